This design comes from an exercise in tuning for small area, a short achievable clock period and few clock cycles per item on the open sky130 flow, not from production work. RTL that was checked went through simulation tests only; none was proved equivalent to the original. The runs stand in the order in which they began. Some may have run side by side, so a run need not build on the results above it, and the first need not be the original design. Not every run is shown, and edits may drop behaviour that the tests do not exercise. For runs 3 and 5, only the layout was checked, not whether the RTL still works.

--- flow/config.mk ---
export PLATFORM = sky130hd
export DESIGN_NAME = bfp_encoder
export DESIGN_NICKNAME = bfp_encoder
export VERILOG_FILES = /design/flow/design.v
export SDC_FILE = /design/flow/constraint.sdc
export NUM_CORES = 8
export LEC_CHECK = 0
export ABC_CLOCK_PERIOD_IN_PS = 40000
export CAP_MARGIN = 20
export CORE_MARGIN = 2
export CORE_UTILIZATION = 40
export SETUP_SLACK_MARGIN = 1.0
export SLEW_MARGIN = 20
--- flow/constraint.sdc ---
create_clock -name core_clock -period 55.0 [get_ports {clk}]
set_input_delay 11.0000 -clock core_clock [delete_from_list [all_inputs] [get_ports {clk}]]
set_output_delay 11.0000 -clock core_clock [all_outputs]
set_load 0.01 [all_outputs]
--- flow/design.v ---
module bfp_encoder (
    input  wire          clk,
    input  wire          rst,
    input  wire          in_valid,
    output wire          in_ready,
    input  wire [1023:0] in_data,      
    input  wire [1:0]    in_fmt,       
    input  wire          in_nudge,     
    input  wire          in_stoch,     
    input  wire          in_reseed,    
    input  wire [15:0]   in_seed,
    output wire          out_valid,
    input  wire          out_ready,
    output reg  [527:0]  out_block,    
    output wire [3:0]    out_flags     
);
    localparam [1:0] S_IDLE = 2'd0, S_ANALYZE = 2'd1, S_ROUND = 2'd2, S_DONE = 2'd3;
    localparam [15:0] SEED_DEFAULT = 16'hACE1;
    function [15:0] lfsr_step;
        input [15:0] s;
        begin
            lfsr_step = s[0] ? ((s >> 1) ^ 16'hB400) : (s >> 1);
        end
    endfunction
    function [24:0] round_q;
        input [23:0] m;
        input [5:0]  sh;
        input        stoch;
        input [15:0] r;
        reg   [63:0] x;
        reg   [23:0] ip;
        reg   [15:0] f;
        reg          sticky;
        reg          up;
        reg   [16:0] sum;
        begin
            x      = {m, 40'd0} >> sh;
            ip     = x[63:40];
            f      = x[39:24];
            sticky = |x[23:0];
            sum    = {1'b0, f} + {1'b0, r};
            if (stoch)
                up = sum[16];
            else
                up = f[15] & ((|f[14:0]) | sticky | ip[0]);
            round_q = {1'b0, ip} + {24'd0, up};
        end
    endfunction
    function [5:0] shift_amt;
        input [4:0] base;    
        input [7:0] e_blk;
        input [7:0] ex;
        input [1:0] n;
        reg   [9:0] s;
        begin
            s = {5'd0, base} + {2'd0, e_blk} - {2'd0, ex} - {8'd0, n};
            shift_amt = (s > 10'd63) ? 6'd63 : s[5:0];
        end
    endfunction
    reg  [1:0]    state;
    reg  [4:0]    idx;
    reg  [1023:0] data;
    reg  [1:0]    fmt;
    reg           nudge_en;
    reg           stoch;
    reg  [15:0]   lfsr;
    reg  [7:0]    blk_e;
    reg  [1:0]    nud [0:3];
    reg           cls_nan;
    reg           cls_zero;
    reg           has_inf;
    reg           f_ftz;
    reg           f_sat;
    reg           f_loss;
    reg           kept;
    reg           el_sign [0:31];
    reg  [14:0]   el_mag  [0:31];
    assign in_ready  = (state == S_IDLE);
    assign out_valid = (state == S_DONE);
    reg [4:0]  base_sh;    
    reg [14:0] top;        
    always @(*) begin
        case (fmt)
            2'd1:    begin base_sh = 5'd21; top = 15'h0007; end
            2'd2:    begin base_sh = 5'd17; top = 15'h007F; end
            default: begin base_sh = 5'd9;  top = 15'h7FFF; end
        endcase
    end
    reg        a_nan, a_inf, a_sub, a_fin;
    reg [30:0] sub_max [0:3];
    reg [30:0] blk_max;
    reg [24:0] rq;
    reg [8:0]  e_raw;
    reg [7:0]  e_sel;
    reg        e_cap;
    reg [1:0]  n_sel [0:3];
    integer    i, j, n;
    reg [31:0] w;
    reg [7:0]  wex;
    reg [22:0] wfr;
    always @(*) begin
        a_nan = 1'b0;
        a_inf = 1'b0;
        a_sub = 1'b0;
        a_fin = 1'b0;
        for (j = 0; j < 4; j = j + 1)
            sub_max[j] = 31'd0;
        for (i = 0; i < 32; i = i + 1) begin
            w   = data[32*i +: 32];
            wex = w[30:23];
            wfr = w[22:0];
            if (wex == 8'hFF) begin
                if (wfr != 23'd0) a_nan = 1'b1;
                else              a_inf = 1'b1;
            end else if (wex == 8'h00) begin
                if (wfr != 23'd0) a_sub = 1'b1;
            end else begin
                a_fin = 1'b1;
                if (w[30:0] > sub_max[i/8])
                    sub_max[i/8] = w[30:0];
            end
        end
        blk_max = sub_max[0];
        for (j = 1; j < 4; j = j + 1)
            if (sub_max[j] > blk_max)
                blk_max = sub_max[j];
        rq    = round_q({1'b1, blk_max[22:0]}, {1'b0, base_sh}, 1'b0, 16'd0);
        e_raw = {1'b0, blk_max[30:23]} + ((rq > {10'd0, top}) ? 9'd1 : 9'd0);
        e_cap = (e_raw > 9'd254);
        e_sel = e_cap ? 8'd254 : e_raw[7:0];
        if (a_inf)
            e_sel = 8'd254;
        for (j = 0; j < 4; j = j + 1) begin
            n_sel[j] = 2'd0;
            if (nudge_en && !a_inf && sub_max[j] != 31'd0) begin
                for (n = 1; n < 4; n = n + 1) begin
                    rq = round_q({1'b1, sub_max[j][22:0]},
                                 shift_amt(base_sh, e_sel, sub_max[j][30:23], n[1:0]),
                                 1'b0, 16'd0);
                    if (rq <= {10'd0, top})
                        n_sel[j] = n[1:0];
                end
            end
        end
    end
    reg [31:0] cur;
    reg [15:0] draw;
    reg [24:0] mq;
    reg        r_sat, r_loss, r_kept;
    reg        r_sign;
    reg [14:0] r_mag;
    always @(*) begin
        cur    = data[32*idx +: 32];
        draw   = lfsr_step(lfsr);
        r_sat  = 1'b0;
        r_loss = 1'b0;
        r_kept = 1'b0;
        r_sign = 1'b0;
        r_mag  = 15'd0;
        mq     = 25'd0;
        if (cur[30:23] == 8'hFF) begin
            r_sign = cur[31];
            r_mag  = top;
            r_kept = 1'b1;
        end else if (cur[30:23] != 8'h00) begin
            mq = round_q({1'b1, cur[22:0]},
                         shift_amt(base_sh, blk_e, cur[30:23], nud[idx[4:3]]),
                         stoch, draw);
            if (mq > {10'd0, top}) begin
                r_mag = top;
                r_sat = 1'b1;
            end else begin
                r_mag = mq[14:0];
            end
            if (r_mag == 15'd0) begin
                r_loss = 1'b1;
            end else begin
                r_sign = cur[31];
                r_kept = 1'b1;
            end
        end
    end
    integer k;
    always @(posedge clk) begin
        if (rst) begin
            state <= S_IDLE;
            idx   <= 5'd0;
            lfsr  <= SEED_DEFAULT;
        end else begin
            case (state)
                S_IDLE: begin
                    if (in_valid) begin
                        data     <= in_data;
                        fmt      <= in_fmt;
                        nudge_en <= in_nudge;
                        stoch    <= in_stoch;
                        if (in_reseed)
                            lfsr <= (in_seed == 16'd0) ? SEED_DEFAULT : in_seed;
                        state    <= S_ANALYZE;
                    end
                end
                S_ANALYZE: begin
                    blk_e    <= e_sel;
                    for (k = 0; k < 4; k = k + 1)
                        nud[k] <= n_sel[k];
                    cls_nan  <= a_nan;
                    cls_zero <= !a_nan && !a_inf && !a_fin;
                    has_inf  <= a_inf;
                    f_ftz    <= a_sub;
                    f_sat    <= a_inf || (e_cap && !a_inf);
                    f_loss   <= 1'b0;
                    kept     <= 1'b0;
                    idx      <= 5'd0;
                    state    <= S_ROUND;
                end
                S_ROUND: begin
                    if (stoch)
                        lfsr <= draw;
                    el_sign[idx] <= r_sign;
                    el_mag[idx]  <= r_mag;
                    if (r_sat)  f_sat  <= 1'b1;
                    if (r_loss) f_loss <= 1'b1;
                    if (r_kept) kept   <= 1'b1;
                    idx <= idx + 5'd1;
                    if (idx == 5'd31)
                        state <= S_DONE;
                end
                S_DONE: begin
                    if (out_ready)
                        state <= S_IDLE;
                end
            endcase
        end
    end
    reg [3:0] flags;
    assign out_flags = flags;
    always @(*) begin
        out_block = 528'd0;
        flags     = 4'd0;
        if (cls_nan) begin
            out_block[7:0] = 8'hFF;
            flags[3]       = 1'b1;
        end else if (cls_zero) begin
            flags[1]       = f_ftz;
        end else if (!kept) begin
            flags[1]       = f_ftz;
            flags[2]       = f_sat;
            flags[0]       = 1'b1;
        end else begin
            flags[0]        = f_loss;
            flags[1]        = f_ftz;
            flags[2]        = f_sat;
            out_block[7:0]  = blk_e;
            out_block[15:8] = {nud[3], nud[2], nud[1], nud[0]};
            for (i = 0; i < 32; i = i + 1) begin
                case (fmt)
                    2'd1: out_block[16 + 4*i +: 4]  = {el_sign[i], el_mag[i][2:0]};
                    2'd2: out_block[16 + 8*i +: 8]  = {el_sign[i], el_mag[i][6:0]};
                    default:
                          out_block[16 + 16*i +: 16] = {el_sign[i], el_mag[i][14:0]};
                endcase
            end
        end
    end
endmodule
--- flow/run.sh ---
#!/bin/bash
# synth_recipe.tcl (not shown) runs the flow's synth.tcl, then flattens the netlist and writes it again
# the make line also repeats each setting of config.mk as NAME=value (left out here)
make -C /OpenROAD-flow-scripts/flow DESIGN_CONFIG=/design/flow/config.mk WORK_HOME=/design/flow/orfs CLKGATE_MAP_FILE= SYNTH_SCRIPT=/design/flow/synth_recipe.tcl finish
==> results of run 1 <==
[cells in the mapped netlist, types with 194 or more instances]
library cell  number  area, um^2
mux2i_1          510        5100
edfxtp_1        1562       46900
a21oi_1         1272        6370
nand4_1          423        2650
nor4_1           432        2700
o22ai_1          194        1210
o21ai_0          830        4150
clkbuf_1         634        2380
nor3_1           358        1790
and2_1           340        2130
nand2_1         1292        4850
a21o_1           262        1970
nand3_1          382        1910
mux2_2           276        3110
inv_1            868        3260
a22oi_1          241        1810
mux4_2           259        5830
nor2_1          1740        6530
xnor2_1          242        2120
ha_1            1178       14700
[path summary, 6_finish.rpt]
check | endpoint | slack [ps] | depth (start not counted)
worst min-delay path | lfsr[11] | 490 | 1
worst max-delay path | nud[1][1] | 4210 | 240
worst max register to register | nud[1][1] | 4210 | 240
worst min register to register | lfsr[11] | 490 | 1
[flip-flops by register name, summed over array words and instances (netlist names)]
register / cells
data: 1024
el_mag: 480
el_sign: 32
lfsr: 16
blk_e: 8
nud: 8
idx: 5
fmt: 2
state: 2
cls_nan: 1
cls_zero: 1
f_ftz: 1
f_loss: 1
f_sat: 1
kept: 1
nudge_en: 1
stoch: 1
[area by class of cell]
cell class / instances / area share, %
tap: 4773 / 3.46
clock buffer: 219 / 2.81
sequential: 1585 / 27.5
timing repair buffer: 1958 / 10.8
inverter: 899 / 1.96
antenna: 92 / 0.133
multi-input combinational: 12800 / 52.7
clock inverter: 117 / 0.673
[worst max-delay path, delay by kind of cell, from the launching register on]
| kind | cells | cell delay [ps] |
|---|---|---|
| multiplexers | 7 | 2820 |
| AO/OA/AOI/OAI | 107 | 22290 |
| buffers and inverters | 12 | 4400 |
| AND/OR/NAND/NOR | 93 | 13900 |
| adder cells (fa/ha/maj) | 18 | 5900 |
| flip-flops | 1 | 510 |
| XOR/XNOR | 3 | 500 |
[layer usage]
metal	global-route usage, %	routed length, um
met5	0.679	652
met4	38.0	89300
met3	12.2	88900
met2	67.3	360000
met1	48.4	284000
[logic make-up (layout without fill, tap and decap cells)]
| kind of cell | after synthesis | count (layout) | share of synthesized area [%] |
|---|---|---|---|
| simple gates | 5811 | 5811 | 19.8 |
| compound gates | 4359 | 4361 | 19.8 |
| buf+inv | 1770 | 3193 | 4.78 |
| flops | 1585 | 1585 | 32.8 |
| fa+ha+maj | 1203 | 1203 | 10.5 |
| mux | 1062 | 1062 | 9.92 |
| xor+xnor | 398 | 398 | 2.42 |
| other cells | 0 | 92 | 0 |
[stage by stage]
step,std cells,utilization (%)
floorplan,16200,-
global placement,22000,46.2
detailed placement,22000,46.3
CTS,22400,47.9
global route,22400,48.0
finish,22500,48.1
[repair_timing]
item	CTS	global route
setup endpoints to repair	0	8
hold buffers	0	0
gates resized for setup	0	23
setup buffers	0	6
==> impl_metrics.json, run 1 <==
{
  "preCtsSetupSlack_ps": 3800,
  "first_pass_iters": 9,
  "syn_area_um2": 144000,
  "start_kind": "flop",
  "worstPathArrival_ps": 51510,
  "die_y_um": 604,
  "fin_area_um2": 173000,
  "synth.net_count": 18400,
  "hp-start": "lfsr[11]",
  "clock_latency_ps": 940,
  "io_buffers": 1582,
  "fillCellCount": 34600,
  "yosysWarnings": 4,
  "fin_crit_sh_pct": 92.3,
  "core_um2": 359000,
  "grt.overflow.total": 0,
  "dpl.hpwl_mm": 662,
  "crit_slowest_cell": "mux2i_1",
  "area_growth_pct": 19.7,
  "crit_path_max_incr_delay_ps": 830,
  "synth_seq_area_share_pct": 32.8,
  "grt_util_all_layers_pct": 43.2,
  "cp_data_required_time_ps": 55720,
  "post_dp_cell_area_um2": 166000,
  "drive_above_1_share_pct": 9.37,
  "hold_slack_ps": 491,
  "drc_errors": 0,
  "cts_tree": "built",
  "synth_edf_count": 1562,
  "drt_wl_total_mm": 823,
  "status": "timing/DRC/antenna clean",
  "fin_setup_tns_ps": 0,
  "worst_slack_ps": 4210,
  "final_cell_mix": "nor2_1 (1,716), clkdlybuf4s50_1 (1,582), edfxtp_1 (1,562), nand2_1 (1,288), a21oi_1 (1,265)",
  "antenna_found_initial": 140,
  "skew_ps": 92.9,
  "critPathKind": "reg2reg",
  "wl_per_cell_um": 36.6,
  "grt_max_degree": 220,
  "worst_path_most_repeated_cell": "o21ai_0",
  "multi_input_area_um2": 90900,
  "layout_commonest_cell": "nor2_1",
  "synth_cells": 16200,
  "gp_congestion": 1.12,
  "synth_cell_types": 148,
  "grt_pass1_vias": 138000,
  "finalMaxSlewViolations": 0,
  "dieArea_um2": 365000,
  "ioPinCount": 1583,
  "cts_max_path_buffers": 4,
  "path_clk_slew_ps": 60,
  "r2r-start": "data[537]",
  "hp-class": "reg2reg",
  "vias_per_cell": 6.60,
  "worstMarginPinSlew_ps": 1290,
  "cts-root-buf": "clkbuf_16",
  "h-tree-depth": 4,
  "crit_start": "data[537]",
  "fmax_ghz": 0.0197,
  "path_max_fanout": 62,
  "relSlewSlack_pct": 11.7,
  "ant_nets": 0,
  "synth-seq-cells": 1585,
  "finalSetupViolations": 0,
  "synth_flop_cell": "edfxtp_1",
  "finalNetCount": 19700,
  "synth-async-reset-ratio_pct": 0,
  "vias": 148000,
  "rsz0062_at_grt": "false",
  "cts_buffers": 187,
  "start_util_pct": 40.2,
  "finalHoldViolCount": 0,
  "dieWidth_um": 604,
  "end_kind": "flop",
  "maxCapViolCount": 0,
  "regArea_um2": 47400,
  "grt_pass1_wl_mm": 1110,
  "rows": 220,
  "synth.avg_cell_area_um2": 8.91,
  "first_iter_violations": 20200,
  "fin_crit_ps": 50790,
  "cts.sinks": 1585
}
Testbench counts, summed over its fixed seeds: cycles 143,368, blocks 4,096.
Power of run 1 is not shown: default switching activity piles up to over one toggle a cycle in this logic, so the estimate is an artifact.
==> run 2: changes to the inputs <==
==> flow/design.v (replaced) <==
module bfp_encoder (
    input  wire          clk,
    input  wire          rst,
    input  wire          in_valid,
    output wire          in_ready,
    input  wire [1023:0] in_data,      
    input  wire [1:0]    in_fmt,       
    input  wire          in_nudge,     
    input  wire          in_stoch,     
    input  wire          in_reseed,    
    input  wire [15:0]   in_seed,
    output wire          out_valid,
    input  wire          out_ready,
    output wire [527:0]  out_block,    
    output wire [3:0]    out_flags     
);
    localparam [15:0] SEED_DEFAULT = 16'hACE1;
    function [15:0] lfsr_step;
        input [15:0] s;
        begin
            lfsr_step = s[0] ? ((s >> 1) ^ 16'hB400) : (s >> 1);
        end
    endfunction
    function [8:0] max9;
        input [8:0] a;
        input [8:0] b;
        begin
            max9 = (a > b) ? a : b;
        end
    endfunction
    wire fmt4 = (in_fmt == 2'd1);
    wire fmt8 = (in_fmt == 2'd2);
    reg  [15:0] lfsr;
    wire [15:0] s0 = in_reseed ? ((in_seed == 16'd0) ? SEED_DEFAULT : in_seed) : lfsr;
    wire [15:0] draw [0:32];
    assign draw[0] = s0;
    genvar gi;
    generate
        for (gi = 0; gi < 32; gi = gi + 1) begin : g_draw
            assign draw[gi+1] = lfsr_step(draw[gi]);
        end
    endgenerate
    wire [31:0] e_nrm, e_nan, e_inf, e_sub;
    wire [8:0]  key [0:31];
    generate
        for (gi = 0; gi < 32; gi = gi + 1) begin : g_cls
            wire [31:0] x   = in_data[32*gi +: 32];
            wire        exz = ~|x[30:23];
            wire        exo = &x[30:23];
            wire        frz = ~|x[22:0];
            wire        ovf = (&x[22:20]) & (fmt4 | ((&x[19:16]) & (fmt8 | (&x[15:8]))));
            assign e_nrm[gi] = ~exz & ~exo;
            assign e_nan[gi] = exo & ~frz;
            assign e_inf[gi] = exo & frz;
            assign e_sub[gi] = exz & ~frz;
            assign key[gi]   = e_nrm[gi] ? {x[30:23], ovf} : 9'd0;
        end
    endgenerate
    wire has_nan = |e_nan;
    wire has_inf = |e_inf;
    wire has_nrm = |e_nrm;
    wire has_sub = |e_sub;
    wire [8:0] smax [0:3];
    generate
        for (gi = 0; gi < 4; gi = gi + 1) begin : g_smax
            wire [8:0] m01 = max9(key[8*gi+0], key[8*gi+1]);
            wire [8:0] m23 = max9(key[8*gi+2], key[8*gi+3]);
            wire [8:0] m45 = max9(key[8*gi+4], key[8*gi+5]);
            wire [8:0] m67 = max9(key[8*gi+6], key[8*gi+7]);
            assign smax[gi] = max9(max9(m01, m23), max9(m45, m67));
        end
    endgenerate
    wire [8:0] bmax = max9(max9(smax[0], smax[1]), max9(smax[2], smax[3]));
    wire [7:0] k_blk = bmax[8:1] + {7'd0, bmax[0]};       
    wire       e_cap = &k_blk;
    wire [7:0] blk_e = (has_inf | e_cap) ? 8'd254 : k_blk;
    wire [4:0] fmt_c = fmt4 ? 5'd12 : (fmt8 ? 5'd8 : 5'd0);
    wire [1:0] nud [0:3];
    wire [8:0] sbase [0:3];
    generate
        for (gi = 0; gi < 4; gi = gi + 1) begin : g_nud
            wire [7:0] sk   = smax[gi][8:1] + {7'd0, smax[gi][0]};
            wire [8:0] diff = {1'b0, blk_e} - {1'b0, sk};
            wire       en   = in_nudge & ~has_inf & (smax[gi] != 9'd0) & ~diff[8];
            assign nud[gi]   = ~en ? 2'd0 : ((diff[7:2] != 6'd0) ? 2'd3 : diff[1:0]);
            assign sbase[gi] = {1'b0, blk_e} - {7'd0, nud[gi]} + {4'd0, fmt_c};
        end
    endgenerate
    wire [15:0] el_code [0:31];
    wire [31:0] el_sat, el_loss;
    generate
        for (gi = 0; gi < 32; gi = gi + 1) begin : g_rnd
            wire [31:0] x    = in_data[32*gi +: 32];
            wire [23:0] mant = {1'b1, x[22:0]};
            wire [8:0]  t    = sbase[gi/8] - {1'b0, x[30:23]};
            wire        tbig = (t[8:5] != 4'd0) | (&t[4:0]);       
            wire [30:0] v    = tbig ? 31'd0 : ({mant, 7'd0} >> t[4:0]);
            wire [7:0]  pre;
            assign pre[0] = mant[0];
            genvar gk;
            for (gk = 1; gk < 8; gk = gk + 1) begin : g_pre
                assign pre[gk] = pre[gk-1] | mant[gk];
            end
            wire        stk  = (t[8:3] == 6'd1) & pre[t[2:0]];
            wire [16:0] ssum = {1'b0, v[15:0]} + {1'b0, draw[gi+1]};
            wire        up   = in_stoch ? ssum[16]
                                        : (v[15] & (v[16] | (|v[14:0]) | stk));
            wire [15:0] mi   = {1'b0, v[30:16]} + {15'd0, up};
            wire        sat  = fmt4 ? mi[3] : (fmt8 ? mi[7] : mi[15]);
            wire [14:0] top  = fmt4 ? 15'h0007 : (fmt8 ? 15'h007F : 15'h7FFF);
            wire [14:0] mag  = e_inf[gi] ? top
                             : ~e_nrm[gi] ? 15'd0
                             : sat ? top : mi[14:0];
            wire        mz   = (mag == 15'd0);
            assign el_code[gi] = {x[31] & ~mz, mag};
            assign el_sat[gi]  = e_nrm[gi] & sat;
            assign el_loss[gi] = e_nrm[gi] & mz;
        end
    endgenerate
    reg [527:0] blk;
    reg [3:0]   flg;
    integer i;
    always @(*) begin
        blk = 528'd0;
        flg = 4'd0;
        if (has_nan) begin
            blk[7:0] = 8'hFF;
            flg[3]   = 1'b1;
        end else if (!has_nrm && !has_inf) begin
            flg[1]   = has_sub;
        end else begin
            flg[0]    = |el_loss;
            flg[1]    = has_sub;
            flg[2]    = has_inf | e_cap | (|el_sat);
            blk[7:0]  = blk_e;
            blk[15:8] = {nud[3], nud[2], nud[1], nud[0]};
            for (i = 0; i < 32; i = i + 1) begin
                if (fmt4)      blk[16 + 4*i +: 4]   = {el_code[i][15], el_code[i][2:0]};
                else if (fmt8) blk[16 + 8*i +: 8]   = {el_code[i][15], el_code[i][6:0]};
                else           blk[16 + 16*i +: 16] = el_code[i];
            end
        end
    end
    reg         ov;
    reg [527:0] ob;
    reg [3:0]   of;
    wire        free = ~ov | out_ready;
    wire        take = in_valid & free & ~rst;
    assign in_ready  = free & ~rst;
    assign out_valid = ov;
    assign out_block = ob;
    assign out_flags = of;
    always @(posedge clk) begin
        if (rst) begin
            ov   <= 1'b0;
            lfsr <= SEED_DEFAULT;
        end else begin
            if (take) begin
                ov   <= 1'b1;
                lfsr <= in_stoch ? draw[32] : s0;
            end else if (out_ready) begin
                ov   <= 1'b0;
            end
        end
        if (free) begin
            ob <= blk;
            of <= flg;
        end
    end
endmodule
==> run 2 against run 1 <==
Final cell count is 8.0% higher. Register-to-register slack improved by 38000 ps. Sequential share of layout area shrank 17 points. Critical path depth down 137. Critical path type is now in2reg. Sequential cell count decreased by 1036. Global-route usage is 8.3 points higher. Non-clock buffer count increased by 224. Still clean.
==> impl_metrics.json, run 2 <==
{
  "largest_reg_flops": 528,
  "grt.overflow.total": 0,
  "wl_met1_mm": 324,
  "synth_seq_area_share_pct": 12.5,
  "finalSetupViolations": 0,
  "grt_max_degree": 124,
  "cts_setup_buffers": 0,
  "area_growth_pct": 20.4,
  "postCtsHoldBufs": 0,
  "synth_cells": 18400,
  "dieWidth_um": 575,
  "status": "timing/DRC/antenna clean",
  "cts-root-buf": "clkbuf_16",
  "yosysWarnings": 1,
  "relSlewSlack_pct": 8.18,
  "wl_per_cell_um": 36.9,
  "dp.cells": 23900,
  "cts_resized": 0,
  "synth_flop_cell": "edfxtp_1",
  "synth_cell_types": 114,
  "antenna_found_initial": 287,
  "end_kind": "flop",
  "grt_pass1_vias": 146000,
  "grt_util_all_layers_pct": 51.5,
  "start_util_pct": 40.2,
  "r2r-start": "lfsr[3]",
  "crit_slowest_cell": "a221oi_1",
  "ioPinCount": 1583,
  "skew_ps": 113,
  "path_max_fanout": 19,
  "path_clk_slew_ps": 70,
  "synth-async-reset-ratio_pct": 0,
  "vias_per_cell": 6.79,
  "drt_wl_total_mm": 896,
  "rows": 209,
  "fillCellCount": 33100,
  "h-tree-depth": 3,
  "first_pass_iters": 7,
  "cts_max_path_buffers": 4,
  "worstMarginPinSlew_ps": 1380,
  "netlist_top_cells_count": "nand2_1 (2,234), nor2_1 (2,127), a21oi_1 (1,715)",
  "cts_buffers": 80,
  "fmax_ghz": 0.0245,
  "cts_tree": "built",
  "first_iter_violations": 25700,
  "io_buffers": 1582,
  "yosysTopAreaCell": "edfxtp_1",
  "grt_pass1_wl_mm": 1200,
  "synth.net_count": 20600,
  "cp_data_required_time_ps": 55580,
  "synthTopCellsByArea": "edfxtp_1 (12%), ha_1 (11%), mux2i_1 (7.1%)",
  "fin_util_pct": 48.5,
  "netlist.area_leader.share_pct": 12.2,
  "worstPathArrival_ps": 41350,
  "crit_path_max_incr_delay_ps": 1110,
  "finalNetCount": 21900,
  "dieArea_um2": 331000,
  "synth.most_common_cell": "nand2_1",
  "layout_commonest_cell": "nand2_1",
  "die_y_um": 575,
  "critPathKind": "in2reg",
  "gp_congestion": 1.15,
  "synth.avg_cell_area_um2": 7.09,
  "ant_nets": 0,
  "start_kind": "input pin",
  "drive_above_1_share_pct": 8.10,
  "fin_setup_tns_ps": 0,
  "crit_start": "in_fmt[0]",
  "fin_crit_ps": 40770,
  "worst_path_most_repeated_cell": "ha_1",
  "cts.sinks": 549,
  "clock_latency_ps": 900,
  "syn_area_um2": 130000,
  "hp-class": "reg2reg",
  "synth_edf_count": 532,
  "fin_crit_sh_pct": 74.1,
  "drc_errors": 0,
  "maxCapViolCount": 0,
  "hp-start": "lfsr[14]",
  "final_cell_mix": "nand2_1 (2,230), nor2_1 (2,112), a21oi_1 (1,703), clkdlybuf4s50_1 (1,581), ha_1 (1,147)",
  "vias": 165000,
  "largestRegisters": "ob: 528 flops, lfsr: 16 flops, of: 4 flops",
  "wl_met3_mm": 125,
  "highest-signal-layer": "met5",
  "rsz0062_at_grt": "false",
  "finalMaxSlewViolations": 0,
  "instances_no_fill": 24300,
  "synth-seq-cells": 549,
  "finalHoldViolCount": 0,
  "dpl.hpwl_mm": 737,
  "top_register": "ob",
  "core_um2": 324000,
  "route.met2.wl_mm": 348
}
[run 2: changes by cell type after synthesis, moves of 220 or more]
cell      delta
nand2_1    +942
a21oi_1    +443
clkbuf_1   +220
a211oi_1   +287
nand3_1    +306
nor2_1     +387
edfxtp_1  -1030
xnor2_1    +243
mux2i_1    +415
[run 2: metal layers]
metal / track usage (%) / vias to the layer above
met5: 0 / -
met4: 48.5 / 94
met3: 19.7 / 2913
met2: 70.0 / 12300
met1: 61.6 / 78300
li1: - / 71100
[run 2: metrics by stage]
| step | hold WS, ps | setup slack (ps) | area, um^2 |
|---|---|---|---|
| floorplan | 446 | 21830 | 130000 |
| global placement | 462 | 13700 | 154000 |
| detailed placement | 466 | 14890 | 154000 |
| CTS | 482 | 15710 | 156000 |
| global route | 508 | 13390 | 157000 |
| finish | 484 | 14230 | 157000 |
[run 2: cell families after synthesis]
| group | synth area share [%] |
|---|---|
| flip-flops | 12.5 |
| adder cells (fa/ha/maj) | 11.6 |
| AO/OA/AOI/OAI | 23.5 |
| multiplexers | 12.9 |
| XOR/XNOR | 5.95 |
| buffers and inverters | 5.01 |
| AND/OR/NAND/NOR | 28.4 |
[run 2: path summary, 6_finish.rpt]
check / end / slack (ps) / cells after the start
worst max register to register: of[0] / 42710 / 35
worst min register to register: lfsr[14] / 480 / 2
worst max-delay path: of[0] / 14230 / 103
worst min-delay path: lfsr[14] / 480 / 2
[run 2: critical path, delay by kind of cell]
kind | cells | cell delay (ps)
compound gates | 41 | 10870
xor+xnor | 3 | 390
fa+ha+maj | 14 | 4400
buf+inv | 9 | 2270
mux | 4 | 2650
simple gates | 32 | 9610
[run 2: final cells by class]
type	count	area [um^2]	area share, %
multi-input combinational	16100	109000	69.5
timing repair buffer	2182	20400	13.0
sequential	549	16300	10.4
tap	4325	5410	3.44
inverter	713	2710	1.72
clock buffer	91	2060	1.31
antenna	260	651	0.414
clock inverter	47	472	0.300
Testbench counts for the RTL of run 2, summed over its fixed seeds: cycles 4,112, blocks 4,096.
Power of run 2 is left out for the same reason.
==> run 3: changes to the inputs <==
==> flow/design.v (replaced) <==
module bfp_encoder (
    input  wire          clk,
    input  wire          rst,
    input  wire          in_valid,
    output wire          in_ready,
    input  wire [1023:0] in_data,      
    input  wire [1:0]    in_fmt,       
    input  wire          in_nudge,     
    input  wire          in_stoch,     
    input  wire          in_reseed,    
    input  wire [15:0]   in_seed,
    output wire          out_valid,
    input  wire          out_ready,
    output wire [527:0]  out_block,    
    output wire [3:0]    out_flags     
);
    localparam [15:0] SEED_DEFAULT = 16'hACE1;
    function [15:0] lfsr_step;
        input [15:0] s;
        begin
            lfsr_step = s[0] ? ((s >> 1) ^ 16'hB400) : (s >> 1);
        end
    endfunction
    function [15:0] lfsr_step32;
        input [15:0] s;
        integer k;
        begin
            lfsr_step32 = s;
            for (k = 0; k < 32; k = k + 1)
                lfsr_step32 = lfsr_step(lfsr_step32);
        end
    endfunction
    reg          a_v;
    reg [1023:0] a_data;
    reg [1:0]    a_fmt;
    reg          a_nudge, a_stoch, a_reseed;
    reg [15:0]   a_seed;
    reg          b_v;
    reg [1023:0] b_data;
    reg [1:0]    b_fmt;
    reg          b_stoch;
    reg [15:0]   b_s0;
    reg [31:0]   b_em;
    reg [7:0]    b_e;
    reg [7:0]    b_nud;
    reg          b_nan, b_inf, b_zero, b_sub, b_cap;
    reg  [15:0]  lfsr;
    reg          ov, vs;
    reg  [531:0] o_r, s_r;
    wire adv = ~vs;
    wire [15:0] s0 = a_reseed ? ((a_seed == 16'd0) ? SEED_DEFAULT : a_seed) : lfsr;
    wire [7:0]  an_e;
    wire [7:0]  an_nud;
    wire [31:0] an_em;
    wire        an_nan, an_inf, an_nrm, an_sub, an_cap;
    bfp_analyze u_an (
        .data(a_data), .fmt(a_fmt), .nudge(a_nudge),
        .e(an_e), .nud(an_nud), .em_o(an_em),
        .has_nan(an_nan), .has_inf(an_inf), .has_nrm(an_nrm), .has_sub(an_sub),
        .e_cap(an_cap)
    );
    wire [527:0] rc_blk;
    wire [3:0]   rc_flg;
    bfp_round u_rd (
        .data(b_data), .fmt(b_fmt), .stoch(b_stoch), .s0(b_s0),
        .em(b_em), .e(b_e), .nud(b_nud),
        .has_nan(b_nan), .has_inf(b_inf), .all_zero(b_zero), .has_sub(b_sub),
        .e_cap(b_cap),
        .blk(rc_blk), .flg(rc_flg)
    );
    assign in_ready  = adv;
    assign out_valid = ov;
    assign out_block = o_r[527:0];
    assign out_flags = o_r[531:528];
    always @(posedge clk) begin
        if (rst) begin
            a_v  <= 1'b0;
            b_v  <= 1'b0;
            ov   <= 1'b0;
            vs   <= 1'b0;
            lfsr <= SEED_DEFAULT;
        end else begin
            if (adv) begin
                a_v <= in_valid;
                b_v <= a_v;
                if (a_v)
                    lfsr <= a_stoch ? lfsr_step32(s0) : s0;
            end
            if (~ov | out_ready) begin
                ov <= vs | (adv & b_v);
                vs <= 1'b0;
            end else if (adv & b_v) begin
                vs <= 1'b1;
            end
        end
        if (adv) begin
            a_data   <= in_data;
            a_fmt    <= in_fmt;
            a_nudge  <= in_nudge;
            a_stoch  <= in_stoch;
            a_reseed <= in_reseed;
            a_seed   <= in_seed;
            b_data   <= a_data;
            b_fmt    <= a_fmt;
            b_stoch  <= a_stoch;
            b_s0     <= s0;
            b_em     <= an_em;
            b_e      <= an_e;
            b_nud    <= an_nud;
            b_nan    <= an_nan;
            b_inf    <= an_inf;
            b_zero   <= ~an_nrm & ~an_inf;
            b_sub    <= an_sub;
            b_cap    <= an_cap;
            s_r      <= {rc_flg, rc_blk};
        end
        if (~ov | out_ready)
            o_r <= vs ? s_r : {rc_flg, rc_blk};
    end
endmodule
module bfp_analyze (
    input  wire [1023:0] data,
    input  wire [1:0]    fmt,
    input  wire          nudge,
    output wire [7:0]    e,
    output wire [7:0]    nud,
    output wire [31:0]   em_o,
    output wire          has_nan,
    output wire          has_inf,
    output wire          has_nrm,
    output wire          has_sub,
    output wire          e_cap
);
    wire fmt4 = (fmt == 2'd1);
    wire fmt8 = (fmt == 2'd2);
    wire [31:0] e_nrm, e_nan, e_inf, e_sub;
    wire [8:0]  key [0:31];
    genvar gi, gb;
    generate
        for (gi = 0; gi < 32; gi = gi + 1) begin : g_cls
            wire [31:0] x   = data[32*gi +: 32];
            wire        exz = ~|x[30:23];
            wire        exo = &x[30:23];
            wire        frz = ~|x[22:0];
            wire        ovf = (&x[22:20]) & (fmt4 | ((&x[19:16]) & (fmt8 | (&x[15:8]))));
            assign e_nrm[gi] = ~exz & ~exo;
            assign e_nan[gi] = exo & ~frz;
            assign e_inf[gi] = exo & frz;
            assign e_sub[gi] = exz & ~frz;
            assign key[gi]   = {x[30:23], ovf & ~exz & ~exo};
        end
    endgenerate
    assign has_nan = |e_nan;
    assign has_inf = |e_inf;
    assign has_nrm = |e_nrm;
    assign has_sub = |e_sub;
    wire [8:0] smax [0:3];
    generate
        for (gi = 0; gi < 4; gi = gi + 1) begin : g_smax
            wire [7:0] alive [0:9];
            assign alive[9] = 8'hFF;
            for (gb = 8; gb >= 0; gb = gb - 1) begin : g_bit
                wire [7:0] kb;
                genvar gl;
                for (gl = 0; gl < 8; gl = gl + 1) begin : g_l
                    assign kb[gl] = key[8*gi+gl][gb];
                end
                assign smax[gi][gb] = |(alive[gb+1] & kb);
                assign alive[gb] = alive[gb+1] & (kb | {8{~smax[gi][gb]}});
            end
        end
    endgenerate
    wire [8:0] bmax;
    generate
        wire [3:0] balive [0:9];
        assign balive[9] = 4'hF;
        for (gb = 8; gb >= 0; gb = gb - 1) begin : g_bmax
            wire [3:0] kb = {smax[3][gb], smax[2][gb], smax[1][gb], smax[0][gb]};
            assign bmax[gb] = |(balive[gb+1] & kb);
            assign balive[gb] = balive[gb+1] & (kb | {4{~bmax[gb]}});
        end
    endgenerate
    wire [7:0] k_blk = bmax[8:1] + {7'd0, bmax[0]};       
    assign e_cap = (bmax == {8'd254, 1'b1});
    assign e     = (has_inf | e_cap) ? 8'd254 : k_blk;
    wire [7:0] em3 = e - 8'd3;
    generate
        for (gi = 0; gi < 4; gi = gi + 1) begin : g_nud
            wire [7:0] sk   = smax[gi][8:1] + {7'd0, smax[gi][0]};
            wire       en   = nudge & ~has_inf & (smax[gi] != 9'd0) & ~(smax[gi] == {8'd254, 1'b1});
            wire       ge3  = (sk <= em3) & (e >= 8'd3);
            wire [1:0] n    = ~en ? 2'd0 : (ge3 ? 2'd3 : (e[1:0] - sk[1:0]));
            wire [7:0] em   = ~en ? e : (ge3 ? em3 : sk);
            assign nud[2*gi +: 2] = n;
            assign em_o[8*gi +: 8] = em;
        end
    endgenerate
endmodule
module bfp_round (
    input  wire [1023:0] data,
    input  wire [1:0]    fmt,
    input  wire          stoch,
    input  wire [15:0]   s0,
    input  wire [31:0]   em,
    input  wire [7:0]    e,
    input  wire [7:0]    nud,
    input  wire          has_nan,
    input  wire          has_inf,
    input  wire          all_zero,
    input  wire          has_sub,
    input  wire          e_cap,
    output reg  [527:0]  blk,
    output reg  [3:0]    flg
);
    function [15:0] lfsr_step;
        input [15:0] s;
        begin
            lfsr_step = s[0] ? ((s >> 1) ^ 16'hB400) : (s >> 1);
        end
    endfunction
    wire fmt4 = (fmt == 2'd1);
    wire fmt8 = (fmt == 2'd2);
    wire [15:0] draw [0:32];
    assign draw[0] = s0;
    genvar gi, gk;
    generate
        for (gi = 0; gi < 32; gi = gi + 1) begin : g_draw
            assign draw[gi+1] = lfsr_step(draw[gi]);
        end
    endgenerate
    wire [4:0] fmt_c = fmt4 ? 5'd12 : (fmt8 ? 5'd8 : 5'd0);
    wire [8:0] sbase [0:3];
    wire [3:0] sbh   [0:3];
    wire [3:0] sbh1  [0:3];
    generate
        for (gi = 0; gi < 4; gi = gi + 1) begin : g_sbh
            assign sbase[gi] = {1'b0, em[8*gi +: 8]} + {4'd0, fmt_c};
            assign sbh[gi]   = sbase[gi][8:5];
            assign sbh1[gi]  = sbase[gi][8:5] - 4'd1;
        end
    endgenerate
    wire [15:0] el_code [0:31];
    wire [31:0] el_sat, el_loss;
    generate
        for (gi = 0; gi < 32; gi = gi + 1) begin : g_rnd
            wire [31:0] x    = data[32*gi +: 32];
            wire        exz  = ~|x[30:23];
            wire        exo  = &x[30:23];
            wire        nrm  = ~exz & ~exo;
            wire        inf  = exo & ~|x[22:0];
            wire [23:0] mant = {1'b1, x[22:0]};
            wire [5:0]  tlo  = {1'b1, sbase[gi/8][4:0]} - {1'b0, x[27:23]};
            wire [4:0]  t    = tlo[4:0];
            wire        hieq = tlo[5] ? (sbh[gi/8]  == {1'b0, x[30:28]})
                                      : (sbh1[gi/8] == {1'b0, x[30:28]});
            wire        tbig = ~hieq | (&t) | ~nrm;           
            wire [30:0] v0 = {mant, 7'd0};
            wire [30:0] v1 = t[0] ? {1'b0,  v0[30:1]}  : v0;
            wire [30:0] v2 = t[1] ? {2'b0,  v1[30:2]}  : v1;
            wire [30:0] v3 = t[2] ? {4'b0,  v2[30:4]}  : v2;
            wire        stk = t[3] & (|v3[7:0]);
            wire [30:0] v4 = t[3] ? {8'b0,  v3[30:8]}  : v3;
            wire [30:0] v5 = t[4] ? {16'b0, v4[30:16]} : v4;
            wire [30:0] v  = tbig ? 31'd0 : v5;
            wire [15:0] r  = draw[gi+1];
            wire [15:0] g0 = v[15:0] & r;
            wire [15:0] p0 = v[15:0] | r;
            wire [7:0]  g1, p1;
            wire [3:0]  g2, p2;
            wire [1:0]  g3, p3;
            for (gk = 0; gk < 8; gk = gk + 1) begin : g_c1
                assign g1[gk] = g0[2*gk+1] | (p0[2*gk+1] & g0[2*gk]);
                assign p1[gk] = p0[2*gk+1] & p0[2*gk];
            end
            for (gk = 0; gk < 4; gk = gk + 1) begin : g_c2
                assign g2[gk] = g1[2*gk+1] | (p1[2*gk+1] & g1[2*gk]);
                assign p2[gk] = p1[2*gk+1] & p1[2*gk];
            end
            for (gk = 0; gk < 2; gk = gk + 1) begin : g_c3
                assign g3[gk] = g2[2*gk+1] | (p2[2*gk+1] & g2[2*gk]);
                assign p3[gk] = p2[2*gk+1] & p2[2*gk];
            end
            wire        cst = g3[1] | (p3[1] & g3[0]);
            wire        up  = stoch ? cst : (v[15] & (v[16] | (|v[14:0]) | (stk & ~tbig)));
            wire [15:0] pa;                                  
            assign pa[0] = 1'b1;
            for (gk = 1; gk < 16; gk = gk + 1) begin : g_pa
                assign pa[gk] = pa[gk-1] & v[16+gk-1];
            end
            wire [14:0] mi  = v[30:16] ^ ({15{up}} & pa[14:0]);
            wire        sat = up & (fmt4 ? pa[3] : (fmt8 ? pa[7] : pa[15]));
            wire        mz  = ~up & ~|v[30:16] & ~inf;
            assign el_code[gi] = {x[31] & ~mz, mi | {15{sat | inf}}};
            assign el_sat[gi]  = sat;
            assign el_loss[gi] = nrm & mz;
        end
    endgenerate
    integer i;
    always @(*) begin
        blk = 528'd0;
        flg = 4'd0;
        if (has_nan) begin
            blk[7:0] = 8'hFF;
            flg[3]   = 1'b1;
        end else if (all_zero) begin
            flg[1]   = has_sub;
        end else begin
            flg[0]    = |el_loss;
            flg[1]    = has_sub;
            flg[2]    = has_inf | e_cap | (|el_sat);
            blk[7:0]  = e;
            blk[15:8] = nud;
            for (i = 0; i < 32; i = i + 1) begin
                if (fmt4)      blk[16 + 4*i +: 4]   = {el_code[i][15], el_code[i][2:0]};
                else if (fmt8) blk[16 + 8*i +: 8]   = {el_code[i][15], el_code[i][6:0]};
                else           blk[16 + 16*i +: 16] = el_code[i];
            end
        end
    end
endmodule
==> run 3 against run 2 <==
Still clean. Sequential cell count up 2676. Setup slack improved by 25000 ps. Final cell count rose by 16%. Cell area rose by 48%. Hold slack got worse by 72 ps. Global-route usage shrank 7.9 points. Count of clock-buffer cells in the layout increased by 371. Sequential share of layout area increased by 29 points. Synthesized cell count is 6.5% higher. Wire length rose by 24%. Synthesized area grew 48%. Critical path type is now reg2reg.
==> impl_metrics.json, run 3 <==
{
  "relSlewSlack_pct": 9.69,
  "crit_slowest_cell": "nor3_4",
  "fin_crit_ps": 15470,
  "drc_errors": 0,
  "die_y_um": 698,
  "largestRegisters": "a_data: 1024 flops, b_data: 1024 flops",
  "skew_ps": 112,
  "synth_comb_area_leader": "simple AND/OR/NAND/NOR gates",
  "worstMarginPinSlew_ps": 1350,
  "hp-start": "a_data[287]",
  "wl_per_cell_um": 39.3,
  "h-tree-depth": 5,
  "synth_mux_area_share_pct": 9.15,
  "synth-async-reset-ratio_pct": 0,
  "grt_util_all_layers_pct": 43.6,
  "vias_per_cell": 6.43,
  "fin_crit_sh_pct": 28.1,
  "r2r-end": "b_em[31]",
  "hp-class": "reg2reg",
  "synth_simple_gate_area_share_pct": 17.7,
  "holdPathEnd": "b_data[287]",
  "worst_path_most_repeated_cell": "buf_4",
  "netlist.area_leader.share_pct": 41.7,
  "grt.overflow.total": 0,
  "synthAdderAreaFrac_pct": 2.80,
  "dieWidth_um": 698,
  "rows": 254,
  "area_growth_pct": 20.7,
  "start_kind": "flop",
  "drt_wl_total_mm": 1110,
  "end_kind": "flop",
  "worstRegToRegCells": 45,
  "maxCapViolCount": 0,
  "antenna_found_initial": 221,
  "synth.avg_cell_area_um2": 9.83,
  "yosysWarnings": 3,
  "postCtsHoldBufs": 0,
  "synthXorXnorAreaFrac_pct": 4.12,
  "io_buffers": 1582,
  "worstPathArrival_ps": 16250,
  "grt_max_degree": 136,
  "synth_seq_area_share_pct": 47.4,
  "synth-seq-cells": 3225,
  "netlist_top_cells_count": "edfxtp_1 (2,673), nand2_1 (2,385), nor2_1 (1,842)",
  "cts_resized": 0,
  "crit_path_max_incr_delay_ps": 860,
  "cts_max_path_buffers": 4,
  "cts_tree": "built",
  "cts_buffers": 352,
  "synth.net_count": 20900,
  "finalNetCount": 22600,
  "drive_above_1_share_pct": 10.3,
  "grt_pass1_vias": 163000,
  "layout_commonest_cell": "edfxtp_1",
  "dieArea_um2": 487000,
  "ioPinCount": 1583,
  "fmax_ghz": 0.0647,
  "final_cell_mix": "edfxtp_1 (2,673), nand2_1 (2,379), nor2_1 (1,821), clkdlybuf4s50_1 (1,582), a21oi_1 (1,265)",
  "synth_cell_types": 121,
  "gp_congestion": 1.12,
  "dpl.hpwl_mm": 900,
  "finalMaxSlewViolations": 0,
  "first_iter_violations": 28100,
  "synthTopCellsByArea": "edfxtp_1 (42%), dfxtp_1 (5.7%), mux2i_1 (5.5%)",
  "cts.sinks": 3225,
  "fin_setup_tns_ps": 0,
  "cts-root-buf": "clkbuf_16",
  "ant_nets": 0,
  "first_pass_iters": 9,
  "path_clk_slew_ps": 60,
  "synth-compound-area-share_pct": 15.6,
  "hold_depth": 0,
  "rsz0062_at_grt": "false",
  "status": "timing/DRC/antenna clean",
  "start_util_pct": 40.2,
  "finalHoldViolCount": 0,
  "grt_pass1_wl_mm": 1460,
  "r2r-start": "a_data[894]",
  "path_max_fanout": 21,
  "synth_edf_count": 2673,
  "vias": 181000,
  "syn_area_um2": 193000,
  "synth_flop_cell": "edfxtp_1",
  "core_um2": 479000,
  "clock_latency_ps": 1080,
  "yosysTopAreaCell": "edfxtp_1",
  "cts_setup_buffers": 0,
  "synth.most_common_cell": "edfxtp_1",
  "finalSetupViolations": 0,
  "reg2reg_slack_ps": 39530,
  "critPathKind": "reg2reg",
  "synth_cells": 19600,
  "cp_data_required_time_ps": 55780
}
==> run 3: how the worst max path moves through the flow <==
stage / start / to / slack [ps] / cells after the start
2_1_floorplan: vs / in_ready / 2450 / 2
3_3_place_gp: out_ready / o_r[296] / 38670 / 7
3_5_place_dp: out_ready / o_r[440] / 38640 / 7
4_1_cts: out_ready / o_r[439] / 39740 / 7
5_1_grt: a_data[894] / b_em[31] / 39020 / 46
6_report: a_data[894] / b_em[31] / 39530 / 45
==> run 3: logic make-up (layout without fill, tap and decap cells) <==
group	after synthesis	count (layout)
AO/OA/AOI/OAI	4715	4715
flip-flops	3225	3225
adder cells (fa/ha/maj)	437	437
XOR/XNOR	898	898
multiplexers	1503	1503
AND/OR/NAND/NOR	7236	7236
buffers and inverters	1580	3505
other	0	250
==> run 3: critical path, delay by kind of cell (launching register included) <==
family                     cells  cell delay, ps
DFF                            1             540
AOI/OAI and AO/OA             17            5980
and+or+nand+nor               16            4730
muxes                          2             650
buffers and inverters          6            1320
xor gates and xnor gates       1             830
adders and majority gates      3            1060
==> run 3: layer usage <==
metal | vias to the layer above | share of wire [%] | track usage, %
li1 | 77300 | - | -
met4 | 88 | 8.3 | 31.7
met2 | 11300 | 41 | 60.8
met1 | 90200 | 40 | 57.3
met3 | 2189 | 11 | 12.9
met5 | - | 0.064 | 0
==> run 3: area by class of cell <==
type	count	area, um^2
clock inverter	195	2370
fill	45000	246000
sequential	3225	91300
tap	6400	8010
inverter	553	2090
timing repair buffer	2295	21300
multi-input combinational	14800	97100
antenna	250	626
clock buffer	462	9680
==> run 3: metrics by stage <==
stage	setup slack, ps	hold WS (ps)	cells	util, %	cell area, um^2
after floorplan	2450	400	19600	-	193000
after global placement	38670	402	27300	45.8	220000
after detailed placement	38640	405	27300	45.9	220000
after CTS	39740	417	27900	48.4	232000
after global routing	39020	426	28000	48.4	232000
final	39530	412	28200	48.5	232000
Power of run 3 is not shown: the default activity estimate is doubtful for this run.
==> run 4: changes to the inputs <==
--- a/flow/design.v
+++ b/flow/design.v
@@ -22,13 +22,4 @@
         end
     endfunction
-    function [15:0] lfsr_step32;
-        input [15:0] s;
-        integer k;
-        begin
-            lfsr_step32 = s;
-            for (k = 0; k < 32; k = k + 1)
-                lfsr_step32 = lfsr_step(lfsr_step32);
-        end
-    endfunction
     reg          a_v;
     reg [1023:0] a_data;
@@ -49,5 +40,7 @@
     reg  [531:0] o_r, s_r;
     wire adv = ~vs;
-    wire [15:0] s0 = a_reseed ? ((a_seed == 16'd0) ? SEED_DEFAULT : a_seed) : lfsr;
+    wire [15:0] rc_next;
+    wire [15:0] g_cur = b_v ? (b_stoch ? rc_next : b_s0) : lfsr;
+    wire [15:0] s0    = a_reseed ? ((a_seed == 16'd0) ? SEED_DEFAULT : a_seed) : g_cur;
     wire [7:0]  an_e;
     wire [7:0]  an_nud;
@@ -67,5 +60,5 @@
         .has_nan(b_nan), .has_inf(b_inf), .all_zero(b_zero), .has_sub(b_sub),
         .e_cap(b_cap),
-        .blk(rc_blk), .flg(rc_flg)
+        .blk(rc_blk), .flg(rc_flg), .s_next(rc_next)
     );
     assign in_ready  = adv;
@@ -83,7 +76,6 @@
             if (adv) begin
                 a_v <= in_valid;
-                b_v <= a_v;
-                if (a_v)
-                    lfsr <= a_stoch ? lfsr_step32(s0) : s0;
+                b_v  <= a_v;
+                lfsr <= g_cur;
             end
             if (~ov | out_ready) begin
@@ -211,5 +203,6 @@
     input  wire          e_cap,
     output reg  [527:0]  blk,
-    output reg  [3:0]    flg
+    output reg  [3:0]    flg,
+    output wire [15:0]   s_next        
 );
     function [15:0] lfsr_step;
@@ -229,4 +222,5 @@
         end
     endgenerate
+    assign s_next = draw[32];
     wire [4:0] fmt_c = fmt4 ? 5'd12 : (fmt8 ? 5'd8 : 5'd0);
     wire [8:0] sbase [0:3];
@@ -283,11 +277,12 @@
             wire        cst = g3[1] | (p3[1] & g3[0]);
             wire        up  = stoch ? cst : (v[15] & (v[16] | (|v[14:0]) | (stk & ~tbig)));
-            wire [15:0] pa;                                  
-            assign pa[0] = 1'b1;
-            for (gk = 1; gk < 16; gk = gk + 1) begin : g_pa
-                assign pa[gk] = pa[gk-1] & v[16+gk-1];
+            wire [15:0] cy;
+            wire [14:0] mi;
+            assign cy[0] = up;
+            for (gk = 0; gk < 15; gk = gk + 1) begin : g_inc
+                assign mi[gk]   = v[16+gk] ^ cy[gk];
+                assign cy[gk+1] = v[16+gk] & cy[gk];
             end
-            wire [14:0] mi  = v[30:16] ^ ({15{up}} & pa[14:0]);
-            wire        sat = up & (fmt4 ? pa[3] : (fmt8 ? pa[7] : pa[15]));
+            wire        sat = fmt4 ? cy[3] : (fmt8 ? cy[7] : cy[15]);
             wire        mz  = ~up & ~|v[30:16] & ~inf;
             assign el_code[gi] = {x[31] & ~mz, mi | {15{sat | inf}}};
==> flow/flow/run.sh (new file) <==
#!/bin/bash
# Layout flow: the standard synthesis unchanged, then the standard ORFS
# layout with plain buffers on the ports and timing repair aimed at the
# period the design can reach (a larger setup margin at the same clock).
set -euo pipefail
MARGIN=${MARGIN:-42}
bash standard.sh synth > synth.log 2>&1
bash standard.sh SETUP_SLACK_MARGIN=$MARGIN \
    BUFFER_PORTS_ARGS="-buffer_cell sky130_fd_sc_hd__buf_2" finish > layout.log 2>&1
==> flow/standard.sh (new file) <==
#!/bin/bash
# synth_recipe.tcl (not shown) runs the flow's synth.tcl, then flattens the netlist and writes it again
# the make line also repeats each setting of config.mk as NAME=value (left out here)
make -C /OpenROAD-flow-scripts/flow DESIGN_CONFIG=/design/flow/config.mk WORK_HOME=/design/flow/orfs CLKGATE_MAP_FILE= SYNTH_SCRIPT=/design/flow/synth_recipe.tcl "${@:-finish}"
removed: flow/run.sh
==> run 4 against run 3 <==
First-iteration DRC count down 6.6%. Clock skew down 3.8 ps. Hold slack better by 1.4 ps. Sequential share of layout area up 1.4 points. Via count down 4.4%. Die area down 0.22%. Core utilization down 1.7 points. Non-clock buffer count up 15. Fmax up 19%. Global-route usage down 2.2 points. Highest routed layer unchanged.
==> impl_metrics.json, run 4 <==
{
  "grt_util_all_layers_pct": 41.4,
  "synth_cell_types": 122,
  "postCtsHoldBufs": 0,
  "final_cell_mix": "edfxtp_1 (2,673), nand2_1 (2,292), nor2_1 (1,734), buf_2 (1,580), o21ai_0 (1,277)",
  "synth_flop_cell": "edfxtp_1",
  "cts_max_path_buffers": 4,
  "drc_errors": 0,
  "cp_num_buf_inv": 1,
  "synth_cells": 18800,
  "crit_path_max_incr_delay_ps": 750,
  "fin_setup_tns_ps": 0,
  "finalHoldViolCount": 0,
  "rsz0062_at_grt": "false",
  "drive_above_1_share_pct": 19.1,
  "cts_buffers": 351,
  "post_dp_cell_area_um2": 211000,
  "finalSetupViolations": 0,
  "synthTopCellsByArea": "edfxtp_1 (42%), dfxtp_1 (5.8%), mux2i_1 (5.2%)",
  "critPathKind": "reg2out",
  "skew_ps": 108,
  "path_clk_slew_ps": 60,
  "yosysTopAreaCell": "edfxtp_1",
  "fillCellCount": 45400,
  "grt.overflow.total": 0,
  "synth.avg_cell_area_um2": 10.2,
  "wl_per_cell_um": 38.5,
  "path_max_fanout": 1,
  "synth.net_count": 20600,
  "relSlewSlack_pct": 10.1,
  "grt_max_degree": 189,
  "fin_area_um2": 224000,
  "grt_pass1_vias": 159000,
  "rows": 254,
  "vias": 173000,
  "path_cells": "buf_6",
  "layout_commonest_cell": "edfxtp_1",
  "finalNetCount": 22200,
  "reg2reg_slack_ps": 42030,
  "synth_seq_area_share_pct": 47.5,
  "drt_wl_total_mm": 1050,
  "fin_crit_sh_pct": 23.6,
  "gp_congestion": 1.06,
  "first_iter_violations": 26200,
  "start_util_pct": 40.1,
  "hp-class": "reg2reg",
  "antenna_found_initial": 179,
  "cts-root-buf": "clkbuf_16",
  "ant_nets": 0,
  "fin_util_pct": 46.8,
  "netlist_top_cells_count": "edfxtp_1 (2,673), nand2_1 (2,302), nor2_1 (1,776)",
  "dieArea_um2": 486000,
  "syn_area_um2": 192000,
  "first_pass_iters": 9,
  "netlist.area_leader.share_pct": 41.8,
  "area_growth_pct": 16.7,
  "h-tree-depth": 5,
  "maxCapViolCount": 0,
  "yosysWarnings": 3,
  "synth_edf_count": 2673,
  "die_y_um": 697,
  "status": "timing/DRC/antenna clean",
  "hp-start": "a_data[991]",
  "core_um2": 479000,
  "cts.sinks": 3225,
  "worstPathArrival_ps": 1990,
  "worstMarginPinSlew_ps": 1340,
  "io_buffers": 1582,
  "cts_tree": "built",
  "fin_crit_ps": 12990,
  "synth-async-reset-ratio_pct": 0,
  "fmax_ghz": 0.0770,
  "cp_data_required_time_ps": 44000,
  "end_kind": "output pin",
  "dieWidth_um": 697,
  "ioPinCount": 1583,
  "critPathTopFamily": "flip-flops",
  "grt_pass1_wl_mm": 1390,
  "dpl.hpwl_mm": 852,
  "largestRegisters": "a_data: 1024 flops, b_data: 1024 flops",
  "crit_start": "o_r[120]",
  "finalMaxSlewViolations": 0,
  "vias_per_cell": 6.36,
  "crit_slowest_cell": "edfxtp_1",
  "clock_latency_ps": 1080,
  "synth.most_common_cell": "edfxtp_1",
  "r2r-start": "b_s0[0]",
  "start_kind": "flop",
  "synth-seq-cells": 3225
}
-- run 4: repair_timing --
item,in CTS,in global routing
cloned,1,1
setup buffers,34,32
pin swaps,13,12
setup endpoints to repair,302,510
resized for setup,59,51
-- run 4: worst paths after layout --
kind | endpoint | cells after the start
worst min register to register | b_data[991] | 0
worst min-delay path | b_data[991] | 0
worst max-delay path | out_block[120] | 1
worst max register to register | o_r[268] | 43
-- run 4: cell families after synthesis --
| logic type | count (synthesis) | synth area share, % |
|---|---|---|
| fa+ha+maj | 883 | 5.71 |
| flops | 3225 | 47.5 |
| xor+xnor | 462 | 2.15 |
| simple gates | 6637 | 16.2 |
| mux | 1607 | 10.5 |
| compound gates | 4413 | 14.9 |
| buf+inv | 1541 | 3.08 |
-- run 4: layout make-up --
type / count / area, um^2 / area share [%]
sequential: 3225 / 91300 / 40.7
tap: 6400 / 8010 / 3.57
clock buffer: 446 / 9510 / 4.24
clock inverter: 204 / 2260 / 1.01
multi-input combinational: 14000 / 97100 / 43.3
timing repair buffer: 2310 / 13700 / 6.11
inverter: 532 / 2030 / 0.905
antenna: 105 / 263 / 0.117
timing repair inverter: 1 / 16.3 / 0.00725
-- run 4: stage by stage --
| step | setup slack [ps] | instances | hold WS [ps] |
|---|---|---|---|
| 2_1_floorplan | 39070 | 18800 | 400 |
| 3_3_place_gp | 38510 | 26400 | 405 |
| 3_5_place_dp | 38520 | 26400 | 405 |
| 4_1_cts | 41860 | 27100 | 415 |
| 5_1_grt | 41970 | 27200 | 423 |
| 6_report | 42010 | 27200 | 414 |
-- run 4: routing by layer --
layer | share of wire (%) | up-vias | wire, um | track usage, %
li1 | - | 74800 | - | -
met1 | 40 | 86100 | 420000 | 55.2
met2 | 41 | 10200 | 429000 | 58.7
met3 | 10 | 1982 | 105000 | 9.78
met4 | 8.7 | 70 | 91500 | 30.2
met5 | 0.045 | - | 474 | 0
Testbench counts for the RTL of run 4, summed over its fixed seeds: cycles 4,128, blocks 4,096.
Power of run 4 is not shown: the default activity estimate is doubtful for this run.
==> run 5: changes to the inputs <==
--- a/flow/design.v
+++ b/flow/design.v
@@ -22,4 +22,13 @@
         end
     endfunction
+    function [15:0] lfsr_step16;
+        input [15:0] s;
+        integer k;
+        begin
+            lfsr_step16 = s;
+            for (k = 0; k < 16; k = k + 1)
+                lfsr_step16 = lfsr_step(lfsr_step16);
+        end
+    endfunction
     reg          a_v;
     reg [1023:0] a_data;
@@ -32,4 +41,5 @@
     reg          b_stoch;
     reg [15:0]   b_s0;
+    reg [15:0]   b_s16;        
     reg [31:0]   b_em;
     reg [7:0]    b_e;
@@ -56,5 +66,5 @@
     wire [3:0]   rc_flg;
     bfp_round u_rd (
-        .data(b_data), .fmt(b_fmt), .stoch(b_stoch), .s0(b_s0),
+        .data(b_data), .fmt(b_fmt), .stoch(b_stoch), .s0(b_s0), .s16(b_s16),
         .em(b_em), .e(b_e), .nud(b_nud),
         .has_nan(b_nan), .has_inf(b_inf), .all_zero(b_zero), .has_sub(b_sub),
@@ -97,4 +107,5 @@
             b_stoch  <= a_stoch;
             b_s0     <= s0;
+            b_s16    <= lfsr_step16(s0);
             b_em     <= an_em;
             b_e      <= an_e;
@@ -194,4 +205,5 @@
     input  wire          stoch,
     input  wire [15:0]   s0,
+    input  wire [15:0]   s16,
     input  wire [31:0]   em,
     input  wire [7:0]    e,
@@ -219,5 +231,8 @@
     generate
         for (gi = 0; gi < 32; gi = gi + 1) begin : g_draw
-            assign draw[gi+1] = lfsr_step(draw[gi]);
+            if (gi == 15)
+                assign draw[gi+1] = s16;
+            else
+                assign draw[gi+1] = lfsr_step(draw[gi]);
         end
     endgenerate
@@ -277,12 +292,11 @@
             wire        cst = g3[1] | (p3[1] & g3[0]);
             wire        up  = stoch ? cst : (v[15] & (v[16] | (|v[14:0]) | (stk & ~tbig)));
-            wire [15:0] cy;
-            wire [14:0] mi;
-            assign cy[0] = up;
-            for (gk = 0; gk < 15; gk = gk + 1) begin : g_inc
-                assign mi[gk]   = v[16+gk] ^ cy[gk];
-                assign cy[gk+1] = v[16+gk] & cy[gk];
+            wire [15:0] pa;
+            assign pa[0] = 1'b1;
+            for (gk = 1; gk < 16; gk = gk + 1) begin : g_pa
+                assign pa[gk] = pa[gk-1] & v[16+gk-1];
             end
-            wire        sat = fmt4 ? cy[3] : (fmt8 ? cy[7] : cy[15]);
+            wire [14:0] mi  = v[30:16] ^ ({15{up}} & pa[14:0]);
+            wire        sat = up & (fmt4 ? pa[3] : (fmt8 ? pa[7] : pa[15]));
             wire        mz  = ~up & ~|v[30:16] & ~inf;
             assign el_code[gi] = {x[31] & ~mz, mi | {15{sat | inf}}};
==> flow/flow/run.sh (replaced) <==
#!/bin/bash
# Layout flow: the standard synthesis unchanged, then the standard ORFS
# layout with plain buffers on the ports, a denser floorplan, a smaller clock
# buffer, and timing repair aimed at the period the design can reach (a
# larger setup margin at the same clock).
set -euo pipefail
MARGIN=${MARGIN:-42.5}
bash standard.sh synth > synth.log 2>&1
bash standard.sh SETUP_SLACK_MARGIN=$MARGIN CORE_UTILIZATION=55 \
    CTS_BUF_LIST=sky130_fd_sc_hd__clkbuf_8 \
    BUFFER_PORTS_ARGS="-buffer_cell sky130_fd_sc_hd__buf_2" finish > layout.log 2>&1
==> run 5 against run 4 <==
Sequential share of layout area increased by 0.20 points. Critical endpoint is now in_ready. Wire length is 4.0% lower. Die area decreased by 26%. Critical path type unchanged. Synthesized area rose by 2.0%.
==> impl_metrics.json, run 5 <==
{
  "finalSetupViolations": 0,
  "yosysWarnings": 3,
  "synth.most_common_cell": "edfxtp_1",
  "drive_above_1_share_pct": 18.7,
  "yosysTopAreaCell": "edfxtp_1",
  "postCtsHoldBufs": 0,
  "start_kind": "flop",
  "grt.overflow.total": 0,
  "cts_max_path_buffers": 4,
  "relSlewSlack_pct": 0.948,
  "dieWidth_um": 601,
  "area_growth_pct": 14.4,
  "synth_edf_count": 2689,
  "drc_errors": 0,
  "cts_tree": "built",
  "skew_ps": 104,
  "fin_util_pct": 63.1,
  "layout_commonest_cell": "edfxtp_1",
  "antenna_found_initial": 179,
  "cts_buffers": 535,
  "vias_per_cell": 7.11,
  "fin_crit_sh_pct": 23.7,
  "finalHoldViolCount": 0,
  "grt_max_degree": 199,
  "io_buffers": 1582,
  "largestRegisters": "a_data: 1024 flops, b_data: 1024 flops",
  "ioPinCount": 1583,
  "gp_congestion": 1.16,
  "synth_cells": 19600,
  "rsz0062_at_grt": "true",
  "first_iter_violations": 35900,
  "die_y_um": 601,
  "first_pass_iters": 9,
  "status": "timing/DRC/antenna clean",
  "h-tree-depth": 6,
  "synthTopCellsByArea": "edfxtp_1 (41%), dfxtp_1 (5.6%), mux2i_1 (5.5%)",
  "cts.sinks": 3241,
  "synth_cell_types": 115,
  "final_cell_mix": "edfxtp_1 (2,689), nand2_1 (2,329), nor2_1 (1,776), buf_2 (1,518), o21ai_0 (1,157)",
  "rows": 219,
  "fin_crit_ps": 13050,
  "finalNetCount": 22700,
  "grt_pass1_wl_mm": 1350,
  "syn_area_um2": 196000,
  "vias": 190000,
  "end_kind": "output pin",
  "clock_latency_ps": 1290,
  "hp-class": "reg2reg",
  "fin_setup_tns_ps": 0,
  "netlist_top_cells_count": "edfxtp_1 (2,689), nand2_1 (2,332), nor2_1 (1,789)",
  "worstPathArrival_ps": 2050,
  "finalMaxSlewViolations": 0,
  "cp_data_required_time_ps": 44000,
  "path_clk_slew_ps": 70,
  "ant_nets": 0,
  "synth-seq-cells": 3241,
  "maxCapViolCount": 0,
  "synth-async-reset-ratio_pct": 0,
  "path_max_fanout": 2,
  "synth_seq_area_share_pct": 46.8,
  "wl_per_cell_um": 37.7,
  "worstMarginPinSlew_ps": 1490,
  "fillCellCount": 28200,
  "fmax_ghz": 0.0766,
  "dpl.hpwl_mm": 788,
  "critPathKind": "reg2out",
  "synth_flop_cell": "edfxtp_1",
  "synth.net_count": 21000,
  "cts-root-buf": "clkbuf_8",
  "grt_util_all_layers_pct": 53.3,
  "synth.avg_cell_area_um2": 9.98,
  "grt_pass1_vias": 169000,
  "netlist.area_leader.share_pct": 41.2,
  "core_um2": 355000,
  "start_util_pct": 55.1,
  "drt_wl_total_mm": 1010,
  "dieArea_um2": 361000
}
## run 5: cell count changes after synthesis, moves of 44 or more
cell,change
nor2b_1,+46
xnor2_1,+242
o21ai_0,-142
xor2_1,+144
ha_1,-448
nand3_1,+148
a21oi_1,+137
o211ai_1,-99
nor3_1,+96
a22o_1,+48
clkbuf_1,+44
mux2i_1,+64
inv_1,+45
## run 5: through the flow
| stage | hold slack [ps] | area, um^2 | setup WS, ps | instances |
|---|---|---|---|---|
| CTS | 396 | 223000 | 41950 | 26500 |
| floorplan | 400 | 196000 | 39160 | 19600 |
| global placement | 402 | 212000 | 40840 | 25500 |
| global route | 394 | 224000 | 42010 | 26600 |
| finish | 387 | 224000 | 41950 | 26700 |
| detailed placement | 405 | 212000 | 40740 | 25500 |
## run 5: path summary, 6_finish.rpt
| check | from | endpoint | cells past startpoint | slack, ps |
|---|---|---|---|---|
| max | vs | in_ready | 2 | 41950 |
| min | a_data[415] | b_data[415] | 0 | 390 |
| max reg2reg | a_data[30] | b_em[23] | 45 | 42970 |
| min reg2reg | a_data[415] | b_data[415] | 0 | 390 |
## run 5: worst max-delay path: stages, from the launching register on
cell and delay (ps):
dfxtp_4 520, clkinv_16 120, buf_6 140
## run 5: logic make-up after synthesis
group                    share of synthesized area, %
flip-flops                                       46.8
AO/OA/AOI/OAI                                    15.7
adder cells (fa/ha/maj)                          2.55
AND/OR/NAND/NOR                                  17.4
buffers and inverters                            3.19
XOR/XNOR                                         3.77
multiplexers                                     10.6
## run 5: repair_timing
| item | CTS | global route |
|---|---|---|
| pin swaps | 5 | 4 |
| setup endpoints to repair | 809 | 731 |
| setup buffers | 18 | 17 |
| hold endpoints to repair | 0 | 0 |
| gates cloned | 4 | 0 |
| resized for setup | 129 | 40 |
## run 5: cell type report
| cell class | count | area [um^2] | area share (%) |
|---|---|---|---|
| clock buffer | 582 | 8010 | 3.57 |
| tap | 4751 | 5940 | 2.65 |
| sequential | 3241 | 91800 | 40.9 |
| clock inverter | 390 | 2960 | 1.32 |
| timing repair buffer | 2232 | 13400 | 5.99 |
| multi-input combinational | 14800 | 99500 | 44.4 |
| timing repair inverter | 3 | 48.8 | 0.0218 |
| inverter | 581 | 2210 | 0.986 |
| antenna | 137 | 343 | 0.153 |
## run 5: per-layer routing
layer	GRT usage (%)	part of all wire [%]	vias to the layer above
met5	0.264	0.075	-
met4	44.4	10	94
met3	25.0	17	3711
met2	69.2	38	17400
met1	66.7	35	90400
li1	-	-	78100
Power of run 5 is not shown: the default activity estimate is doubtful for this run.
==> run 6: changes to the inputs <==
--- a/flow/design.v
+++ b/flow/design.v
@@ -48,4 +48,5 @@
     reg  [15:0]  lfsr;
     reg          ov, vs;
+    reg          rdy;           
     reg  [531:0] o_r, s_r;
     wire adv = ~vs;
@@ -72,5 +73,5 @@
         .blk(rc_blk), .flg(rc_flg), .s_next(rc_next)
     );
-    assign in_ready  = adv;
+    assign in_ready  = rdy;
     assign out_valid = ov;
     assign out_block = o_r[527:0];
@@ -82,4 +83,5 @@
             ov   <= 1'b0;
             vs   <= 1'b0;
+            rdy  <= 1'b1;
             lfsr <= SEED_DEFAULT;
         end else begin
@@ -90,8 +92,10 @@
             end
             if (~ov | out_ready) begin
-                ov <= vs | (adv & b_v);
-                vs <= 1'b0;
+                ov  <= vs | (adv & b_v);
+                vs  <= 1'b0;
+                rdy <= 1'b1;
             end else if (adv & b_v) begin
-                vs <= 1'b1;
+                vs  <= 1'b1;
+                rdy <= 1'b0;
             end
         end
==> flow/flow/run.sh (replaced) <==
#!/bin/bash
# Layout flow: the standard synthesis unchanged, then the standard ORFS
# layout with plain buffers on the ports, larger clock-sink clusters (a
# smaller, shallower clock tree), and timing repair aimed at the period the
# design can reach (a larger setup margin at the same clock).
set -euo pipefail
MARGIN=${MARGIN:-42.5}
bash standard.sh synth > synth.log 2>&1
bash standard.sh SETUP_SLACK_MARGIN=$MARGIN CORE_UTILIZATION=40 \
    CAP_MARGIN=30 SLEW_MARGIN=30 \
    CTS_CLUSTER_SIZE=24 CTS_CLUSTER_DIAMETER=80 \
    BUFFER_PORTS_ARGS="-buffer_cell sky130_fd_sc_hd__buf_2" finish > layout.log 2>&1
==> run 6 against run 5 <==
Still clean. Global-route usage fell by 11 points. Synthesized cell count fell by 0.25%. Wire length rose by 7.5%. Setup slack improved by 220 ps. Sequential cell count rose by 1. Register-to-register slack got worse by 340 ps. Hold slack improved by 39 ps. Fmax rose by 1.7%. Via count fell by 5.3%. Final cell count rose by 4.6%. Non-clock buffer count rose by 167.
==> impl_metrics.json, run 6 <==
{
  "rows": 255,
  "fin_crit_sh_pct": 23.3,
  "worstMarginPinSlew_ps": 1270,
  "wl_per_cell_um": 38.7,
  "drive_above_1_share_pct": 17.9,
  "fin_crit_ps": 12830,
  "start_kind": "flop",
  "fillCellCount": 46500,
  "grt_max_degree": 219,
  "gp_congestion": 1.14,
  "dp.cells": 27200,
  "clock_latency_ps": 1020,
  "path_cells": "buf_2",
  "dieWidth_um": 701,
  "largestRegisters": "a_data: 1024 flops, b_data: 1024 flops",
  "yosysTopAreaCell": "edfxtp_1",
  "end_kind": "output pin",
  "finalNetCount": 22500,
  "core_um2": 483000,
  "ant_nets": 0,
  "finalHoldViolCount": 0,
  "synth_edf_count": 2689,
  "cts_buffers": 204,
  "grt.overflow.total": 0,
  "antenna_found_initial": 244,
  "hold_slack_ps": 426,
  "drt_wl_total_mm": 1080,
  "netlist.area_leader.share_pct": 41.6,
  "critPathKind": "reg2out",
  "finalSetupViolations": 0,
  "grt_util_all_layers_pct": 42.2,
  "dpl.hpwl_mm": 882,
  "cp_data_required_time_ps": 44000,
  "skew_ps": 71.7,
  "grt_pass1_wl_mm": 1420,
  "postCtsHoldBufs": 0,
  "worstPathArrival_ps": 1830,
  "synth-seq-cells": 3242,
  "netlist_top_cells_count": "edfxtp_1 (2,689), nand2_1 (2,442), nor2_1 (1,817)",
  "crit_path_max_incr_delay_ps": 590,
  "layout_commonest_cell": "edfxtp_1",
  "status": "timing/DRC/antenna clean",
  "area_growth_pct": 15.3,
  "grt_pass1_vias": 162000,
  "final_cell_mix": "edfxtp_1 (2,689), nand2_1 (2,431), nor2_1 (1,797), buf_2 (1,437), a21oi_1 (1,149)",
  "synth.net_count": 20900,
  "cts.sinks": 3242,
  "vias": 180000,
  "cts_max_path_buffers": 4,
  "first_pass_iters": 9,
  "drc_errors": 0,
  "synth.most_common_cell": "edfxtp_1",
  "rsz0062_at_grt": "true",
  "hp-class": "reg2reg",
  "yosysWarnings": 3,
  "relSlewSlack_pct": 14.9,
  "instances_no_fill": 27900,
  "synth_cell_types": 113,
  "finalMaxSlewViolations": 0,
  "crit_slowest_cell": "edfxtp_1",
  "synth_seq_area_share_pct": 47.3,
  "syn_area_um2": 194000,
  "vias_per_cell": 6.44,
  "dieArea_um2": 491000,
  "maxCapViolCount": 0,
  "die_y_um": 701,
  "synth_cells": 19600,
  "path_clk_slew_ps": 100,
  "cp_num_buf_inv": 1,
  "cts_tree": "built",
  "fmax_ghz": 0.0779,
  "io_buffers": 1582,
  "synth-async-reset-ratio_pct": 0,
  "synthTopCellsByArea": "edfxtp_1 (42%), mux2i_1 (5.7%), dfxtp_1 (5.7%)",
  "first_iter_violations": 27000,
  "fin_setup_tns_ps": 0,
  "critPathTopFamily": "flip-flops",
  "ioPinCount": 1583,
  "h-tree-depth": 4,
  "synth.avg_cell_area_um2": 9.92,
  "fin_area_um2": 224000,
  "start_util_pct": 40.2,
  "cts-root-buf": "clkbuf_16",
  "post_dp_cell_area_um2": 213000,
  "path_max_fanout": 1,
  "synth_flop_cell": "edfxtp_1"
}
[run 6: layer usage]
| metal | part of all wire [%] | global-route usage (%) |
|---|---|---|
| met3 | 11 | 11.1 |
| met4 | 8.7 | 30.1 |
| met5 | 0.070 | 0.186 |
| met2 | 41 | 59.3 |
| met1 | 40 | 56.2 |
[run 6: worst paths after layout]
kind | from | end | slack, ps | depth (start not counted)
worst max-delay path | o_r[326] | out_block[326] | 42170 | 1
worst min-delay path | a_data[63] | b_data[63] | 430 | 0
worst max register to register | b_fmt[1] | o_r[528] | 42630 | 34
worst min register to register | a_data[63] | b_data[63] | 430 | 0
[run 6: logic make-up after synthesis]
group / share of synthesized area, %
adders and majority gates: 2.72
DFF: 47.3
and+or+nand+nor: 17.6
AOI/OAI and AO/OA: 15.4
xor gates and xnor gates: 3.83
buffers and inverters: 3.17
muxes: 10.0
[run 6: area by class of cell]
type	instances	area [um^2]	share of cell area, %
Multi-Input combinational cell	14700	99100	44.3
Sequential cell	3242	91800	41.0
Timing Repair Buffer	2399	15400	6.89
Tap cell	6425	8040	3.59
Clock buffer	281	5510	2.46
Inverter	569	2170	0.969
Clock inverter	94	1440	0.644
Antenna cell	146	365	0.163
[run 6: what timing repair did]
item,4_1_cts,5_1_grt
resized for setup,312,150
setup buffers,69,63
cloned,2,4
pin swaps,14,27
endpoints found under the setup margin,962,806
[run 6: stage by stage]
stage | utilization [%] | setup slack, ps
global route | 46.3 | 42160
finish | 46.3 | 42170
detailed placement | 44.2 | 38930
global placement | 44.1 | 38740
floorplan | - | 39810
CTS | 46.0 | 42140
Testbench counts for the RTL of run 6, summed over its fixed seeds: cycles 4,128, blocks 4,096.
Power of run 6 is not shown: the default activity estimate is doubtful for this run.
==> run 7: changes to the inputs <==
--- a/flow/flow/run.sh
+++ b/flow/flow/run.sh
@@ -5,7 +5,7 @@
 # design can reach (a larger setup margin at the same clock).
 set -euo pipefail
-MARGIN=${MARGIN:-42.5}
+MARGIN=${MARGIN:-43}
 bash standard.sh synth > synth.log 2>&1
-bash standard.sh SETUP_SLACK_MARGIN=$MARGIN CORE_UTILIZATION=40 \
+bash standard.sh SETUP_SLACK_MARGIN=$MARGIN CORE_UTILIZATION=45 \
     CAP_MARGIN=30 SLEW_MARGIN=30 \
     CTS_CLUSTER_SIZE=24 CTS_CLUSTER_DIAMETER=80 \
==> run 7 against run 6 <==
Sequential cell count did not move. Critical path depth stayed put. Final cell count down 2.5%. Hold slack better by 1.8 ps. First-iteration DRC count grew 8.3%. Highest routed layer unchanged. Still clean on timing, DRC and antenna. Clock skew up 47 ps.
==> impl_metrics.json, run 7 <==
{
  "synth.net_count": 20900,
  "synthTopCellsByArea": "edfxtp_1 (42%), mux2i_1 (5.7%), dfxtp_1 (5.7%)",
  "skew_ps": 119,
  "grt_pass1_wl_mm": 1370,
  "netlist_top_cells_count": "edfxtp_1 (2,689), nand2_1 (2,442), nor2_1 (1,817)",
  "drt_wl_total_mm": 1040,
  "cts_tree": "built",
  "crit_path_max_incr_delay_ps": 610,
  "netlist.area_leader.share_pct": 41.6,
  "area_growth_pct": 14.7,
  "maxCapViolCount": 0,
  "first_iter_violations": 29200,
  "crit_slowest_cell": "edfxtp_1",
  "end_kind": "output pin",
  "critPathKind": "reg2out",
  "fin_crit_ps": 12890,
  "drive_above_1_share_pct": 17.9,
  "gp_congestion": 1.12,
  "core_um2": 430000,
  "vias": 181000,
  "largestRegisters": "a_data: 1024 flops, b_data: 1024 flops",
  "wl_per_cell_um": 38.1,
  "grt_max_degree": 249,
  "layout_commonest_cell": "edfxtp_1",
  "finalSetupViolations": 0,
  "synth_edf_count": 2689,
  "synth_flop_cell": "edfxtp_1",
  "fin_crit_sh_pct": 23.4,
  "io_buffers": 1582,
  "dieArea_um2": 437000,
  "cts_max_path_buffers": 4,
  "cp_num_buf_inv": 1,
  "grt_pass1_vias": 161000,
  "critPathTopFamily": "flip-flops",
  "synth-seq-cells": 3242,
  "worstPathArrival_ps": 1890,
  "finalMaxSlewViolations": 0,
  "path_cells": "buf_2",
  "cts_buffers": 199,
  "rows": 241,
  "ioPinCount": 1583,
  "ant_nets": 0,
  "cts.sinks": 3242,
  "finalNetCount": 22500,
  "final_cell_mix": "edfxtp_1 (2,689), nand2_1 (2,429), nor2_1 (1,795), buf_2 (1,489), a21oi_1 (1,142)",
  "synth_cell_types": 113,
  "first_pass_iters": 7,
  "path_max_fanout": 1,
  "grt.overflow.total": 0,
  "antenna_found_initial": 206,
  "dieWidth_um": 661,
  "fmax_ghz": 0.0776,
  "status": "timing/DRC/antenna clean",
  "cp_data_required_time_ps": 44000,
  "cts-root-buf": "clkbuf_16",
  "synth.most_common_cell": "edfxtp_1",
  "synth.avg_cell_area_um2": 9.92,
  "path_clk_slew_ps": 90,
  "finalHoldViolCount": 0,
  "start_util_pct": 45.1,
  "yosysTopAreaCell": "edfxtp_1",
  "fillCellCount": 39700,
  "grt_util_all_layers_pct": 45.6,
  "synth_cells": 19600,
  "drc_errors": 0,
  "synth-async-reset-ratio_pct": 0,
  "hp-class": "reg2reg",
  "synth_seq_area_share_pct": 47.3,
  "die_y_um": 661,
  "yosysWarnings": 3,
  "clock_latency_ps": 1060,
  "relSlewSlack_pct": 15.7,
  "vias_per_cell": 6.66,
  "rsz0062_at_grt": "true",
  "syn_area_um2": 194000,
  "dpl.hpwl_mm": 839,
  "worstMarginPinSlew_ps": 1230,
  "start_kind": "flop",
  "fin_setup_tns_ps": 0,
  "h-tree-depth": 4
}
==> run 7: path summary, 6_finish.rpt <==
| check | from | endpoint | slack (ps) | cells past startpoint |
|---|---|---|---|---|
| setup / recovery | o_r[249] | out_block[249] | 42110 | 1 |
| hold / removal | a_data[639] | b_data[639] | 430 | 0 |
| setup reg to reg | b_fmt[0] | o_r[528] | 43000 | 32 |
| hold reg to reg | a_data[639] | b_data[639] | 430 | 0 |
==> run 7: area by class of cell <==
cell class / count / area (um^2) / area share (%)
flip-flops and latches: 3242 / 91800 / 41.2
inverters: 569 / 2170 / 0.974
clock inverters: 91 / 1460 / 0.657
well taps: 5710 / 7140 / 3.21
repair buffers: 2399 / 15100 / 6.80
multi-input cells: 14700 / 99200 / 44.5
clock buffers: 280 / 5320 / 2.39
diodes: 174 / 435 / 0.196
==> run 7: cell families (layout without fill, tap and decap cells) <==
group | Yosys count | after routing | share of synthesized area [%]
simple gates | 7246 | 7250 | 17.6
compound gates | 4626 | 4628 | 15.4
flops | 3242 | 3242 | 47.3
buf+inv | 1600 | 3339 | 3.17
mux | 1596 | 1596 | 10.0
xor+xnor | 847 | 847 | 3.83
fa+ha+maj | 426 | 426 | 2.72
other cells | 0 | 174 | 0
==> run 7: per-stage QoR <==
stage	std cells	utilization, %	area (um^2)	hold WS (ps)	setup WS (ps)
2_1_floorplan	19600	-	194000	400	39810
3_3_place_gp	26500	49.2	212000	402	39070
3_5_place_dp	26500	49.3	212000	406	39090
4_1_cts	27000	51.3	221000	426	42110
5_1_grt	27100	51.7	223000	436	42160
6_report	27200	51.8	223000	428	42110
==> run 7: layer usage <==
| layer | routed length [um] | vias to the layer above | GRT usage (%) |
|---|---|---|---|
| met5 | 740 | - | 0 |
| met4 | 101000 | 98 | 37.2 |
| met3 | 126000 | 2286 | 12.9 |
| met2 | 412000 | 12300 | 62.0 |
| met1 | 396000 | 89300 | 60.1 |
| li1 | - | 77200 | - |
==> run 7: what timing repair did <==
item,CTS,global route
gates cloned,1,6
pin swaps,22,39
hold buffers,0,0
setup endpoints to repair,937,819
resized for setup,263,124
setup buffers,77,71
Power of run 7 is not shown: the default activity estimate is doubtful for this run.
==> run 8: changes to the inputs <==
--- a/flow/flow/run.sh
+++ b/flow/flow/run.sh
@@ -5,8 +5,8 @@
 # design can reach (a larger setup margin at the same clock).
 set -euo pipefail
-MARGIN=${MARGIN:-43}
+MARGIN=${MARGIN:-42.4}
 bash standard.sh synth > synth.log 2>&1
 bash standard.sh SETUP_SLACK_MARGIN=$MARGIN CORE_UTILIZATION=45 \
     CAP_MARGIN=30 SLEW_MARGIN=30 \
     CTS_CLUSTER_SIZE=24 CTS_CLUSTER_DIAMETER=80 \
-    BUFFER_PORTS_ARGS="-buffer_cell sky130_fd_sc_hd__buf_2" finish > layout.log 2>&1
+    BUFFER_PORTS_ARGS="-buffer_cell sky130_fd_sc_hd__buf_1" finish > layout.log 2>&1
==> run 8 against run 7 <==
Via count is 0.87% lower. Cell area is 1.5% lower. Hold slack worse by 1.5 ps. Clock skew is 20 ps lower. Highest routed layer unchanged.
==> impl_metrics.json, run 8 <==
{
  "yosysTopAreaCell": "edfxtp_1",
  "ant_nets": 0,
  "synth-async-reset-ratio_pct": 0,
  "synth.most_common_cell": "edfxtp_1",
  "netlist.area_leader.share_pct": 41.6,
  "finalMaxSlewViolations": 0,
  "cp.depth": 1,
  "crit_path_max_incr_delay_ps": 600,
  "relSlewSlack_pct": 17.7,
  "clock_latency_ps": 1050,
  "synth_cell_types": 113,
  "netlist_top_cells_count": "edfxtp_1 (2,689), nand2_1 (2,442), nor2_1 (1,817)",
  "path_max_fanout": 1,
  "dieArea_um2": 437000,
  "skew_ps": 98.7,
  "grt_util_all_layers_pct": 45.0,
  "synthTopCellsByArea": "edfxtp_1 (42%), mux2i_1 (5.7%), dfxtp_1 (5.7%)",
  "critPathTopFamily": "flip-flops",
  "cts_buffers": 196,
  "ioPinCount": 1583,
  "first_iter_violations": 28000,
  "rows": 241,
  "dpl.hpwl_mm": 827,
  "cts.sinks": 3242,
  "synth.net_count": 20900,
  "fin_crit_sh_pct": 23.4,
  "rsz0062_at_grt": "true",
  "drc_errors": 0,
  "maxCapViolCount": 0,
  "status": "timing/DRC/antenna clean",
  "start_kind": "flop",
  "crit_start": "o_r[512]",
  "dieWidth_um": 661,
  "grt_max_degree": 224,
  "synth.avg_cell_area_um2": 9.92,
  "hold_depth": 0,
  "critPathKind": "reg2out",
  "synth_cells": 19600,
  "crit_slowest_cell": "edfxtp_1",
  "fillCellCount": 40100,
  "post_dp_cell_area_um2": 210000,
  "io_buffers": 1582,
  "fmax_ghz": 0.0778,
  "grt_pass1_wl_mm": 1350,
  "synth_seq_area_share_pct": 47.3,
  "synth_edf_count": 2689,
  "grt.overflow.total": 0,
  "path_clk_slew_ps": 90,
  "syn_area_um2": 194000,
  "path_cells": "buf_6",
  "cp_data_required_time_ps": 44000,
  "cp_num_buf_inv": 1,
  "area_growth_pct": 12.9,
  "worst_slack_ps": 42150,
  "hp-start": "a_data[703]",
  "r2r-start": "b_fmt[1]",
  "finalSetupViolations": 0,
  "fin_area_um2": 219000,
  "cts-root-buf": "clkbuf_16",
  "end_kind": "output pin",
  "gp_congestion": 1.11,
  "synth_flop_cell": "edfxtp_1",
  "layout_commonest_cell": "edfxtp_1",
  "vias": 180000,
  "drt_wl_total_mm": 1020,
  "fin_setup_tns_ps": 0,
  "first_pass_iters": 7,
  "hp-class": "reg2reg",
  "finalHoldViolCount": 0,
  "fin_crit_ps": 12850,
  "wl_per_cell_um": 37.7,
  "finalNetCount": 22400,
  "antenna_found_initial": 212,
  "cts_max_path_buffers": 4,
  "worstMarginPinSlew_ps": 1220,
  "preCtsSetupSlack_ps": 39680,
  "die_y_um": 661,
  "start_util_pct": 45.1,
  "h-tree-depth": 4,
  "hold_slack_ps": 426,
  "worstPathArrival_ps": 1850,
  "yosysWarnings": 3,
  "core_um2": 430000,
  "cts_tree": "built",
  "grt_pass1_vias": 160000,
  "vias_per_cell": 6.62,
  "final_cell_mix": "edfxtp_1 (2,689), nand2_1 (2,432), nor2_1 (1,797), buf_1 (1,421), a21oi_1 (1,152)",
  "drive_above_1_share_pct": 10.7,
  "largestRegisters": "a_data: 1024 flops, b_data: 1024 flops",
  "worstRegToRegCells": 31,
  "synth-seq-cells": 3242
}
-- run 8: layout make-up --
cell class / count / area, um^2 / share of cell area (%)
clock buffer: 276 / 5310 / 2.42
sequential: 3242 / 91800 / 41.9
multi-input combinational: 14700 / 98900 / 45.1
antenna: 155 / 388 / 0.177
tap: 5710 / 7140 / 3.26
inverter: 569 / 2170 / 0.990
clock inverter: 83 / 1300 / 0.593
timing repair buffer: 2327 / 12300 / 5.61
-- run 8: logic make-up after synthesis --
| logic type | synth area share (%) |
|---|---|
| simple gates | 17.6 |
| compound gates | 15.4 |
| flops | 47.3 |
| buf+inv | 3.17 |
| mux | 10.0 |
| xor+xnor | 3.83 |
| fa+ha+maj | 2.72 |
-- run 8: metal layers --
layer,part of all wire [%],vias to the layer above,global-route usage [%]
met1,38,88500,58.2
li1,-,77100,-
met4,9.5,74,36.7
met2,40,11700,61.3
met3,12,2222,14.2
met5,0.059,-,0
-- run 8: worst paths after layout --
| path | slack (ps) | end |
|---|---|---|
| max reg2reg | 42440 | o_r[528] |
| max | 42150 | out_block[512] |
| min | 430 | b_data[703] |
| min reg2reg | 430 | b_data[703] |
-- run 8: per-stage QoR --
step | util [%] | instances
6_report | 51.0 | 27100
4_1_cts | 50.6 | 26900
5_1_grt | 50.9 | 27000
2_1_floorplan | - | 19600
3_5_place_dp | 48.9 | 26500
3_3_place_gp | 48.8 | 26500
-- run 8: repair_timing --
action                     in CTS  in global routing
pin swaps                       7                 16
resized for setup             212                152
setup buffers                  38                 42
setup endpoints to repair     510                313
hold buffers                    0                  0
cloned                          1                  7
Power of run 8 is not shown: the default activity estimate is doubtful for this run.
==> run 9: changes to the inputs <==
--- a/flow/flow/run.sh
+++ b/flow/flow/run.sh
@@ -5,8 +5,8 @@
 # design can reach (a larger setup margin at the same clock).
 set -euo pipefail
-MARGIN=${MARGIN:-42.4}
+MARGIN=${MARGIN:-42.25}
 bash standard.sh synth > synth.log 2>&1
 bash standard.sh SETUP_SLACK_MARGIN=$MARGIN CORE_UTILIZATION=45 \
     CAP_MARGIN=30 SLEW_MARGIN=30 \
-    CTS_CLUSTER_SIZE=24 CTS_CLUSTER_DIAMETER=80 \
+    CTS_CLUSTER_SIZE=27 CTS_CLUSTER_DIAMETER=90 \
     BUFFER_PORTS_ARGS="-buffer_cell sky130_fd_sc_hd__buf_1" finish > layout.log 2>&1
==> run 9 against run 8 <==
Fmax decreased by 0.12%. Synthesized area unchanged. Via count down 0.14%. Still clean. Largest cell class unchanged. Critical path type unchanged. Highest routed layer unchanged. Count of clock-buffer cells in the layout shrank 18.
==> impl_metrics.json, run 9 <==
{
  "critPathTopFamily": "flip-flops",
  "crit_slowest_cell": "edfxtp_1",
  "crit_path_max_incr_delay_ps": 620,
  "finalHoldViolCount": 0,
  "fin_crit_sh_pct": 23.4,
  "synth_flop_cell": "edfxtp_1",
  "finalMaxSlewViolations": 0,
  "clock_latency_ps": 1050,
  "grt_pass1_wl_mm": 1350,
  "critPathKind": "reg2out",
  "synth.most_common_cell": "edfxtp_1",
  "worstPathArrival_ps": 1870,
  "yosysTopAreaCell": "edfxtp_1",
  "die_y_um": 661,
  "grt_max_degree": 224,
  "ioPinCount": 1583,
  "drt_wl_total_mm": 1020,
  "vias": 179000,
  "synth.avg_cell_area_um2": 9.92,
  "synthTopCellsByArea": "edfxtp_1 (42%), mux2i_1 (5.7%), dfxtp_1 (5.7%)",
  "finalSetupViolations": 0,
  "core_um2": 430000,
  "ant_nets": 0,
  "cp_num_buf_inv": 1,
  "final_cell_mix": "edfxtp_1 (2,689), nand2_1 (2,431), nor2_1 (1,796), buf_1 (1,569), a21oi_1 (1,154)",
  "finalNetCount": 22400,
  "rows": 241,
  "cp_data_required_time_ps": 44000,
  "cts_buffers": 178,
  "path_clk_slew_ps": 100,
  "io_buffers": 1582,
  "synth_seq_area_share_pct": 47.3,
  "cts_max_path_buffers": 4,
  "path_cells": "buf_6",
  "wl_per_cell_um": 37.8,
  "gp_congestion": 1.11,
  "skew_ps": 102,
  "area_growth_pct": 12.4,
  "dpl.hpwl_mm": 827,
  "fin_setup_tns_ps": 0,
  "first_iter_violations": 28400,
  "rsz0062_at_grt": "true",
  "start_kind": "flop",
  "first_pass_iters": 7,
  "synth.net_count": 20900,
  "end_kind": "output pin",
  "netlist.area_leader.share_pct": 41.6,
  "yosysWarnings": 3,
  "maxCapViolCount": 0,
  "grt_pass1_vias": 160000,
  "netlist_top_cells_count": "edfxtp_1 (2,689), nand2_1 (2,442), nor2_1 (1,817)",
  "grt_util_all_layers_pct": 45.0,
  "synth_cells": 19600,
  "hp-class": "reg2reg",
  "vias_per_cell": 6.63,
  "synth_edf_count": 2689,
  "cts.sinks": 3242,
  "cts-root-buf": "clkbuf_16",
  "drive_above_1_share_pct": 9.73,
  "synth_cell_types": 113,
  "fin_crit_ps": 12870,
  "dieWidth_um": 661,
  "synth-seq-cells": 3242,
  "postCtsHoldBufs": 0,
  "antenna_found_initial": 205,
  "largestRegisters": "a_data: 1024 flops, b_data: 1024 flops",
  "start_util_pct": 45.1,
  "dieArea_um2": 437000,
  "syn_area_um2": 194000,
  "instances_no_fill": 27100,
  "hold_slack_ps": 430,
  "relSlewSlack_pct": 18.7,
  "drc_errors": 0,
  "dp.cells": 26500,
  "status": "timing/DRC/antenna clean",
  "synth-async-reset-ratio_pct": 0,
  "h-tree-depth": 4,
  "grt.overflow.total": 0,
  "cts_tree": "built",
  "fmax_ghz": 0.0777,
  "layout_commonest_cell": "edfxtp_1",
  "worstMarginPinSlew_ps": 1210,
  "path_max_fanout": 1
}
-- run 9: final timing paths --
kind / startpoint / end / slack (ps) / cells after the start
min: a_data[319] / b_data[319] / 430 / 0
max: o_r[512] / out_block[512] / 42130 / 1
max reg2reg: b_fmt[1] / o_r[528] / 42540 / 31
min reg2reg: a_data[319] / b_data[319] / 430 / 0
-- run 9: stage by stage --
| step | util [%] | cell area (um^2) | worst slack [ps] |
|---|---|---|---|
| after detailed placement | 48.9 | 210000 | 39680 |
| after floorplan | - | 194000 | 39810 |
| final | 50.7 | 218000 | 42130 |
| after CTS | 50.4 | 217000 | 42090 |
| after global routing | 50.7 | 218000 | 42170 |
| after global placement | 48.8 | 210000 | 39760 |
-- run 9: cell type report --
cell class,instances,area (um^2)
inverters,569,2170
well taps,5710,7140
flip-flops and latches,3242,91800
fillers,40300,212000
clock inverters,71,1310
diodes,154,385
multi-input cells,14700,98800
clock buffers,258,4880
repair buffers,2319,11800
-- run 9: metal layers --
| metal | global-route usage, % | share of wire, % | vias up |
|---|---|---|---|
| met5 | 0 | 0.037 | - |
| met4 | 36.9 | 9.9 | 58 |
| met3 | 13.7 | 12 | 2192 |
| met2 | 61.2 | 40 | 11900 |
| met1 | 58.5 | 38 | 88300 |
| li1 | - | - | 76900 |
-- run 9: repair_timing --
action	CTS	global route
endpoints found under the setup margin	175	215
pin swaps	6	15
cloned	1	3
setup buffers	35	35
gates resized for setup	64	64
-- run 9: logic make-up after synthesis --
group,Yosys count,synth area share (%)
AOI/OAI and AO/OA,4626,15.4
buffers and inverters,1600,3.17
muxes,1596,10.0
and+or+nand+nor,7246,17.6
DFF,3242,47.3
xor gates and xnor gates,847,3.83
adders and majority gates,426,2.72
-- run 9: worst register-to-register path: cells and delay by family, from the launching register on --
kind,cells,cell delay (ps)
fa+ha+maj,4,1820
xor+xnor,1,180
buf+inv,6,1660
flops,1,450
compound gates,7,2280
simple gates,13,5880
Power of run 9 is not shown: the default activity estimate is doubtful for this run.
==> run 10: changes to the inputs <==
--- a/flow/design.v
+++ b/flow/design.v
@@ -44,5 +44,5 @@
     reg [31:0]   b_em;
     reg [7:0]    b_e;
-    reg [7:0]    b_nud;
+    reg [31:0]   b_nrm, b_inf_e;    
     reg          b_nan, b_inf, b_zero, b_sub, b_cap;
     reg  [15:0]  lfsr;
@@ -56,9 +56,10 @@
     wire [7:0]  an_e;
     wire [7:0]  an_nud;
+    wire [31:0] an_enrm, an_einf;
     wire [31:0] an_em;
     wire        an_nan, an_inf, an_nrm, an_sub, an_cap;
     bfp_analyze u_an (
         .data(a_data), .fmt(a_fmt), .nudge(a_nudge),
-        .e(an_e), .nud(an_nud), .em_o(an_em),
+        .e(an_e), .nud(an_nud), .em_o(an_em), .enrm(an_enrm), .einf(an_einf),
         .has_nan(an_nan), .has_inf(an_inf), .has_nrm(an_nrm), .has_sub(an_sub),
         .e_cap(an_cap)
@@ -68,5 +69,5 @@
     bfp_round u_rd (
         .data(b_data), .fmt(b_fmt), .stoch(b_stoch), .s0(b_s0), .s16(b_s16),
-        .em(b_em), .e(b_e), .nud(b_nud),
+        .em(b_em), .e(b_e), .enrm(b_nrm), .einf(b_inf_e),
         .has_nan(b_nan), .has_inf(b_inf), .all_zero(b_zero), .has_sub(b_sub),
         .e_cap(b_cap),
@@ -114,5 +115,6 @@
             b_em     <= an_em;
             b_e      <= an_e;
-            b_nud    <= an_nud;
+            b_nrm    <= an_enrm;
+            b_inf_e  <= an_einf;
             b_nan    <= an_nan;
             b_inf    <= an_inf;
@@ -132,4 +134,6 @@
     output wire [7:0]    e,
     output wire [7:0]    nud,
+    output wire [31:0]   enrm,
+    output wire [31:0]   einf,
     output wire [31:0]   em_o,
     output wire          has_nan,
@@ -162,4 +166,6 @@
     assign has_nrm = |e_nrm;
     assign has_sub = |e_sub;
+    assign enrm    = e_nrm;
+    assign einf    = e_inf;
     wire [8:0] smax [0:3];
     generate
@@ -212,5 +218,6 @@
     input  wire [31:0]   em,
     input  wire [7:0]    e,
-    input  wire [7:0]    nud,
+    input  wire [31:0]   enrm,
+    input  wire [31:0]   einf,
     input  wire          has_nan,
     input  wire          has_inf,
@@ -243,4 +250,5 @@
     assign s_next = draw[32];
     wire [4:0] fmt_c = fmt4 ? 5'd12 : (fmt8 ? 5'd8 : 5'd0);
+    wire [7:0] nud;
     wire [8:0] sbase [0:3];
     wire [3:0] sbh   [0:3];
@@ -249,4 +257,5 @@
         for (gi = 0; gi < 4; gi = gi + 1) begin : g_sbh
             assign sbase[gi] = {1'b0, em[8*gi +: 8]} + {4'd0, fmt_c};
+            assign nud[2*gi +: 2] = e[1:0] - em[8*gi +: 2];
             assign sbh[gi]   = sbase[gi][8:5];
             assign sbh1[gi]  = sbase[gi][8:5] - 4'd1;
@@ -258,8 +267,6 @@
         for (gi = 0; gi < 32; gi = gi + 1) begin : g_rnd
             wire [31:0] x    = data[32*gi +: 32];
-            wire        exz  = ~|x[30:23];
-            wire        exo  = &x[30:23];
-            wire        nrm  = ~exz & ~exo;
-            wire        inf  = exo & ~|x[22:0];
+            wire        nrm  = enrm[gi];
+            wire        inf  = einf[gi];
             wire [23:0] mant = {1'b1, x[22:0]};
             wire [5:0]  tlo  = {1'b1, sbase[gi/8][4:0]} - {1'b0, x[27:23]};
--- a/flow/flow/run.sh
+++ b/flow/flow/run.sh
@@ -9,4 +9,4 @@
 bash standard.sh SETUP_SLACK_MARGIN=$MARGIN CORE_UTILIZATION=45 \
     CAP_MARGIN=30 SLEW_MARGIN=30 \
-    CTS_CLUSTER_SIZE=27 CTS_CLUSTER_DIAMETER=90 \
+    CTS_CLUSTER_SIZE=24 CTS_CLUSTER_DIAMETER=80 \
     BUFFER_PORTS_ARGS="-buffer_cell sky130_fd_sc_hd__buf_1" finish > layout.log 2>&1
==> run 10 against run 9 <==
Largest cell class unchanged. Non-clock buffer count down 10. Highest routed layer unchanged. Sequential cell count up 56. Still clean. Core utilization up 0.19 points. Synthesized cell count down 2.3%.
==> impl_metrics.json, run 10 <==
{
  "status": "timing/DRC/antenna clean",
  "critPathKind": "reg2out",
  "ant_nets": 0,
  "dieArea_um2": 434000,
  "crit_slowest_cell": "edfxtp_1",
  "layout_commonest_cell": "edfxtp_1",
  "cts_tree": "built",
  "vias": 177000,
  "finalSetupViolations": 0,
  "drive_above_1_share_pct": 10.6,
  "multi_input_area_um2": 95600,
  "fin_crit_sh_pct": 23.6,
  "grt_max_degree": 239,
  "synth.most_common_cell": "edfxtp_1",
  "cts-root-buf": "clkbuf_16",
  "syn_area_um2": 193000,
  "synthTopCellsByArea": "edfxtp_1 (43%), dfxtp_1 (5.7%), mux2i_1 (4.8%)",
  "clock_latency_ps": 1070,
  "grt_util_all_layers_pct": 45.8,
  "netlist_top_cells_count": "edfxtp_1 (2,745), nand2_1 (2,188), nor2_1 (1,881)",
  "synthAdderAreaFrac_pct": 2.87,
  "ioPinCount": 1583,
  "synth.net_count": 20500,
  "skew_ps": 85.7,
  "hold_depth": 0,
  "worstRegToRegCells": 43,
  "cp.depth": 1,
  "h-tree-depth": 4,
  "drc_errors": 0,
  "die_y_um": 658,
  "first_pass_iters": 9,
  "synth-seq-cells": 3298,
  "rows": 240,
  "cts_buffers": 203,
  "grt_pass1_vias": 156000,
  "drt_wl_total_mm": 1030,
  "grt_pass1_wl_mm": 1360,
  "start_kind": "flop",
  "synth_simple_gate_area_share_pct": 16.1,
  "wl_per_cell_um": 38.9,
  "worstPathArrival_ps": 1990,
  "synth_seq_area_share_pct": 48.5,
  "worstMarginPinSlew_ps": 1250,
  "io_buffers": 1582,
  "synth_flop_cell": "edfxtp_1",
  "fin_setup_tns_ps": 0,
  "path_max_fanout": 1,
  "synth.avg_cell_area_um2": 10.1,
  "final_cell_mix": "edfxtp_1 (2,745), nand2_1 (2,182), nor2_1 (1,858), buf_1 (1,566), a21oi_1 (1,258)",
  "synth_edf_count": 2745,
  "crit_path_max_incr_delay_ps": 750,
  "cp_data_required_time_ps": 44000,
  "finalHoldViolCount": 0,
  "synth-async-reset-ratio_pct": 0,
  "maxCapViolCount": 0,
  "critPathTopFamily": "flip-flops",
  "yosysTopAreaCell": "edfxtp_1",
  "antenna_found_initial": 190,
  "first_iter_violations": 29600,
  "path_clk_slew_ps": 100,
  "cts_max_path_buffers": 4,
  "yosysWarnings": 3,
  "end_kind": "output pin",
  "start_util_pct": 45.1,
  "dieWidth_um": 658,
  "path_cells": "buf_1",
  "synth-compound-area-share_pct": 15.6,
  "cp_num_buf_inv": 1,
  "synth_cell_types": 113,
  "area_growth_pct": 12.8,
  "synthXorXnorAreaFrac_pct": 3.81,
  "fmax_ghz": 0.0770,
  "vias_per_cell": 6.64,
  "grt.overflow.total": 0,
  "postCtsHoldBufs": 0,
  "fin_crit_ps": 12990,
  "dpl.hpwl_mm": 838,
  "fillCellCount": 39300,
  "synth_comb_area_leader": "simple AND/OR/NAND/NOR gates",
  "relSlewSlack_pct": 16.5,
  "hp-class": "reg2reg",
  "synth_cells": 19100,
  "regArea_um2": 93500,
  "finalMaxSlewViolations": 0,
  "core_um2": 427000,
  "gp_congestion": 1.11,
  "netlist.area_leader.share_pct": 42.8,
  "largestRegisters": "a_data: 1024 flops, b_data: 1024 flops",
  "rsz0062_at_grt": "true",
  "cts.sinks": 3298,
  "finalNetCount": 22000,
  "synth_mux_area_share_pct": 9.94
}
## run 10: logic make-up (layout without fill, tap and decap cells)
logic type | after synthesis | count (layout)
DFF | 3298 | 3298
muxes | 1545 | 1545
and+or+nand+nor | 6636 | 6638
AOI/OAI and AO/OA | 4738 | 4739
xor gates and xnor gates | 835 | 835
other | 0 | 134
adders and majority gates | 451 | 451
buffers and inverters | 1627 | 3264
## run 10: cell type report
| class | instances | area share (%) |
|---|---|---|
| antenna | 134 | 0.154 |
| clock buffer | 275 | 2.49 |
| clock inverter | 96 | 0.680 |
| inverter | 584 | 1.03 |
| multi-input combinational | 14200 | 44.0 |
| sequential | 3298 | 43.0 |
| tap | 5687 | 3.27 |
| timing repair buffer | 2309 | 5.41 |
## run 10: worst paths after layout
path | end | slack [ps] | start
max | out_block[199] | 42010 | o_r[199]
min | b_data[639] | 410 | a_data[639]
max reg2reg | b_em[29] | 42550 | a_data[94]
min reg2reg | b_data[639] | 410 | a_data[639]
## run 10: through the flow
stage / util (%) / hold slack [ps] / area [um^2] / cells / setup WS [ps]
2_1_floorplan: - / 400 / 193000 / 19100 / 39810
3_3_place_gp: 48.9 / 404 / 209000 / 26000 / 39700
3_5_place_dp: 49.0 / 405 / 209000 / 26000 / 39630
4_1_cts: 50.7 / 404 / 216000 / 26400 / 42060
5_1_grt: 50.9 / 440 / 217000 / 26500 / 42000
6_report: 50.9 / 406 / 217000 / 26600 / 42010
## run 10: layer usage
metal  share of wire (%)  vias to the layer above  global-route usage [%]  routed length [um]
met5               0.068                        -                   0.122                 707
met4                 8.6                      104                    32.5               89200
met3                  13                     2199                    14.4              131000
met2                  39                    12100                    61.6              405000
met1                  39                    87300                    62.1              408000
li1                    -                    74800                       -                   -
## run 10: what timing repair did
action | in CTS | in global routing
pin swaps | 2 | 9
gates resized for setup | 66 | 45
setup buffers | 8 | 30
endpoints found under the setup margin | 342 | 243
endpoints found under the hold margin | 0 | 0
gates cloned | 2 | 2
Testbench counts for the RTL of run 10, summed over its fixed seeds: cycles 4,128, blocks 4,096.
Power of run 10 is not shown: the default activity estimate is doubtful for this run.
==> run 11: changes to the inputs <==
--- a/flow/flow/run.sh
+++ b/flow/flow/run.sh
@@ -5,5 +5,5 @@
 # design can reach (a larger setup margin at the same clock).
 set -euo pipefail
-MARGIN=${MARGIN:-42.25}
+MARGIN=${MARGIN:-42.4}
 bash standard.sh synth > synth.log 2>&1
 bash standard.sh SETUP_SLACK_MARGIN=$MARGIN CORE_UTILIZATION=45 \
==> run 11 against run 10 <==
Global-route usage hardly changed. Core utilization is 0.15 points higher. Non-clock buffer count grew 7. Critical path depth stayed put. Sequential share of layout area fell by 0.13 points. Synthesized area is the same. Via count grew 0.49%. Setup slack got worse by 48 ps. Critical endpoint unchanged. Largest cell class unchanged. Highest routed layer unchanged.
==> impl_metrics.json, run 11 <==
{
  "fin_crit_sh_pct": 23.7,
  "synth.net_count": 20500,
  "clock_latency_ps": 1080,
  "cp_num_buf_inv": 1,
  "fin_crit_ps": 13040,
  "crit_slowest_cell": "edfxtp_1",
  "synth_seq_area_share_pct": 48.5,
  "r2r-end": "b_em[10]",
  "dpl.hpwl_mm": 838,
  "die_y_um": 658,
  "dieWidth_um": 658,
  "gp_congestion": 1.11,
  "synth-seq-cells": 3298,
  "finalHoldViolCount": 0,
  "synth_cells": 19100,
  "first_pass_iters": 7,
  "netlist_top_cells_count": "edfxtp_1 (2,745), nand2_1 (2,188), nor2_1 (1,881)",
  "cts_buffers": 203,
  "end_kind": "output pin",
  "grt_pass1_vias": 156000,
  "start_util_pct": 45.1,
  "cts.sinks": 3298,
  "yosysTopAreaCell": "edfxtp_1",
  "maxCapViolCount": 0,
  "core_um2": 427000,
  "drive_above_1_share_pct": 11.4,
  "skew_ps": 86.7,
  "status": "timing/DRC/antenna clean",
  "drc_errors": 0,
  "ant_nets": 0,
  "crit_start": "o_r[199]",
  "syn_area_um2": 193000,
  "worstMarginPinSlew_ps": 1260,
  "yosysWarnings": 3,
  "layout_commonest_cell": "edfxtp_1",
  "rows": 240,
  "final_cell_mix": "edfxtp_1 (2,745), nand2_1 (2,182), nor2_1 (1,858), buf_1 (1,422), a21oi_1 (1,258)",
  "antenna_found_initial": 194,
  "worstRegToRegCells": 45,
  "drt_wl_total_mm": 1040,
  "grt_max_degree": 239,
  "area_growth_pct": 13.1,
  "netlist.area_leader.share_pct": 42.8,
  "vias": 177000,
  "worst_slack_ps": 41960,
  "holdPathEnd": "b_data[639]",
  "grt.overflow.total": 0,
  "cp_data_required_time_ps": 44000,
  "hp-class": "reg2reg",
  "reg2reg_slack_ps": 42700,
  "rsz0062_at_grt": "true",
  "path_clk_slew_ps": 100,
  "largestRegisters": "a_data: 1024 flops, b_data: 1024 flops",
  "wl_per_cell_um": 38.9,
  "path_cells": "buf_1",
  "first_iter_violations": 29400,
  "worstPathArrival_ps": 2040,
  "synth_edf_count": 2745,
  "fmax_ghz": 0.0767,
  "cts_tree": "built",
  "grt_util_all_layers_pct": 45.8,
  "synth_flop_cell": "edfxtp_1",
  "hold_depth": 0,
  "crit_path_max_incr_delay_ps": 790,
  "synth.avg_cell_area_um2": 10.1,
  "dieArea_um2": 434000,
  "relSlewSlack_pct": 15.8,
  "grt_pass1_wl_mm": 1360,
  "critPathKind": "reg2out",
  "fillCellCount": 39300,
  "synthTopCellsByArea": "edfxtp_1 (43%), dfxtp_1 (5.7%), mux2i_1 (4.8%)",
  "h-tree-depth": 4,
  "postCtsHoldBufs": 0,
  "io_buffers": 1582,
  "hp-start": "a_data[639]",
  "cts_max_path_buffers": 4,
  "synth-async-reset-ratio_pct": 0,
  "path_max_fanout": 1,
  "critPathTopFamily": "flip-flops",
  "synth.most_common_cell": "edfxtp_1",
  "preCtsSetupSlack_ps": 39630,
  "fin_setup_tns_ps": 0,
  "cts-root-buf": "clkbuf_16",
  "finalNetCount": 22000,
  "ioPinCount": 1583,
  "synth_cell_types": 113,
  "finalMaxSlewViolations": 0,
  "vias_per_cell": 6.66,
  "finalSetupViolations": 0,
  "start_kind": "flop",
  "r2r-start": "a_data[62]"
}
-- run 11: final cells by class --
class                           count  area [um^2]  area share [%]
Sequential cell                  3298        93500            42.9
Timing Repair Buffer             2316        12200            5.61
Multi-Input combinational cell  14200        95700            43.9
Antenna cell                      163          408           0.187
Tap cell                         5687         7120            3.26
Clock buffer                      275         5410            2.48
Clock inverter                     96         1480           0.678
Inverter                          584         2240            1.03
-- run 11: kinds of logic (layout without fill, tap and decap cells) --
| family | count (synthesis) | count (layout) | share of synthesized area [%] |
|---|---|---|---|
| AND/OR/NAND/NOR | 6636 | 6638 | 16.1 |
| AO/OA/AOI/OAI | 4738 | 4739 | 15.6 |
| flip-flops | 3298 | 3298 | 48.5 |
| buffers and inverters | 1627 | 3271 | 3.19 |
| multiplexers | 1545 | 1545 | 9.94 |
| XOR/XNOR | 835 | 835 | 3.81 |
| adder cells (fa/ha/maj) | 451 | 451 | 2.87 |
| other | 0 | 163 | 0 |
-- run 11: timing repair --
item,CTS,global route
pin swaps,4,9
setup buffers,16,30
hold endpoints to repair,0,0
endpoints found under the setup margin,582,395
resized for setup,188,154
cloned,1,3
-- run 11: through the flow --
| step | utilization, % | hold WS, ps | cells | area, um^2 |
|---|---|---|---|---|
| floorplan | - | 400 | 19100 | 193000 |
| global placement | 48.9 | 404 | 26000 | 209000 |
| detailed placement | 49.0 | 405 | 26000 | 209000 |
| CTS | 50.7 | 404 | 26400 | 217000 |
| global route | 51.0 | 435 | 26500 | 218000 |
| finish | 51.1 | 395 | 26600 | 218000 |
-- run 11: how the worst max path moves through the flow --
stage / depth (start not counted) / slack, ps / to
after global routing: 1 / 42000 / out_block[199]
after global placement: 6 / 39700 / o_r[393]
after CTS: 1 / 42060 / out_block[199]
final: 1 / 41960 / out_block[199]
after detailed placement: 6 / 39630 / o_r[398]
after floorplan: 1 / 39810 / o_r[0]
-- run 11: routing by layer --
layer / routed length [um] / up-vias / GRT usage (%)
li1: - / 74900 / -
met1: 406000 / 87500 / 62.2
met2: 408000 / 12700 / 61.8
met3: 133000 / 2205 / 14.3
met4: 87100 / 114 / 32.2
met5: 775 / - / 0
Power of run 11 is not shown: the default activity estimate is doubtful for this run.

[port drivers added, routing unchanged]
Ports are ideal in the flow. The routed layouts listed here were re-timed in OpenROAD. Step 1 (the two cells are an assumption about what drives the block):
set clk [get_ports {clk}]
set_driving_cell -lib_cell sky130_fd_sc_hd__clkbuf_16 $clk
set_driving_cell -lib_cell sky130_fd_sc_hd__buf_2 [delete_from_list [all_inputs] $clk]
Step 2 also shifts input and output timing later by t, the mid clock arrival at the registers, as if the neighbouring blocks saw the same clock. Three values: ideal ports, drivers, drivers and shift; two values: the first two.
run	t, ns	setup WS [ns]	hold slack, ns	worst setup path after step 2	worst register clock-pin slew, ns
run 1	0.992	4.211 / 4.211 / 4.211	0.491 / 0.491 / 0.491	register to register	0.07 / 0.07
run 2	0.939	14.226 / 14.299 / 13.360	0.484 / 0.484 / 0.484	input to register	0.09 / 0.09
run 3	1.168	39.532 / 39.532 / 38.578	0.412 / 0.412 / 0.412	input to register	0.08 / 0.08
run 4	1.171	42.006 / 41.864 / 41.058	0.414 / 0.414 / 0.414	input to register	0.07 / 0.07
run 5	1.379	41.952 / 41.818 / 41.304	0.387 / 0.387 / 0.387	input to register	0.09 / 0.09
run 6	1.120	42.170 / 42.029 / 41.516	0.426 / 0.426 / 0.426	input to register	0.11 / 0.11
run 7	1.147	42.114 / 41.971 / 41.986	0.428 / 0.428 / 0.428	input to register	0.11 / 0.11
run 8	1.135	42.147 / 42.011 / 41.450	0.426 / 0.426 / 0.426	input to register	0.10 / 0.10
run 9	1.142	42.132 / 41.987 / 41.261	0.430 / 0.430 / 0.430	input to register	0.12 / 0.12
run 10	1.176	42.008 / 41.862 / 41.254	0.406 / 0.406 / 0.406	input to register	0.11 / 0.11
run 11	1.175	41.960 / 41.816 / 41.327	0.395 / 0.395 / 0.395	input to register	0.11 / 0.11
After both steps setup and hold are still met in every run listed. The setup slack of run 3, which loses most, moves by 0.000 ns with the drivers and by -0.954 ns with both steps.
